This is an optimization exercise on Yosys and OpenROAD, whose aim is small area, a short achievable clock period and few clock cycles per item, not a production implementation.
Where RTL was checked, it was by simulation tests only, not by an equivalence proof against the original.
Order is by start time. A run may have started before the one above it ended, and the first run may already hold edits.
The series may have gaps, and a smaller design here may also do less where the tests do not look.
Function not checked in run 4: the RTL went through the layout flow alone.
Power and IR drop assume default switching activity.

===== config.mk =====
export PLATFORM = sky130hd
export DESIGN_NAME = qarea
export DESIGN_NICKNAME = qarea
export VERILOG_FILES = /design/flow/design.v
export SDC_FILE = /design/flow/constraint.sdc
export NUM_CORES = 4
export LEC_CHECK = 0
export CAP_MARGIN = 20
export CORE_MARGIN = 2
export CORE_UTILIZATION = 40
export PLACE_DENSITY = 0.6
export SLEW_MARGIN = 20

===== constraint.sdc =====
create_clock -name core_clock -period 15.0 [get_ports {clk}]
set_input_delay 3.0000 -clock core_clock [delete_from_list [all_inputs] [get_ports {clk}]]
set_output_delay 3.0000 -clock core_clock [all_outputs]
set_load 0.01 [all_outputs]

===== design.v =====
module qarea (
    input  wire        clk,
    input  wire        rst,
    input  wire        in_valid,
    output wire        in_ready,
    input  wire [33:0] in_h,
    input  wire [32:0] in_d,
    input  wire [33:0] in_dy,
    input  wire [32:0] in_ua,
    input  wire [32:0] in_ub,
    output reg         out_valid,
    output reg  [24:0] out_q,
    output reg         out_part
);
    localparam [2:0] S_IDLE  = 3'd0,
                     S_MUL   = 3'd1,
                     S_DIV   = 3'd2,
                     S_ROUND = 3'd3,
                     S_FLAT  = 3'd4;
    reg [2:0] state;
    reg [2:0] mstep;         
    reg [4:0] dcount;        
    reg signed [33:0] h;
    reg        [32:0] d;
    reg signed [33:0] dy;
    reg        [32:0] ua;
    reg        [32:0] ub;
    reg signed [67:0] base;      
    reg signed [67:0] ta;        
    reg signed [67:0] tb;        
    reg        [77:0] sq_hi;     
    reg        [77:0] sq_lo;     
    reg        [72:0] de;        
    reg        [65:0] dv;        
    reg        [38:0] clo_r;
    reg        [38:0] chi_r;
    reg        [39:0] e_r;
    reg [90:0] dividend;         
    reg [66:0] rem;
    reg [24:0] quo;
    assign in_ready = (state == S_IDLE);
    wire signed [68:0] na = base + ta;
    wire signed [68:0] nb = base + tb;
    wire signed [68:0] nlo = (na < nb) ? na : nb;
    wire signed [68:0] nhi = (na < nb) ? nb : na;
    wire signed [68:0] m   = $signed({30'd0, d, 6'd0});        
    wire        [38:0] clo = (nlo < 0) ? 39'd0 : (nlo > m) ? m[38:0] : nlo[38:0];
    wire        [38:0] chi = (nhi < 0) ? 39'd0 : (nhi > m) ? m[38:0] : nhi[38:0];
    wire signed [68:0] ehi = (nhi > m) ? (nhi - m) : 69'sd0;
    wire signed [68:0] elo = (nlo > m) ? (nlo - m) : 69'sd0;
    wire signed [68:0] ediff = ehi - elo;
    wire        [39:0] e = ediff[39:0];
    wire        [33:0] dy_abs = dy[33] ? (~dy + 34'd1) : dy;
    reg  signed [40:0] ma, mb;
    wire signed [81:0] mp = ma * mb;
    always @(*) begin
        case (mstep)
            3'd0:    begin ma = {{7{h[33]}}, h};   mb = {8'd0, d};            end
            3'd1:    begin ma = {8'd0, ua};        mb = {{7{dy[33]}}, dy};    end
            3'd2:    begin ma = {8'd0, ub};        mb = {{7{dy[33]}}, dy};    end
            3'd3:    begin ma = {8'd0, d};         mb = {7'd0, dy_abs};       end
            3'd4:    begin ma = {2'd0, chi_r};     mb = {2'd0, chi_r};        end
            3'd5:    begin ma = {2'd0, clo_r};     mb = {2'd0, clo_r};        end
            default: begin ma = {8'd0, d};         mb = {1'd0, e_r};          end   
        endcase
    end
    wire [79:0] num = {2'd0, sq_hi} - {2'd0, sq_lo} + {de, 7'd0};
    wire [32:0] wspan = ub - ua;
    wire [6:0]  hcl = h[33] ? 7'd0 : (h > 34'sd64) ? 7'd64 : h[6:0];
    wire [13:0] flat = hcl * wspan[6:0];
    wire [66:0] rem_sh = {rem[65:0], dividend[90]};
    wire [66:0] rem_sub = rem_sh - {1'b0, dv};
    wire        take = ~rem_sub[66];
    wire [67:0] rem2 = {rem, 1'b0};
    wire        up = (rem2 > {2'd0, dv}) || ((rem2 == {2'd0, dv}) && quo[0]);
    wire [24:0] q_round = quo + {24'd0, up};
    wire [24:0] full = {wspan[6:0], 18'd0};
    always @(posedge clk) begin
        if (rst) begin
            state     <= S_IDLE;
            out_valid <= 1'b0;
            mstep     <= 3'd0;
        end else begin
            out_valid <= 1'b0;
            case (state)
                S_IDLE: begin
                    if (in_valid) begin
                        h     <= in_h;
                        d     <= in_d;
                        dy    <= in_dy;
                        ua    <= in_ua;
                        ub    <= in_ub;
                        mstep <= 3'd0;
                        state <= (in_dy == 34'd0) ? S_FLAT : S_MUL;
                    end
                end
                S_MUL: begin
                    case (mstep)
                        3'd0: base  <= mp[67:0];
                        3'd1: ta    <= mp[67:0];
                        3'd2: tb    <= mp[67:0];
                        3'd3: begin
                            dv    <= mp[65:0];
                            clo_r <= clo;
                            chi_r <= chi;
                            e_r   <= e;
                        end
                        3'd4: sq_hi <= mp[77:0];
                        3'd5: sq_lo <= mp[77:0];
                        3'd6: de    <= mp[72:0];
                        default: ;   
                    endcase
                    if (mstep == 3'd7) begin
                        dividend <= {num, 11'd0};
                        rem      <= 67'd0;
                        quo      <= 25'd0;
                        dcount   <= 5'd0;
                        state    <= S_DIV;
                    end
                    mstep <= mstep + 3'd1;
                end
                S_DIV: begin
                    if (dcount == 5'd0) begin
                        rem      <= {1'b0, dividend[90:25]};
                        dividend <= {dividend[24:0], 66'd0};
                    end else begin
                        rem      <= take ? rem_sub : rem_sh;
                        dividend <= {dividend[89:0], 1'b0};
                        quo      <= {quo[23:0], take};
                    end
                    dcount <= dcount + 5'd1;
                    if (dcount == 5'd25) state <= S_ROUND;
                end
                S_ROUND: begin
                    out_q     <= q_round;
                    out_part  <= (q_round != 25'd0) && (q_round < full);
                    out_valid <= 1'b1;
                    state     <= S_IDLE;
                end
                default: begin   
                    out_q     <= {flat[12:0], 12'd0};
                    out_part  <= (hcl != 7'd0) && (hcl != 7'd64);
                    out_valid <= 1'b1;
                    state     <= S_IDLE;
                end
            endcase
        end
    end
endmodule

===== run.sh =====
#!/bin/bash
# synth_recipe.tcl (not shown) runs the flow's synth.tcl, then flattens the netlist and writes it again
# the make line also repeats each setting of config.mk as NAME=value (left out here)
make -C /OpenROAD-flow-scripts/flow DESIGN_CONFIG=/design/flow/config.mk WORK_HOME=/design/flow/orfs CLKGATE_MAP_FILE= SYNTH_SCRIPT=/design/flow/synth_recipe.tcl finish

==> results of run 1 <==
area by class of cell:
| class | instances | area, sq um | area share [%] |
|---|---|---|---|
| Inverter | 1922 | 7210 | 5.37 |
| Timing Repair Buffer | 458 | 4050 | 3.01 |
| Tap cell | 4100 | 5130 | 3.82 |
| Multi-Input combinational cell | 9430 | 84600 | 62.9 |
| Antenna cell | 13 | 32.5 | 0.0242 |
| Sequential cell | 994 | 29800 | 22.2 |
| Clock inverter | 77 | 828 | 0.616 |
| Clock buffer | 127 | 2800 | 2.08 |
logic make-up after synthesis:
| group | synth area share, % |
|---|---|
| AND/OR/NAND/NOR | 13.5 |
| adder cells (fa/ha/maj) | 36.8 |
| buffers and inverters | 7.75 |
| AO/OA/AOI/OAI | 12.7 |
| flip-flops | 24.2 |
| XOR/XNOR | 4.09 |
| multiplexers | 1.03 |
metrics by stage:
step / cells / setup slack, ps / hold slack, ps / utilization, % / area [sq um]
3_3_place_gp: 16900 / 553 / 531 / 42.7 / 131000
3_5_place_dp: 16900 / 461 / 543 / 42.7 / 131000
4_1_cts: 17100 / 366 / 544 / 43.9 / 134000
2_1_floorplan: 13000 / 3230 / 510 / - / 123000
6_report: 17100 / 889 / 538 / 44.0 / 134000
5_1_grt: 17100 / 75.3 / 575 / 43.9 / 134000
worst min-delay path, cell delays in order, from the launching register on:
cell	delay (ps)
edfxtp_1	350
nand2_1	50
o21ai_0	60
cells in the final DEF, fill, tap and decap left out, types with 28 or more instances in the layout:
cell	count
nand2b_1	96
or2_2	34
and3_1	104
nor3_1	180
nor2b_1	81
buf_4	252
clkbuf_16	109
xor2_1	200
o21a_1	84
ha_1	827
xnor2_1	343
nor4_1	37
mux2_2	50
a21oi_1	666
o31ai_1	50
o21bai_1	97
nand2_1	1789
nor2_1	828
nand3_1	172
a21o_1	363
a211oi_1	122
nand4_1	129
o211ai_1	28
o21ai_0	481
and2_1	139
a31oi_1	69
mux2i_1	55
or3_1	48
edfxtp_1	987
inv_1	1921
a22oi_1	89
fa_1	1739
clkdlybuf4s50_1	197
o21ai_1	41
state kept, by name (all words and copies together) (netlist names), 5 cells and up:
register	cells
ub	33
e_r	40
ta	68
dcount	5
dv	66
sq_hi	78
quo	25
de	73
out_q	25
dy	34
clo_r	39
dividend	80
base	68
ua	33
tb	68
d	33
chi_r	39
rem	67
sq_lo	78
h	34
metal layers:
metal  global-route usage [%]  up-vias
li1                         -    42800
met1                     36.6    48600
met2                     41.0     4136
met3                     6.99      774
met4                     11.3       12
met5                        0        -
worst max path at each step:
stage               startpoint  cells after the start       to
finish                 base[0]                     54  e_r[38]
global placement       base[0]                     54  e_r[38]
detailed placement     base[0]                     53  e_r[39]
CTS                    base[0]                     53  e_r[39]
global route           base[0]                     55  e_r[39]
floorplan              base[0]                     57  e_r[39]
repair_timing:
| item | in CTS | in global routing |
|---|---|---|
| setup buffers | 0 | 1 |
| resized for setup | 0 | 18 |
| endpoints found under the setup margin | 0 | 7 |
==> out/metrics.csv, run 1 <==
stage,metric,value,unit
synthesis,ys_types,97,
drt,wl_per_cell,24.6,microns
synthesis,synth_nets,15700,
setup_path,cp_max_fo,51,
drt,drtIter0Drc,9038,
global_route,overflow,0,
synthesis,synth_top_area_share,28.3,%
setup_path,r2r-end,e_r[38],
global_route,grt_pass1_wl,628,mm
finish,drive_gt1_share,5.10,%
setup_path,r2r_start,base[0],
sta,worst_pin_slew,1330,ps
floorplan,pin_count,198,
synthesis,synth_top_area_cell,fa_1,
drt,ant_nets,0,
synthesis,synth_async_sr_flop_share,0,%
setup_path,max_stage_delay,550,ps
clock_tree,path_clk_slew,60,ps
sta,setup_tns,0,ps
min_path,min_delay_worst_endpoint,dividend[54],
floorplan,core_area,306000,sq um
drt,wl_met3,42.4,mm
floorplan,initial_core_util,40.2,%
clock_tree,clk_path_buf_depth,3,
clock_tree,clock-sinks,994,
drt,wl,421,mm
sta,maxSlewHeadroom,10.7,%
drt,routed-wl-met2,181,mm
clock_tree,hold_buffers,0,
min_path,whs_path_depth,2,
drt,drt-met1-wl,176,mm
global_route,antenna_found_initial,28,
synthesis,netlist_area,123000,sq um
setup_path,cp.arrival,14590,ps
sta,finClkSkew,72.4,ps
floorplan,die_x,558,microns
finish,fill_cells,29800,
setup_path,critPathKind,reg -> reg,
clock_tree,cts-root-buf,clkbuf_16,
global_route,track_usage,27.0,%
synthesis,synthTopCellsByArea,"fa_1 (28%), edfxtp_1 (24%), ha_1 (8.4%)",
sta,fin_crit,14110,ps
setup_path,path_buf_inv,4,
synthesis,yosysWarningCount,1,
synthesis,synthTopCellsByCount,"inv_1 (1,921), nand2_1 (1,789), fa_1 (1,739)",
job,maxCapViolCount,0,
setup_path,cp.required,15480,ps
place,gp_congestion,1.01,
clock_tree,clk_latency,800,ps
sta,rsz0062_at_grt,no,
finish,fin_nets,15700,
setup_path,startpoint_type,flop,
finish,area_growth_syn_to_layout,9.36,%
drt,top_layer_used,met5,
synthesis,synth-edff-count,987,
sta,hold_violations,0,
place,port-buffer-count,197,
place,dp_hpwl,339,mm
sta,fin_crit_sh,94.1,%
synthesis,yosysMostFrequentCell,inv_1,
drt,post-route-drc-count,0,
synthesis,ys_seq_elements,994,
floorplan,fp.dieArea,312000,sq um
clock_tree,htreeDepth,3,
synthesis,synthCells,13000,
setup_path,path_delay_family,compound AO/OA/AOI/OAI gates,
outcome,status,no timing/DRC/antenna violations,
floorplan,die_y,558,microns
global_route,grt_max_degree,153,
setup_path,rr_worst_depth,54,
synthesis,ys.flop_type,edfxtp_1,
synthesis,avgSynthCellArea,9.49,sq um
min_path,hold_start,dividend[53],
drt,vias,96300,
drt,first_pass_iters,8,
min_path,hold_path_class,reg -> reg,
setup_path,crit_slowest_cell,o21ai_1,
sta,finalSetupViolations,0,
clock_tree,cts_tree,built,
sta,fmax,70.9,MHz
drt,vias_per_cell,5.63,
setup_path,worstSetupEndpointType,flop,
synthesis,yosysSeqAreaShare,24.2,%
clock_tree,cts_buffers,109,
setup_path,regToRegSetupSlack,890,ps
sta,drv_slew,0,
floorplan,row_count,203,
global_route,grt_pass1_vias,97300,
Testbench counts, summed over its fixed seeds: cycles 152,272, items 4,800.
Power of run 1 is not shown: default switching activity piles up to over one toggle a cycle in this logic, so the estimate is an artifact.
==> run 2, diff against run 1 <==
==> design.v (replaced) <==
module qarea (
    input  wire        clk,
    input  wire        rst,
    input  wire        in_valid,
    output wire        in_ready,
    input  wire [33:0] in_h,
    input  wire [32:0] in_d,
    input  wire [33:0] in_dy,
    input  wire [32:0] in_ua,
    input  wire [32:0] in_ub,
    output reg         out_valid,
    output reg  [24:0] out_q,
    output reg         out_part
);
    localparam [3:0] S_IDLE = 4'd0, S_P1 = 4'd1, S_C0 = 4'd2, S_C1 = 4'd3,
                     S_C2 = 4'd4, S_C3 = 4'd5, S_MUL = 4'd6, S_DIV = 4'd7,
                     S_RND = 4'd8, S_OUT = 4'd9;
    reg [3:0]  state;
    reg [5:0]  cnt;
    reg [1:0]  kcls;         
    reg [33:0] h;
    reg [33:0] dy;
    reg [32:0] dr;           
    reg [32:0] uar;          
    reg [6:0]  wr;           
    reg [45:0] A;
    reg [45:0] T;
    reg        aovf, asgn;
    reg [66:0] B;
    reg [92:0] R;
    reg        cmp, up, wmode, flat, lneg;
    assign in_ready = (state == S_IDLE) || (state == S_OUT);
    wire [32:0] D   = dr;                        
    wire [45:0] M   = {7'd0, D, 6'd0};
    wire [45:0] D32 = {8'd0, D, 5'd0};
    wire [33:0] s   = dy[33] ? (~dy + 34'd1) : dy;
    wire [45:0] hx  = {{12{h[33]}}, h};
    wire [45:0] dyx = {{12{dy[33]}}, dy};
    wire bitD = dr[32];
    wire bitU = uar[32];
    reg  [45:0] x1, x2, x3;
    reg         cin;
    reg  [1:0]  fcase;       
    reg         gbig;        
    always @(*) begin
        x1 = A; x2 = T; x3 = 46'd0; cin = 1'b0;
        case (state)
            S_P1: begin
                x1 = {A[44:0], 1'b0};
                x2 = bitD ? hx : 46'd0;
                x3 = bitU ? dyx : 46'd0;
            end
            S_C1: begin x1 = M; x2 = ~A; cin = 1'b1; end
            S_C2: begin x1 = T; x2 = ~M; cin = 1'b1; end
            S_C3: begin
                case (fcase)
                    2'd0: begin x1 = A; x2 = T; end
                    2'd1: begin x1 = T; x2 = 46'd0; end
                    2'd2: begin x1 = M; x2 = ~A; cin = 1'b1; end
                    default: begin x1 = T; x2 = ~D32; cin = 1'b1; end
                endcase
            end
            default: ;   
        endcase
    end
    wire [45:0] asum = x1 + x2 + x3 + {45'd0, cin};
    wire        asum_z  = (asum == 46'd0);
    wire        asum_le = asum[45] | asum_z;
    always @(*) fcase = {gbig, lneg};
    wire [45:0] tsum = {T[44:0], 1'b0} + (wr[6] ? dyx : 46'd0);
    wire [66:0] bsum = {B[65:0], 1'b0} + (bitD ? {33'd0, s} : 67'd0);
    wire        mbit = wmode ? wr[6] : T[45];
    wire [92:0] rsum = {R[91:0], 1'b0} + (mbit ? {41'd0, A[40:0], 11'd0} : 93'd0);
    wire [67:0] dtop = (state == S_RND) ? {R[91:25], 1'b0} : R[91:24];
    wire [68:0] ddif = {1'b0, dtop} - {2'd0, B};
    wire        take = ~ddif[68];
    wire        dz   = (ddif[67:0] == 68'd0);
    wire [24:0] full = {wr, 18'd0};
    wire [24:0] qr   = R[24:0];
    wire [24:0] res  = cmp ? (full + ~qr + {24'd0, ~up}) : (qr + {24'd0, up});
    wire        part = (res != 25'd0) && (res != full);
    wire [6:0]  in_w  = in_ub[6:0] - in_ua[6:0];
    wire        in_k0 = (in_d[32:8] == 25'd0);
    wire        in_k1 = (in_d[32:16] == 17'd0);
    wire [6:0]  in_hcl = in_h[33] ? 7'd0 : (in_h[32:6] != 27'd0) ? 7'd64 : {1'b0, in_h[5:0]};
    wire        accept = in_valid && in_ready;
    always @(posedge clk) begin
        if (rst) begin
            state     <= S_IDLE;
            out_valid <= 1'b0;
        end else begin
            out_valid <= 1'b0;
            if (state == S_OUT) begin
                out_q     <= res;
                out_part  <= part;
                out_valid <= 1'b1;
                state     <= S_IDLE;
            end
            if (accept) begin
                h    <= in_h;
                dy   <= in_dy;
                wr   <= in_w;
                A    <= 46'd0;
                T    <= 46'd0;
                B    <= 67'd0;
                R    <= 93'd0;
                aovf <= 1'b0;
                cmp  <= 1'b0;
                up   <= 1'b0;
                if (in_k0) begin
                    kcls <= 2'd0;
                    dr   <= {in_d[7:0], 25'd0};
                    uar  <= {in_ua[7:0], 25'd0};
                    cnt  <= 6'd7;
                end else if (in_k1) begin
                    kcls <= 2'd1;
                    dr   <= {in_d[15:0], 17'd0};
                    uar  <= {in_ua[15:0], 17'd0};
                    cnt  <= 6'd15;
                end else begin
                    kcls <= 2'd2;
                    dr   <= in_d;
                    uar  <= in_ua;
                    cnt  <= 6'd32;
                end
                if (in_dy == 34'd0) begin
                    flat  <= 1'b1;
                    wmode <= 1'b1;
                    A     <= {38'd0, in_hcl, 1'b0};
                    cnt   <= 6'd6;
                    state <= S_MUL;
                end else begin
                    flat  <= 1'b0;
                    wmode <= 1'b0;
                    state <= S_P1;
                end
            end else begin
                case (state)
                    S_P1: begin
                        dr  <= {dr[31:0], dr[32]};
                        uar <= {uar[31:0], 1'b0};
                        A   <= asum;
                        if (!aovf && (asum[45:43] != 3'b000) && (asum[45:43] != 3'b111)) begin
                            aovf <= 1'b1;
                            asgn <= asum[45];
                        end
                        B   <= bsum;
                        if (cnt < 6'd7) begin
                            T  <= tsum;
                            wr <= {wr[5:0], wr[6]};
                        end
                        cnt <= cnt - 6'd1;
                        if (cnt == 6'd0) state <= S_C0;
                    end
                    S_C0: begin
                        if (aovf) begin
                            cmp   <= ~asgn;
                            state <= S_OUT;
                        end else begin
                            if (dy[33]) begin
                                A <= asum;
                                T <= A;
                            end else begin
                                T <= asum;
                            end
                            state <= S_C1;
                        end
                    end
                    S_C1: begin
                        lneg <= A[45];
                        if (T[45] || (T == 46'd0)) begin
                            state <= S_OUT;              
                        end else if (asum_le) begin
                            cmp   <= 1'b1;               
                            state <= S_OUT;
                        end else begin
                            state <= S_C2;
                        end
                    end
                    S_C2: begin
                        gbig  <= ~asum_le;
                        state <= S_C3;
                    end
                    S_C3: begin
                        A     <= asum;
                        state <= S_MUL;
                        case (fcase)
                            2'd0: begin              
                                wmode <= 1'b1;
                                cnt   <= 6'd6;
                                B     <= {34'd0, D};
                            end
                            2'd3: begin              
                                T     <= {1'b1, 45'd0};
                                cnt   <= 6'd7;
                                B     <= {33'd0, s};
                            end
                            default: begin           
                                cmp <= (fcase == 2'd2);
                                case (kcls)
                                    2'd0: begin T <= {asum[13:0], 32'd0}; cnt <= 6'd13; end
                                    2'd1: begin T <= {asum[21:0], 24'd0}; cnt <= 6'd21; end
                                    default: begin T <= {asum[38:0], 7'd0}; cnt <= 6'd38; end
                                endcase
                            end
                        endcase
                    end
                    S_MUL: begin
                        R <= rsum;
                        if (wmode) wr <= {wr[5:0], wr[6]};
                        else       T  <= {T[44:0], 1'b0};
                        cnt <= cnt - 6'd1;
                        if (cnt == 6'd0) begin
                            if (flat) state <= S_OUT;
                            else begin
                                cnt   <= 6'd24;
                                state <= S_DIV;
                            end
                        end
                    end
                    S_DIV: begin
                        R   <= take ? {ddif[67:0], R[23:0], 1'b1} : {dtop, R[23:0], 1'b0};
                        cnt <= cnt - 6'd1;
                        if (cnt == 6'd0) state <= S_RND;
                    end
                    S_RND: begin
                        up    <= take & (~dz | R[0]);
                        state <= S_OUT;
                    end
                    default: ;
                endcase
            end
        end
    end
endmodule
==> run 2 against run 1 <==
Against the previous run: critical path depth shrank 30; setup slack improved by 5200 ps; register-to-register slack better by 5200 ps; maximum frequency up 58%; hold slack lost 24 ps; first-iteration DRC count fell by 44%; die area down 66%; synthesized cell count down 62%; sequential cell count down 555; routed wire length fell by 61%; clock skew is 15 ps lower.
==> out/metrics.csv, run 2 <==
stage,metric,value,unit
synthesis,yosysWarningCount,1,
floorplan,die_x,323,microns
finish,mostFrequentLayoutCells,"nand2_1 (494), a21oi_1 (469), nor2_1 (443)",
setup_path,crit_slowest_cell,dfxtp_1,
clock_tree,cts_tree,built,
finish,fin_nets,5394,
setup_path,cp_max_fo,33,
drt,first_pass_iters,6,
setup_path,cp.required,15330,ps
setup_path,r2r_start,state[2],
clock_tree,post-cts-setup-buffers,0,
synthesis,synthTopCellsByCount,"nand2_1 (496), a21oi_1 (473), nor2_1 (446)",
synthesis,netlist_area,40800,sq um
sta,finClkSkew,57.0,ps
clock_tree,path_clk_slew,60,ps
drt,post-route-drc-count,0,
synthesis,ys_seq_elements,439,
floorplan,die_y,323,microns
setup_path,max_stage_delay,910,ps
setup_path,rr_worst_depth,24,
setup_path,cp_common_cell,a21oi_1,
finish,layout.cells.most_common,nand2_1,
finish,regMostFlops,R,
sta,finalSetupViolations,0,
min_path,hold_start,uar[15],
place,port-buffer-count,171,
clock_tree,clock-sinks,439,
global_route,track_usage,30.3,%
sta,fin_crit,8920,ps
sta,fmax,112,MHz
finish,top_regs,"R: 92 flops, B: 67 flops",
setup_path,cp.arrival,9250,ps
synthesis,synth_top_area_cell,edfxtp_1,
synthesis,ys_types,100,
synthesis,synth_top_area_share,31.9,%
clock_tree,htreeDepth,2,
drt,wl_per_cell,25.7,microns
synthesis,synth_async_sr_flop_share,0,%
drt,drtIter0Drc,5075,
setup_path,cp-startpoint,state[2],
floorplan,row_count,117,
sta,rsz0062_at_grt,no,
clock_tree,clk_latency,710,ps
setup_path,r2r-end,cmp,
sta,hold_violations,0,
drt,vias,39500,
synthesis,yosysSeqAreaShare,32.2,%
synthesis,ys.flop_type,edfxtp_1,
setup_path,startpoint_type,flop,
sta,worst_pin_slew,1190,ps
finish,area_growth_syn_to_layout,12.8,%
floorplan,fp.dieArea,105000,sq um
floorplan,pin_count,198,
min_path,whs_path_depth,2,
synthesis,yosysMostFrequentCell,nand2_1,
min_path,hold_path_class,reg -> reg,
place,dp_hpwl,123,mm
setup_path,worstSetupEndpointType,flop,
floorplan,core_area,101000,sq um
global_route,grt_max_degree,86,
sta,maxSlewHeadroom,19.9,%
clock_tree,cts_resized,0,
global_route,overflow,0,
drt,wl,163,mm
sta,fin_crit_sh,59.5,%
setup_path,cp_cell_sequence,nor2_1 -> a211oi_4 -> buf_4 -> nand2_1 -> buf_8 -> a21oi_1 -> a21oi_1 -> a2bb2oi_1 -> a21oi_1 -> fa_1 -> inv_1 -> ha_1 -> a211oi_1 -> o31ai_1 -> a22oi_1 -> a21oi_1 -> a31oi_1 -> o21ai_0 -> a21boi_0 -> o21ai_0 -> xnor2_1 -> nand4b_1 -> o21a_1 -> o21ai_0,
drt,ant_nets,0,
drt,vias_per_cell,6.23,
place,gp_congestion,0.998,
setup_path,critPathKind,reg -> reg,
sta,drv_slew,0,
synthesis,synthCells,4879,
setup_path,regToRegSetupSlack,6080,ps
synthesis,avgSynthCellArea,8.36,sq um
clock_tree,cts-root-buf,clkbuf_16,
sta,setup_tns,0,ps
floorplan,initial_core_util,40.2,%
outcome,status,no timing/DRC/antenna violations,
clock_tree,cts_buffers,57,
global_route,grt_pass1_wl,239,mm
clock_tree,clk_path_buf_depth,3,
global_route,grt_pass1_vias,37000,
global_route,antenna_found_initial,7,
synthesis,synthTopCellsByArea,"edfxtp_1 (32%), ha_1 (7.8%), a21oi_1 (5.8%)",
finish,largest_reg_flops,92,
synthesis,synth-edff-count,434,
min_path,min_delay_worst_endpoint,uar[16],
job,maxCapViolCount,0,
finish,drive_gt1_share,5.16,%
synthesis,synth_nets,5354,
clock_tree,hold_buffers,0,
run 2: cell count changes after synthesis, moves of 186 or more:
cell / delta
a21o_1: -226
ha_1: -574
xnor2_1: -191
clkbuf_1: -301
nor2_1: -394
nand2_1: -1293
a21oi_1: -198
inv_1: -1662
fa_1: -1688
edfxtp_1: -553
o21ai_0: -186
run 2: area by class of cell:
cell class	instances	area, sq um
sequential	439	13100
inverter	261	985
fill	10000	55400
clock inverter	41	578
clock buffer	65	1460
multi-input combinational	3913	25800
tap	1368	1710
timing repair buffer	247	2310
antenna	3	7.51
run 2: worst max-delay path: cells and delay by family, from the launching register on:
kind,cells,cell delay [ps]
AOI/OAI and AO/OA,15,4430
xor gates and xnor gates,1,620
adders and majority gates,2,680
buffers and inverters,3,920
DFF,1,910
and+or+nand+nor,3,960
run 2: through the flow:
step | utilization [%] | setup slack, ps | std cells | hold WS (ps) | area (sq um)
2_1_floorplan | - | 5950 | 4879 | 475 | 40800
4_1_cts | 45.3 | 6430 | 6333 | 513 | 46000
3_5_place_dp | 43.3 | 6450 | 6227 | 496 | 43900
6_report | 45.4 | 6080 | 6337 | 514 | 46000
3_3_place_gp | 43.3 | 6280 | 6226 | 488 | 43900
5_1_grt | 45.4 | 5730 | 6334 | 526 | 46000
run 2: cell families after synthesis:
kind of cell,synth area share (%)
xor+xnor,6.83
mux,1.12
simple gates,19.6
buf+inv,4.89
compound gates,25.0
flops,32.2
fa+ha+maj,10.3
run 2: worst max path at each step:
| stage | end | slack (ps) |
|---|---|---|
| floorplan | B[0] | 5950 |
| global placement | cmp | 6280 |
| detailed placement | cmp | 6450 |
| CTS | cmp | 6430 |
| global route | cmp | 5730 |
| finish | cmp | 6080 |
run 2: routing by layer:
layer / global-route usage, % / routed length [microns] / vias to the layer above / part of all wire (%)
met1: 41.1 / 68400 / 18800 / 42
met5: 0 / 33 / - / 0.020
met4: 14.4 / 8900 / 4 / 5.5
met2: 46.9 / 70600 / 2066 / 43
li1: - / - / 18200 / -
met3: 5.20 / 14800 / 427 / 9.1
Testbench counts for the RTL of run 2, summed over its fixed seeds: cycles 174,676, items 4,800.
Power of run 2 is not shown: the default activity estimate is doubtful for this run.
==> run 3, diff against run 2 <==
==> design.v (replaced) <==
module qarea (
    input  wire        clk,
    input  wire        rst,
    input  wire        in_valid,
    output wire        in_ready,
    input  wire [33:0] in_h,
    input  wire [32:0] in_d,
    input  wire [33:0] in_dy,
    input  wire [32:0] in_ua,
    input  wire [32:0] in_ub,
    output reg         out_valid,
    output reg  [24:0] out_q,
    output reg         out_part
);
    localparam [2:0] S_IDLE = 3'd0, S_P1 = 3'd1, S_C0 = 3'd2, S_C1 = 3'd3,
                     S_MUL = 3'd4, S_DIV = 3'd5, S_OUT = 3'd6;
    reg [2:0]  state;
    reg [5:0]  cnt;
    reg [1:0]  kcls;         
    reg [33:0] h;
    reg [33:0] dy;
    reg [32:0] dr;           
    reg [32:0] uar;          
    reg [6:0]  wr;           
    reg [45:0] A;
    reg [45:0] T;
    reg        aovf, asgn;
    reg [66:0] B;
    reg [93:0] R;
    reg        cmp, flat;
    reg [1:0]  gsel;         
    assign in_ready = (state == S_IDLE) || (state == S_OUT);
    wire [32:0] D   = dr;                        
    wire [45:0] M   = {7'd0, D, 6'd0};
    wire [45:0] D32 = {8'd0, D, 5'd0};
    wire [33:0] s   = dy[33] ? (~dy + 34'd1) : dy;
    wire [45:0] hx  = {{12{h[33]}}, h};
    wire [45:0] dyx = {{12{dy[33]}}, dy};
    wire bitD = dr[32];
    wire bitU = uar[32];
    wire lo_neg  = A[45];
    wire hi_le0  = T[45] | (T == 46'd0);
    wire lo_geM  = ~A[45] & ((A[44:39] != 6'd0) | (A[38:0] >= M[38:0]));
    wire hi_gtM  = ~T[45] & ((T[44:39] != 6'd0) | (T[38:0] >  M[38:0]));
    wire [1:0] fcase = {hi_gtM, lo_neg};    
    reg  [45:0] x1, x2, x3;
    reg         cin;
    always @(*) begin
        x1 = A; x2 = T; x3 = 46'd0; cin = 1'b0;
        if (state == S_P1) begin
            x1 = {A[44:0], 1'b0};
            x2 = bitD ? hx : 46'd0;
            x3 = bitU ? dyx : 46'd0;
        end else if (state == S_C1) begin
            case (fcase)
                2'd0: begin x1 = A; x2 = T; end
                2'd1: begin x1 = T; x2 = 46'd0; end
                2'd2: begin x1 = M; x2 = ~A; cin = 1'b1; end
                default: begin x1 = T; x2 = ~D32; cin = 1'b1; end
            endcase
        end
    end
    wire [45:0] asum = x1 + x2 + x3 + {45'd0, cin};
    wire [45:0] tsum = {T[44:0], 1'b0} + (wr[6] ? dyx : 46'd0);
    reg         gbit;
    always @(*) begin
        case (gsel)
            2'd0:    gbit = A[cnt];
            2'd1:    gbit = wr[6];
            default: gbit = (cnt == 6'd7);
        endcase
    end
    wire        isdiv = (state == S_DIV);
    wire [81:0] yv = isdiv ? {1'b1, ~B, 14'h3FFF} :
                     (state == S_P1) ? (bitD ? {48'd0, s} : 82'd0) :
                     (gbit ? {41'd0, A[40:0]} : 82'd0);
    wire [82:0] rs = {1'b0, R[92:11]} + {isdiv, yv} + {82'd0, isdiv};
    wire        take = ~rs[82];
    wire [93:0] rnext = (isdiv && !take) ? {R[92:0], 1'b0}
                                         : {rs[81:0], R[10:0], 1'b0} | {93'd0, isdiv};
    wire        rem_nz = (R[93:26] != 68'd0);
    wire        up   = ~flat & R[0] & (rem_nz | R[1]);
    wire [24:0] full = {wr, 18'd0};
    wire [24:0] qr   = R[25:1];
    wire [24:0] res  = cmp ? (full + ~qr + {24'd0, ~up}) : (qr + {24'd0, up});
    wire        part = (res != 25'd0) && (res != full);
    wire [6:0]  in_w  = in_ub[6:0] - in_ua[6:0];
    wire        in_k0 = (in_d[32:8] == 25'd0);
    wire        in_k1 = (in_d[32:16] == 17'd0);
    wire [6:0]  in_hcl = in_h[33] ? 7'd0 : (in_h[32:6] != 27'd0) ? 7'd64 : {1'b0, in_h[5:0]};
    wire        accept = in_valid && in_ready;
    always @(posedge clk) begin
        if (rst) begin
            state     <= S_IDLE;
            out_valid <= 1'b0;
        end else begin
            out_valid <= 1'b0;
            if (state == S_OUT) begin
                out_q     <= res;
                out_part  <= part;
                out_valid <= 1'b1;
                state     <= S_IDLE;
            end
            if (accept) begin
                h    <= in_h;
                dy   <= in_dy;
                wr   <= in_w;
                T    <= 46'd0;
                R    <= 94'd0;
                aovf <= 1'b0;
                cmp  <= 1'b0;
                if (in_k0) begin
                    kcls <= 2'd0;
                    dr   <= {in_d[7:0], 25'd0};
                    uar  <= {in_ua[7:0], 25'd0};
                    cnt  <= 6'd7;
                end else if (in_k1) begin
                    kcls <= 2'd1;
                    dr   <= {in_d[15:0], 17'd0};
                    uar  <= {in_ua[15:0], 17'd0};
                    cnt  <= 6'd15;
                end else begin
                    kcls <= 2'd2;
                    dr   <= in_d;
                    uar  <= in_ua;
                    cnt  <= 6'd32;
                end
                if (in_dy == 34'd0) begin
                    flat  <= 1'b1;
                    gsel  <= 2'd1;
                    A     <= {38'd0, in_hcl, 1'b0};
                    cnt   <= 6'd6;
                    state <= S_MUL;
                end else begin
                    flat  <= 1'b0;
                    A     <= 46'd0;
                    state <= S_P1;
                end
            end else begin
                case (state)
                    S_P1: begin
                        dr  <= {dr[31:0], dr[32]};
                        uar <= {uar[31:0], 1'b0};
                        A   <= asum;
                        if (!aovf && (asum[45:43] != 3'b000) && (asum[45:43] != 3'b111)) begin
                            aovf <= 1'b1;
                            asgn <= asum[45];
                        end
                        R   <= rnext;
                        if (cnt < 6'd7) begin
                            T  <= tsum;
                            wr <= {wr[5:0], wr[6]};
                        end
                        cnt <= cnt - 6'd1;
                        if (cnt == 6'd0) state <= S_C0;
                    end
                    S_C0: begin
                        B <= R[78:12];
                        R <= 94'd0;
                        if (aovf) begin
                            cmp   <= ~asgn;
                            state <= S_OUT;
                        end else begin
                            if (dy[33]) begin
                                A <= asum;
                                T <= A;
                            end else begin
                                T <= asum;
                            end
                            state <= S_C1;
                        end
                    end
                    S_C1: begin
                        if (hi_le0) begin
                            state <= S_OUT;              
                        end else if (lo_geM) begin
                            cmp   <= 1'b1;               
                            state <= S_OUT;
                        end else begin
                            A     <= asum;
                            state <= S_MUL;
                            case (fcase)
                                2'd0: begin              
                                    gsel <= 2'd1;
                                    cnt  <= 6'd6;
                                    B    <= {34'd0, D};
                                end
                                2'd3: begin              
                                    gsel <= 2'd2;
                                    cnt  <= 6'd7;
                                    B    <= {33'd0, s};
                                end
                                default: begin           
                                    cmp  <= fcase[1];
                                    gsel <= 2'd0;
                                    case (kcls)
                                        2'd0:    cnt <= 6'd13;
                                        2'd1:    cnt <= 6'd21;
                                        default: cnt <= 6'd38;
                                    endcase
                                end
                            endcase
                        end
                    end
                    S_MUL: begin
                        R <= rnext;
                        if (gsel == 2'd1) wr <= {wr[5:0], wr[6]};
                        cnt <= cnt - 6'd1;
                        if (cnt == 6'd0) begin
                            if (flat) state <= S_OUT;
                            else begin
                                cnt   <= 6'd25;
                                state <= S_DIV;
                            end
                        end
                    end
                    S_DIV: begin
                        R   <= rnext;
                        cnt <= cnt - 6'd1;
                        if (cnt == 6'd0) state <= S_OUT;
                    end
                    default: ;
                endcase
            end
        end
    end
endmodule
==> run 3 against run 2 <==
Against the previous run: hold slack got worse by 40 ps; highest routed layer unchanged; critical path depth up 5; count of clock-buffer cells in the layout down 1; register-to-register slack worse by 1300 ps; die area shrank 6.8%; final area shrank 7.2%; setup slack got worse by 1300 ps; non-clock buffer count shrank 12; area after synthesis down 6.9%; critical endpoint is now aovf.
==> out/metrics.csv, run 3 <==
stage,metric,value,unit
drt,drtIter0Drc,3934,
power,p_per_area,202,nW/um^2
drt,vias,35700,
clock_tree,clock-sinks,438,
synthesis,synth_top_area_share,34.3,%
finish,regMostFlops,R,
min_path,hold_path_class,reg -> reg,
sta,setup_tns,0,ps
power,leakagePower,16.6,nW
finish,fill_cells,9279,
finish,top_regs,"R: 94 flops, B: 67 flops",
power,clockPowerShare,16.6,%
place,place_inst,5642,
clock_tree,post-cts-setup-buffers,0,
global_route,grt_pass1_vias,33400,
global_route,grt_max_degree,99,
clock_tree,clk_path_buf_depth,3,
global_route,antenna_found_initial,9,
finish,drive_gt1_share,5.32,%
job,maxCapViolCount,0,
global_route,grt_pass1_wl,219,mm
drt,wl_per_cell,25.8,microns
min_path,whs_path_depth,2,
min_path,hold_start,uar[14],
setup_path,worstSetupEndpointType,flop,
power,seqPwrFrac,25.9,%
synthesis,avgSynthCellArea,8.59,sq um
sta,fin_crit,10230,ps
synthesis,ys_seq_elements,438,
global_route,track_usage,29.5,%
drt,wl,148,mm
min_path,min_delay_worst_endpoint,uar[15],
sta,fmax,97.8,MHz
power,p_switching,4.16,mW
sta,rsz0062_at_grt,no,
sta,worst_pin_slew,1210,ps
floorplan,die_x,312,microns
finish,area_growth_syn_to_layout,12.4,%
synthesis,ys_types,93,
clock_tree,cts_resized,0,
finish,mostFrequentLayoutCells,"nand2_1 (563), edfxtp_1 (434), o21ai_0 (394)",
sta,hold_violations,0,
sta,finalSetupViolations,0,
place,gp_congestion,1.01,
sta,finClkSkew,39.5,ps
clock_tree,cts_tree,built,
sta,maxSlewHeadroom,19.3,%
finish,layout.cells.most_common,nand2_1,
setup_path,r2r_start,dr[32],
global_route,overflow,0,
synthesis,synth-edff-count,434,
outcome,status,no timing/DRC/antenna violations,
synthesis,synth_nets,4904,
setup_path,startpoint_type,flop,
clock_tree,hold_buffers,0,
setup_path,cp_max_fo,31,
setup_path,max_stage_delay,790,ps
power,p_sw_share,48.3,%
drt,post-route-drc-count,0,
synthesis,synthTopCellsByCount,"nand2_1 (564), edfxtp_1 (434), o21ai_0 (395)",
floorplan,core_area,94600,sq um
drt,ant_nets,0,
sta,drv_slew,0,
synthesis,yosysMostFrequentCell,nand2_1,
synthesis,synth_top_area_cell,edfxtp_1,
setup_path,cp.required,15420,ps
finish,stdcell_count,5746,
setup_path,cp-startpoint,dr[32],
clock_tree,htreeDepth,2,
setup_path,rr_worst_depth,29,
floorplan,row_count,113,
clock_tree,clk_latency,700,ps
drt,vias_per_cell,6.21,
setup_path,r2r-end,aovf,
synthesis,synthCells,4422,
clock_tree,cts_buffers,54,
floorplan,pin_count,198,
power,max-vdd-ir-drop,0.000106,V
floorplan,die_y,312,microns
floorplan,initial_core_util,40.2,%
floorplan,fp.dieArea,97400,sq um
synthesis,yosysSeqAreaShare,34.5,%
synthesis,yosysWarningCount,1,
power,pwr-share-comb,57.5,%
synthesis,ys.flop_type,edfxtp_1,
finish,fin_nets,4915,
place,port-buffer-count,171,
finish,largest_reg_flops,94,
sta,fin_crit_sh,68.2,%
place,dp_hpwl,110,mm
synthesis,synth_async_sr_flop_share,0,%
synthesis,netlist_area,38000,sq um
setup_path,cp.arrival,10650,ps
setup_path,critPathKind,reg -> reg,
clock_tree,cts-root-buf,clkbuf_16,
setup_path,crit_slowest_cell,nor4b_1,
drt,first_pass_iters,7,
setup_path,regToRegSetupSlack,4770,ps
power,p_int,4.45,mW
clock_tree,path_clk_slew,60,ps
synthesis,synthTopCellsByArea,"edfxtp_1 (34%), ha_1 (8.7%), nand2_1 (5.6%)",
[run 3: cell types whose count changed after synthesis, moves of 37 or more]
cell      delta
nor2b_1     -52
o221ai_1    -37
nand3_1     -41
nor3_1      -41
nand2_1     +68
xor2_1      -39
a21oi_1     -79
nor2_1     -101
xnor2_1     -47
inv_1       -62
o21ai_0     +83
[run 3: worst max-delay path by stage]
stage | to | slack, ps | depth (start not counted)
2_1_floorplan | R[0] | 5870 | 6
3_3_place_gp | aovf | 5140 | 29
3_5_place_dp | aovf | 5120 | 29
4_1_cts | aovf | 5070 | 29
5_1_grt | aovf | 4470 | 29
6_report | aovf | 4770 | 29
[run 3: cell type report]
| cell class | instances | area, sq um | area share (%) |
|---|---|---|---|
| diodes | 4 | 10.0 | 0.0234 |
| clock buffers | 64 | 1390 | 3.25 |
| clock inverters | 36 | 475 | 1.11 |
| inverters | 201 | 756 | 1.77 |
| multi-input cells | 3503 | 23200 | 54.3 |
| flip-flops and latches | 438 | 13100 | 30.7 |
| well taps | 1265 | 1580 | 3.71 |
| repair buffers | 235 | 2200 | 5.15 |
[run 3: kinds of logic after synthesis]
| family | Yosys count | synth area share (%) |
|---|---|---|
| AO/OA/AOI/OAI | 1444 | 24.1 |
| XOR/XNOR | 232 | 5.35 |
| adder cells (fa/ha/maj) | 312 | 11.2 |
| buffers and inverters | 481 | 4.86 |
| flip-flops | 438 | 34.5 |
| multiplexers | 49 | 1.76 |
| AND/OR/NAND/NOR | 1466 | 18.1 |
[run 3: metrics by stage]
stage | power, mW | hold WS, ps | cell area, sq um | setup slack [ps] | util [%]
2_1_floorplan | 5.50 | 484 | 38000 | 5870 | -
4_1_cts | 8.48 | 458 | 42700 | 5070 | 45.1
5_1_grt | 9.12 | 476 | 42700 | 4470 | 45.1
3_3_place_gp | 7.00 | 490 | 40800 | 5140 | 43.1
3_5_place_dp | 7.04 | 491 | 40800 | 5120 | 43.2
6_report | 8.61 | 474 | 42700 | 4770 | 45.1
[run 3: power groups by stage]
| stage | clock network (mW) | logic (mW) | registers (mW) |
|---|---|---|---|
| finish | 1.43 | 4.95 | 2.23 |
| CTS | 1.44 | 4.84 | 2.21 |
| global placement | 0 | 4.76 | 2.24 |
| detailed placement | 0 | 4.81 | 2.23 |
| global route | 1.48 | 5.39 | 2.25 |
| floorplan | 0 | 3.48 | 2.02 |
[run 3: per-layer routing]
metal  global-route usage [%]  routed length, microns  share of wire (%)  vias up
li1                         -                       -                  -    16300
met5                        0                      11             0.0074        -
met3                     5.79                   13200                8.9      346
met2                     46.8                   67100                 45     1712
met1                     38.9                   60800                 41    17300
met4                     13.3                    7400                5.0        2
[run 3: critical path: cells and delay by family (launching register included)]
| kind | cells | cell delay (ps) |
|---|---|---|
| adders and majority gates | 4 | 1820 |
| AOI/OAI and AO/OA | 12 | 4230 |
| and+or+nand+nor | 6 | 1560 |
| buffers and inverters | 6 | 1730 |
| DFF | 1 | 320 |
| muxes | 1 | 280 |
Testbench counts for the RTL of run 3, summed over its fixed seeds: cycles 170,614, items 4,800.
==> run 4, diff against run 3 <==
==> design.v (replaced) <==
module qarea (
    input  wire        clk,
    input  wire        rst,
    input  wire        in_valid,
    output wire        in_ready,
    input  wire [33:0] in_h,
    input  wire [32:0] in_d,
    input  wire [33:0] in_dy,
    input  wire [32:0] in_ua,
    input  wire [32:0] in_ub,
    output reg         out_valid,
    output reg  [24:0] out_q,
    output reg         out_part
);
    reg st_idle, st_p1, st_c0, st_c1, st_c2, st_mul, st_div, st_out;
    reg        first;        
    reg [4:0]  cnt;
    reg [1:0]  kcls;         
    reg [33:0] h;
    reg [33:0] dy;
    reg [34:0] dr;           
    reg [34:0] uar;          
    reg [6:0]  w;            
    reg [8:0]  wsh;          
    reg [46:0] A;
    reg [45:0] T;
    reg        aovf, asgn;
    reg [66:0] B;
    reg [93:0] R;
    reg        cmp, flat;
    reg        f_hile0, f_logeM, f_higtM, f_loneg;
    assign in_ready = st_idle | st_out;
    wire [32:0] D   = dr[32:0];                  
    wire [46:0] M   = {8'd0, D, 6'd0};
    wire [33:0] s   = dy[33] ? (~dy + 34'd1) : dy;
    wire [2:0] tD = dr[34:32];
    wire [2:0] tU = uar[34:32];
    wire [2:0] tW = wsh[8:6];
    wire [2:0] tG = T[45:43];
    wire oneD = tD[1] ^ tD[0], twoD = tD[2] ? ~(tD[1] | tD[0]) : (tD[1] & tD[0]), negD = tD[2];
    wire oneU = tU[1] ^ tU[0], twoU = tU[2] ? ~(tU[1] | tU[0]) : (tU[1] & tU[0]), negU = tU[2];
    wire oneW = tW[1] ^ tW[0], twoW = tW[2] ? ~(tW[1] | tW[0]) : (tW[1] & tW[0]), negW = tW[2];
    wire oneG = tG[1] ^ tG[0], twoG = tG[2] ? ~(tG[1] | tG[0]) : (tG[1] & tG[0]), negG = tG[2];
    wire [46:0] hx  = {{13{h[33]}}, h};
    wire [46:0] dyx = {{13{dy[33]}}, dy};
    wire [46:0] bh  = ((oneD ? hx  : 47'd0) | (twoD ? {hx[45:0], 1'b0}  : 47'd0)) ^ {47{negD}};
    wire [46:0] bu  = ((oneU ? dyx : 47'd0) | (twoU ? {dyx[45:0], 1'b0} : 47'd0)) ^ {47{negU}};
    wire [45:0] bw  = ((oneW ? dyx[45:0] : 46'd0) | (twoW ? {dyx[44:0], 1'b0} : 46'd0)) ^ {46{negW}};
    wire [1:0] fcase = {f_higtM, f_loneg};    
    reg  [46:0] x1, x2, x3;
    reg         cin;
    always @(*) begin
        x1 = A; x2 = {T[45], T}; x3 = 47'd0; cin = 1'b0;
        if (st_p1) begin
            x1 = {A[44:0], 1'b0, negD};
            x2 = bh;
            x3 = bu;
            cin = negU;
        end else if (st_c2) begin
            case (fcase)
                2'd0: begin x1 = A; x2 = {T[45], T}; end
                2'd1: begin x1 = {T[45], T}; x2 = 47'd0; end
                2'd2: begin x1 = M; x2 = ~A; cin = 1'b1; end
                default: begin x1 = {T, 1'b0}; x2 = ~M; cin = 1'b1; end
            endcase
        end
    end
    wire [46:0] asum = x1 + x2 + x3 + {46'd0, cin};
    wire [45:0] tsum = {T[43:0], 2'b00} + bw + {45'd0, negW};
    wire [43:0] mc   = st_p1 ? {{10{dy[33]}}, dy} : {2'd0, A[41:0]};
    wire        oneR = st_p1 ? oneD : oneG;
    wire        twoR = st_p1 ? twoD : twoG;
    wire        negR = st_p1 ? (negD ^ dy[33]) : negG;
    wire [81:0] mext = {{38{mc[43]}}, mc};
    wire [81:0] bm   = ((oneR ? mext : 82'd0) | (twoR ? {mext[80:0], 1'b0} : 82'd0)) ^ {82{negR}};
    wire [81:0] xv   = st_div ? R[92:11] : R[91:10];
    wire [81:0] yv   = st_div ? {1'b1, ~B, 14'h3FFF} : bm;
    wire [82:0] rs   = {1'b0, xv} + {st_div, yv} + {82'd0, st_div | negR};
    wire        take = ~rs[82];
    wire [93:0] rnext = st_div ? (take ? {rs[81:0], R[10:0], 1'b1} : {R[92:0], 1'b0})
                               : {rs[81:0], R[9:0], 2'b00};
    wire        rem_nz = (R[93:26] != 68'd0);
    wire        up   = ~flat & R[0] & (rem_nz | R[1]);
    wire [24:0] full = {w, 18'd0};
    wire [24:0] qr   = R[25:1];
    wire [24:0] res  = cmp ? (full + ~qr + {24'd0, ~up}) : (qr + {24'd0, up});
    wire        part = (res != 25'd0) && (res != full);
    wire        in_k0 = (in_d[32:8] == 25'd0);
    wire        in_k1 = (in_d[32:16] == 17'd0);
    wire [6:0]  hcl   = h[33] ? 7'd0 : (h[32:6] != 27'd0) ? 7'd64 : {1'b0, h[5:0]};
    wire        accept = in_valid & in_ready;
    wire        isflat = (dy == 34'd0);
    always @(posedge clk) begin
        if (rst) begin
            st_idle <= 1'b1; st_p1 <= 1'b0; st_c0 <= 1'b0; st_c1 <= 1'b0;
            st_c2 <= 1'b0; st_mul <= 1'b0; st_div <= 1'b0; st_out <= 1'b0;
            out_valid <= 1'b0;
        end else begin
            out_valid <= 1'b0;
            if (st_out) begin
                out_q     <= res;
                out_part  <= part;
                out_valid <= 1'b1;
                st_out    <= 1'b0;
                st_idle   <= 1'b1;
            end
            if (accept) begin
                st_idle <= 1'b0;
                st_out  <= 1'b0;
                st_p1   <= 1'b1;
                first   <= 1'b1;
                h    <= in_h;
                dy   <= in_dy;
                w    <= in_ub[6:0] - in_ua[6:0];
                wsh  <= {1'b0, in_ub[6:0] - in_ua[6:0], 1'b0};
                A    <= 47'd0;
                T    <= 46'd0;
                R    <= 94'd0;
                aovf <= 1'b0;
                cmp  <= 1'b0;
                flat <= 1'b0;
                if (in_k0) begin
                    kcls <= 2'd0;
                    dr   <= {in_d[9:0], 25'd0};
                    uar  <= {in_ua[9:0], 25'd0};
                    cnt  <= 5'd4;
                end else if (in_k1) begin
                    kcls <= 2'd1;
                    dr   <= {in_d[17:0], 17'd0};
                    uar  <= {in_ua[17:0], 17'd0};
                    cnt  <= 5'd8;
                end else begin
                    kcls <= 2'd2;
                    dr   <= {1'b0, in_d, 1'b0};
                    uar  <= {1'b0, in_ua, 1'b0};
                    cnt  <= 5'd16;
                end
            end
            if (st_p1) begin
                first <= 1'b0;
                if (first && isflat) begin
                    flat   <= 1'b1;
                    A      <= {39'd0, hcl, 1'b0};
                    T      <= {1'b0, w, 1'b0, 37'd0};
                    cnt    <= 5'd3;
                    st_p1  <= 1'b0;
                    st_mul <= 1'b1;
                end else begin
                    dr  <= {dr[32:0], dr[34:33]};
                    uar <= {uar[32:0], 2'b00};
                    A   <= asum;
                    if (!aovf && (asum[46:43] != 4'b0000) && (asum[46:43] != 4'b1111)) begin
                        aovf <= 1'b1;
                        asgn <= asum[46];
                    end
                    R   <= rnext;
                    if (cnt < 5'd4) begin
                        T   <= tsum;
                        wsh <= {wsh[6:0], 2'b00};
                    end
                    cnt <= cnt - 5'd1;
                    if (cnt == 5'd0) begin
                        st_p1 <= 1'b0;
                        st_c0 <= 1'b1;
                    end
                end
            end
            if (st_c0) begin
                B     <= R[78:12];
                R     <= 94'd0;
                st_c0 <= 1'b0;
                if (aovf) begin
                    cmp    <= ~asgn;
                    st_out <= 1'b1;
                end else begin
                    if (dy[33]) begin
                        A <= asum;
                        T <= A[45:0];
                    end else begin
                        T <= asum[45:0];
                    end
                    st_c1 <= 1'b1;
                end
            end
            if (st_c1) begin
                st_c1   <= 1'b0;
                f_loneg <= A[46];
                f_logeM <= ~A[46] & ((A[45:39] != 7'd0) | (A[38:0] >= M[38:0]));
                f_higtM <= ~T[45] & ((T[44:39] != 6'd0) | (T[38:0] >  M[38:0]));
                f_hile0 <= T[45] | (T == 46'd0);
                st_c2   <= 1'b1;
            end
            if (st_c2) begin
                st_c2 <= 1'b0;
                if (f_hile0) begin
                    st_out <= 1'b1;                  
                end else if (f_logeM) begin
                    cmp    <= 1'b1;                  
                    st_out <= 1'b1;
                end else begin
                    A      <= asum;
                    st_mul <= 1'b1;
                    case (fcase)
                        2'd0: begin              
                            T   <= {1'b0, w, 1'b0, 37'd0};
                            cnt <= 5'd3;
                            B   <= {34'd0, D};
                        end
                        2'd3: begin              
                            T   <= {1'b0, 7'd64, 1'b0, 37'd0};
                            cnt <= 5'd3;
                            B   <= {33'd0, s};
                        end
                        default: begin           
                            cmp <= fcase[1];
                            case (kcls)
                                2'd0:    begin T <= {2'b00, asum[13:0], 1'b0, 29'd0}; cnt <= 5'd7;  end
                                2'd1:    begin T <= {2'b00, asum[21:0], 1'b0, 21'd0}; cnt <= 5'd11; end
                                default: begin T <= {1'b0,  asum[38:0], 1'b0, 5'd0};  cnt <= 5'd19; end
                            endcase
                        end
                    endcase
                end
            end
            if (st_mul) begin
                R   <= rnext;
                T   <= {T[43:0], 2'b00};
                cnt <= cnt - 5'd1;
                if (cnt == 5'd0) begin
                    st_mul <= 1'b0;
                    if (flat) st_out <= 1'b1;
                    else begin
                        cnt    <= 5'd25;
                        st_div <= 1'b1;
                    end
                end
            end
            if (st_div) begin
                R   <= rnext;
                cnt <= cnt - 5'd1;
                if (cnt == 5'd0) begin
                    st_div <= 1'b0;
                    st_out <= 1'b1;
                end
            end
        end
    end
endmodule
==> flow/run.sh (new file) <==
#!/bin/bash
# Standard layout, with timing repair aimed at a tighter setup margin.
set -o pipefail
bash standard.sh SETUP_SLACK_MARGIN=10 finish > layout.log 2>&1
==> standard.sh (new file) <==
#!/bin/bash
# synth_recipe.tcl (not shown) runs the flow's synth.tcl, then flattens the netlist and writes it again
# the make line also repeats each setting of config.mk as NAME=value (left out here)
make -C /OpenROAD-flow-scripts/flow DESIGN_CONFIG=/design/flow/config.mk WORK_HOME=/design/flow/orfs CLKGATE_MAP_FILE= SYNTH_SCRIPT=/design/flow/synth_recipe.tcl "${@:-finish}"
removed: run.sh
==> run 4 against run 3 <==
Against the previous run: still clean on timing, DRC and antenna; sequential power down 8%; routed wire length up 36%; sequential cell count up 21; total power up 19%; die area up 21%; maximum frequency up 64%; synthesized cell count up 25%; clock power up 9.8%; critical path depth down 1; setup slack better by 4000 ps; final area up 35%; combinational power up 34%.
==> out/metrics.csv, run 4 <==
stage,metric,value,unit
outcome,status,no timing/DRC/antenna violations,
power,leakagePower,21.3,nW
global_route,overflow,0,
synthesis,synth-edff-count,450,
synthesis,avgSynthCellArea,8.29,sq um
sta,fmax,160,MHz
finish,fill_cells,10700,
setup_path,crit_slowest_cell,edfxtp_1,
clock_tree,clk_path_buf_depth,3,
floorplan,row_count,124,
synthesis,synth_xor_area_share,7.38,%
power,p_per_area,178,nW/um^2
synthesis,synth_async_sr_flop_share,0,%
global_route,grt_max_degree,86,
clock_tree,htreeDepth,2,
place,port-buffer-count,171,
synthesis,synth_mux_area_share,5.58,%
finish,mostFrequentLayoutCells,"nand2_1 (558), a21oi_1 (467), edfxtp_1 (450)",
synthesis,ys_types,87,
floorplan,initial_core_util,40.2,%
setup_path,cp.arrival,6690,ps
finish,area_growth_syn_to_layout,25.2,%
floorplan,core_area,114000,sq um
finish,largest_reg_flops,94,
synthesis,synth-adder-area-share,9.48,%
drt,first_pass_iters,6,
global_route,grt_pass1_vias,43700,
synthesis,netlist_area,46000,sq um
job,maxCapViolCount,0,
clock_tree,clock-sinks,459,
finish,layout.cells.most_common,nand2_1,
min_path,hold_start,st_c1,
sta,maxSlewHeadroom,20.0,%
drt,wl,202,mm
clock_tree,cts_buffers,58,
sta,drv_slew,0,
finish,drive_gt1_share,19.1,%
setup_path,critPathCapture,R[87],
synthesis,yosys.area_share.simple,15.0,%
drt,vias,46800,
sta,setup_tns,0,ps
setup_path,r2r-end,R[87],
floorplan,pin_count,198,
setup_path,critPathKind,reg -> reg,
sta,rsz0062_at_grt,yes,
finish,fin_nets,6157,
synthesis,ys_seq_elements,459,
synthesis,synth_top_area_share,29.4,%
synthesis,synthTopCellsByCount,"nand2_1 (601), a21oi_1 (534), edfxtp_1 (450)",
setup_path,max_stage_delay,480,ps
clock_tree,cts-root-buf,clkbuf_16,
power,max-vdd-ir-drop,0.000105,V
global_route,grt_pass1_wl,289,mm
place,gp_congestion,1.00,
finish,top_regs,"R: 94 flops, B: 67 flops, A: 47 flops",
setup_path,cp.required,15430,ps
synthesis,synth_top_area_cell,edfxtp_1,
sta,finClkSkew,42.8,ps
sta,worst_pin_slew,1190,ps
setup_path,cp_max_fo,5,
finish,regMostFlops,R,
synthesis,yosysSeqAreaShare,29.8,%
clock_tree,path_clk_slew,60,ps
drt,wl_per_cell,28.0,microns
setup_path,regToRegSetupSlack,8750,ps
power,total_power,10.2,mW
global_route,antenna_found_initial,2,
synthesis,yosysMostFrequentCell,nand2_1,
synthesis,synth_comb_area_leader,compound AO/OA/AOI/OAI gates,
drt,drtIter0Drc,5427,
drt,vias_per_cell,6.48,
synthesis,synthTopCellsByArea,"edfxtp_1 (29%), ha_1 (7.3%), a21oi_1 (5.8%)",
setup_path,cp-startpoint,T[44],
synthesis,synthCells,5543,
synthesis,ys.flop_type,edfxtp_1,
sta,hold_violations,0,
floorplan,fp.dieArea,118000,sq um
drt,ant_nets,0,
synthesis,synth_nets,6031,
setup_path,startpoint_type,flop,
sta,fin_crit,6250,ps
sta,holdWs,418,ps
setup_path,rr_worst_depth,28,
sta,finalSetupViolations,0,
sta,fin_crit_sh,41.7,%
global_route,track_usage,32.6,%
clock_tree,cts_tree,built,
clock_tree,clk_latency,700,ps
setup_path,worstSetupEndpointType,flop,
floorplan,die_x,343,microns
drt,post-route-drc-count,0,
place,dp_hpwl,138,mm
synthesis,synth-compound-area-share,27.1,%
min_path,hold_path_class,reg -> reg,
setup_path,r2r_start,T[44],
floorplan,die_y,343,microns
synthesis,yosysWarningCount,1,
## run 4: changes by cell type in the layout (fill, tap and decap cells not counted), moves of 79 or more
cell	change
o21ai_0	-79
buf_4	+117
mux2i_1	+126
xnor2_1	+92
a22oi_1	+113
o21ai_1	+96
and2_1	-81
## run 4: worst min-delay path by stage
stage | cells past startpoint | to | slack [ps]
6_report | 1 | st_c1 | 420
5_1_grt | 1 | st_c1 | 420
4_1_cts | 1 | st_c1 | 410
3_5_place_dp | 1 | st_c1 | 410
3_3_place_gp | 1 | st_c1 | 400
2_1_floorplan | 1 | st_c1 | 390
## run 4: cell type report
class	count	area, sq um	share of cell area (%)
timing repair buffer	496	5580	9.70
timing repair inverter	4	40.0	0.0696
multi-input combinational	4420	33300	57.9
antenna	2	5.00	0.00870
inverter	230	908	1.58
tap	1512	1890	3.29
sequential	459	13700	23.8
clock inverter	43	572	0.994
clock buffer	61	1480	2.58
## run 4: metal layers
metal | GRT usage [%] | routed length, microns | up-vias
met5 | 0 | 0 | -
met3 | 6.00 | 18700 | 547
met1 | 42.0 | 79600 | 22700
li1 | - | - | 21000
met4 | 19.0 | 13600 | 0
met2 | 51.1 | 90200 | 2550
## run 4: cell families (layout without fill, tap and decap cells)
logic type / after synthesis / count (layout)
adders and majority gates: 318 / 318
xor gates and xnor gates: 387 / 387
other: 0 / 2
and+or+nand+nor: 1514 / 1524
muxes: 246 / 248
buffers and inverters: 676 / 834
AOI/OAI and AO/OA: 1943 / 1943
DFF: 459 / 459
## run 4: what timing repair did
item                       CTS  global route
setup buffers              142            64
hold buffers                 0             0
setup endpoints to repair  589           347
gates cloned                34             9
resized for setup          589           303
hold endpoints to repair     0             0
pin swaps                  123           171
## run 4: through the flow
stage	worst slack [ps]	util [%]	std cells	cell area [sq um]
CTS	8790	48.7	7152	55600
floorplan	6570	-	5543	46500
detailed placement	6930	42.8	6872	48900
finish	8750	50.4	7227	57500
global placement	6960	42.8	6872	48900
global route	8590	50.4	7226	57500
## run 4: power breakdown
| part | internal, mW | switching [mW] | total (mW) |
|---|---|---|---|
| registers | 1.65 | 0.400 | 2.05 |
| logic | 2.84 | 3.77 | 6.62 |
| clock network | 0.939 | 0.630 | 1.57 |
## run 4: worst max-delay path, delay by kind of cell, from the launching register on
family                   cells  cell delay, ps
AO/OA/AOI/OAI               12            2380
AND/OR/NAND/NOR              5             950
adder cells (fa/ha/maj)      3             860
buffers and inverters        5             760
flip-flops                   1             480
multiplexers                 2             430
XOR/XNOR                     1             150
==> run 5, diff against run 4 <==
==> design.v (replaced) <==
module qarea (
    input  wire        clk,
    input  wire        rst,
    input  wire        in_valid,
    output wire        in_ready,
    input  wire [33:0] in_h,
    input  wire [32:0] in_d,
    input  wire [33:0] in_dy,
    input  wire [32:0] in_ua,
    input  wire [32:0] in_ub,
    output reg         out_valid,
    output reg  [24:0] out_q,
    output reg         out_part
);
    reg st_idle, st_p1, st_c0, st_c1, st_c2, st_mul, st_div, st_out;
    reg        first;        
    reg [4:0]  cnt;
    reg [1:0]  kcls;         
    reg [33:0] h;
    reg [33:0] dy;
    reg [34:0] dr;           
    reg [34:0] uar;          
    reg [6:0]  w;            
    reg [8:0]  wsh;          
    reg [46:0] A;
    reg [45:0] T;
    reg        aovf, asgn;
    reg [66:0] B;
    reg [93:0] R;
    reg        cmp, flat;
    reg        f_higtM, f_loneg;
    reg [2:0]  dD, dU, dW, dR;       
    assign in_ready = st_idle | st_out;
    function [2:0] booth;    
        input [2:0] t;
        booth = {t[2], t[2] ? ~(t[1] | t[0]) : (t[1] & t[0]), t[1] ^ t[0]};
    endfunction
    wire [32:0] D   = dr[32:0];                  
    wire [46:0] M   = {8'd0, D, 6'd0};
    wire [33:0] s   = dy[33] ? (~dy + 34'd1) : dy;
    wire [46:0] hx  = {{13{h[33]}}, h};
    wire [46:0] dyx = {{13{dy[33]}}, dy};
    wire [46:0] bh  = ((dD[0] ? hx  : 47'd0) | (dD[1] ? {hx[45:0], 1'b0}  : 47'd0)) ^ {47{dD[2]}};
    wire [46:0] bu  = ((dU[0] ? dyx : 47'd0) | (dU[1] ? {dyx[45:0], 1'b0} : 47'd0)) ^ {47{dU[2]}};
    wire [45:0] bw  = ((dW[0] ? dyx[45:0] : 46'd0) | (dW[1] ? {dyx[44:0], 1'b0} : 46'd0)) ^ {46{dW[2]}};
    wire a_out  = (A[46:43] != 4'b0000) && (A[46:43] != 4'b1111);    
    wire hi_le0 = T[45] | (T == 46'd0);
    wire lo_geM = ~A[46] & ((A[45:39] != 7'd0) | (A[38:0] >= M[38:0]));
    wire hi_gtM = ~T[45] & ((T[44:39] != 6'd0) | (T[38:0] >  M[38:0]));
    wire [1:0] fcase = {f_higtM, f_loneg};    
    wire        rem_nz = (R[93:26] != 68'd0);
    wire        up   = ~flat & R[0] & (rem_nz | R[1]);
    wire [24:0] full = {w, 18'd0};
    wire [24:0] qr   = R[25:1];
    reg  [46:0] x1, x2, x3;
    reg         cin;
    always @(*) begin
        x1 = A; x2 = {T[45], T}; x3 = 47'd0; cin = 1'b0;
        if (st_p1) begin
            x1 = {A[44:0], 1'b0, dD[2]};
            x2 = bh;
            x3 = bu;
            cin = dU[2];
        end else if (st_out) begin
            x1 = cmp ? {22'd0, full} : 47'd0;
            x2 = cmp ? {22'h3FFFFF, ~qr} : {22'd0, qr};
            cin = cmp ^ up;
        end else if (st_c2) begin
            case (fcase)
                2'd0: begin x1 = A; x2 = {T[45], T}; end
                2'd1: begin x1 = {T[45], T}; x2 = 47'd0; end
                2'd2: begin x1 = M; x2 = ~A; cin = 1'b1; end
                default: begin x1 = {T, 1'b0}; x2 = ~M; cin = 1'b1; end
            endcase
        end
    end
    wire [46:0] asum = x1 + x2 + x3 + {46'd0, cin};
    wire [24:0] res  = asum[24:0];
    wire        part = (res != 25'd0) && (res != full);
    wire [45:0] tsum = {T[43:0], 2'b00} + bw + {45'd0, dW[2]};
    wire [43:0] mc   = st_p1 ? {{10{dy[33]}}, dy} : {2'd0, A[41:0]};
    wire [82:0] mext = {{39{mc[43]}}, mc};
    wire [82:0] bm   = ((dR[0] ? mext : 83'd0) | (dR[1] ? {mext[81:0], 1'b0} : 83'd0)) ^ {83{dR[2]}};
    wire        rneg = R[93];
    wire [82:0] xv   = st_div ? {R[93], R[92:11]} : {1'b0, R[91:10]};
    wire [82:0] yv   = st_div ? (rneg ? {2'b00, B, 14'h0000} : {2'b11, ~B, 14'h3FFF}) : bm;
    wire        rcin = st_div ? ~rneg : dR[2];
    wire [82:0] rs   = xv + yv + {82'd0, rcin};
    wire [93:0] rnext = st_div ? {rs[81:0], R[10:0], ~rs[82]}
                               : {rs[81:0], R[9:0], 2'b00};
    wire        in_k0  = (in_d[32:7] == 26'd0);
    wire        in_k1  = (in_d[32:15] == 18'd0);
    wire [6:0]  in_w   = in_ub[6:0] - in_ua[6:0];
    wire [2:0]  in_tD  = in_k0 ? {1'b0, in_d[6:5]}  : in_k1 ? {1'b0, in_d[14:13]}  : {1'b0, in_d[32:31]};
    wire [2:0]  in_tU  = in_k0 ? {1'b0, in_ua[6:5]} : in_k1 ? {1'b0, in_ua[14:13]} : {1'b0, in_ua[32:31]};
    wire [6:0]  hcl    = h[33] ? 7'd0 : (h[32:6] != 27'd0) ? 7'd64 : {1'b0, h[5:0]};
    wire        accept = in_valid & in_ready;
    wire        isflat = (dy == 34'd0);
    reg  [2:0]  g_first;
    always @(*) begin
        case (fcase)
            2'd0:    g_first = {1'b0, w[6:5]};
            2'd3:    g_first = 3'b010;
            default: case (kcls)
                         2'd0:    g_first = {1'b0, asum[12:11]};
                         2'd1:    g_first = {1'b0, asum[20:19]};
                         default: g_first = {1'b0, asum[38:37]};
                     endcase
        endcase
    end
    always @(posedge clk) begin
        if (rst) begin
            st_idle <= 1'b1; st_p1 <= 1'b0; st_c0 <= 1'b0; st_c1 <= 1'b0;
            st_c2 <= 1'b0; st_mul <= 1'b0; st_div <= 1'b0; st_out <= 1'b0;
            out_valid <= 1'b0;
        end else begin
            out_valid <= 1'b0;
            if (st_out) begin
                out_q     <= res;
                out_part  <= part;
                out_valid <= 1'b1;
                st_out    <= 1'b0;
                st_idle   <= 1'b1;
            end
            if (accept) begin
                st_idle <= 1'b0;
                st_out  <= 1'b0;
                st_p1   <= 1'b1;
                first   <= 1'b1;
                h    <= in_h;
                dy   <= in_dy;
                w    <= in_w;
                wsh  <= {1'b0, in_w, 1'b0};
                dW   <= booth({1'b0, in_w[6:5]});
                dD   <= booth(in_tD);
                dU   <= booth(in_tU);
                dR   <= booth(in_tD) ^ {in_dy[33], 2'b00};
                A    <= 47'd0;
                T    <= 46'd0;
                R    <= 94'd0;
                aovf <= 1'b0;
                cmp  <= 1'b0;
                flat <= 1'b0;
                if (in_k0) begin
                    kcls <= 2'd0;
                    dr   <= {in_d[7:0], 27'd0};
                    uar  <= {in_ua[7:0], 27'd0};
                    cnt  <= 5'd3;
                end else if (in_k1) begin
                    kcls <= 2'd1;
                    dr   <= {in_d[15:0], 19'd0};
                    uar  <= {in_ua[15:0], 19'd0};
                    cnt  <= 5'd7;
                end else begin
                    kcls <= 2'd2;
                    dr   <= {1'b0, in_d, 1'b0};
                    uar  <= {1'b0, in_ua, 1'b0};
                    cnt  <= 5'd16;
                end
            end
            if (st_p1) begin
                first <= 1'b0;
                if (first && isflat) begin
                    flat   <= 1'b1;
                    A      <= {39'd0, hcl, 1'b0};
                    T      <= {1'b0, w, 1'b0, 37'd0};
                    dR     <= dW;
                    cnt    <= 5'd3;
                    st_p1  <= 1'b0;
                    st_mul <= 1'b1;
                end else begin
                    dr  <= {dr[32:0], dr[34:33]};
                    uar <= {uar[32:0], 2'b00};
                    dD  <= booth(dr[32:30]);
                    dU  <= booth(uar[32:30]);
                    dR  <= booth(dr[32:30]) ^ {dy[33], 2'b00};
                    A   <= asum;
                    if (!aovf && a_out) begin
                        aovf <= 1'b1;
                        asgn <= A[46];
                    end
                    R   <= rnext;
                    if (cnt < 5'd4) begin
                        T   <= tsum;
                        wsh <= {wsh[6:0], 2'b00};
                        dW  <= booth(wsh[6:4]);
                    end
                    cnt <= cnt - 5'd1;
                    if (cnt == 5'd0) begin
                        st_p1 <= 1'b0;
                        st_c0 <= 1'b1;
                    end
                end
            end
            if (st_c0) begin
                B     <= R[78:12];
                R     <= 94'd0;
                st_c0 <= 1'b0;
                if (aovf | a_out) begin
                    cmp    <= aovf ? ~asgn : ~A[46];
                    st_out <= 1'b1;
                end else begin
                    if (dy[33]) begin
                        A <= asum;
                        T <= A[45:0];
                    end else begin
                        T <= asum[45:0];
                    end
                    st_c1 <= 1'b1;
                end
            end
            if (st_c1) begin
                st_c1   <= 1'b0;
                f_loneg <= A[46];
                f_higtM <= hi_gtM;
                if (hi_le0) begin
                    st_out <= 1'b1;                  
                end else if (lo_geM) begin
                    cmp    <= 1'b1;                  
                    st_out <= 1'b1;
                end else begin
                    st_c2  <= 1'b1;
                end
            end
            if (st_c2) begin
                st_c2  <= 1'b0;
                A      <= asum;
                st_mul <= 1'b1;
                dR     <= booth(g_first);
                case (fcase)
                    2'd0: begin              
                        T   <= {1'b0, w, 1'b0, 37'd0};
                        cnt <= 5'd3;
                        B   <= {34'd0, D};
                    end
                    2'd3: begin              
                        T   <= {1'b0, 7'd64, 1'b0, 37'd0};
                        cnt <= 5'd3;
                        B   <= {33'd0, s};
                    end
                    default: begin           
                        cmp <= fcase[1];
                        case (kcls)
                            2'd0:    begin T <= {1'b0, asum[12:0], 1'b0, 31'd0}; cnt <= 5'd6;  end
                            2'd1:    begin T <= {1'b0, asum[20:0], 1'b0, 23'd0}; cnt <= 5'd10; end
                            default: begin T <= {1'b0,  asum[38:0], 1'b0, 5'd0};  cnt <= 5'd19; end
                        endcase
                    end
                endcase
            end
            if (st_mul) begin
                R   <= rnext;
                T   <= {T[43:0], 2'b00};
                dR  <= booth(T[43:41]);
                cnt <= cnt - 5'd1;
                if (cnt == 5'd0) begin
                    st_mul <= 1'b0;
                    if (flat) st_out <= 1'b1;
                    else begin
                        cnt    <= 5'd25;
                        st_div <= 1'b1;
                    end
                end
            end
            if (st_div) begin
                R   <= rnext;
                cnt <= cnt - 5'd1;
                if (cnt == 5'd0) begin
                    st_div <= 1'b0;
                    st_out <= 1'b1;
                end
            end
        end
    end
endmodule
==> flow/run.sh (replaced) <==
#!/bin/bash
# Standard layout, with timing repair aimed at a tighter setup margin.
set -o pipefail
bash standard.sh SETUP_SLACK_MARGIN=11 finish > layout.log 2>&1
==> run 5 against run 4 <==
Against the previous run: non-clock buffer count up 164; setup slack lost 210 ps; hold slack better by 45 ps; sequential share of layout area decreased by 0.45 points; via count up 2.1%; combinational power down 19%; area after synthesis up 0.49%; sequential power decreased by 3%; register-to-register slack got worse by 210 ps; total power down 13%; sequential cell count rose by 6.
==> out/metrics.csv, run 5 <==
stage,metric,value,unit
global_route,gr-max-usage-layer,met2,
clock_tree,hold_buffers,0,
synthesis,synth_top_area_cell,edfxtp_1,
finish,stdcell_count,7296,
sta,fin_crit_sh,43.1,%
clock_tree,clk_path_buf_depth,3,
place,pre_cts_ws,7470,ps
sta,rsz0062_at_grt,yes,
setup_path,cp.arrival,6870,ps
finish,fill_cells,10500,
outcome,status,no timing/DRC/antenna violations,
setup_path,crit_slowest_cell,fa_2,
job,maxCapViolCount,0,
clock_tree,cts_buffers,58,
finish,drive_gt1_share,23.8,%
synthesis,ys_types,100,
drt,post-route-drc-count,0,
floorplan,pin_count,198,
drt,vias_per_cell,6.55,
global_route,track_usage,34.3,%
floorplan,row_count,124,
setup_path,startpoint_type,flop,
global_route,grt_max_degree,78,
setup_path,rr_worst_depth,26,
drt,drtIter0Drc,6455,
floorplan,die_x,344,microns
global_route,grt_use_met1,44.2,%
global_route,overflow,0,
setup_path,worstSetupEndpointType,flop,
clock_tree,clock-sinks,465,
power,max-vdd-ir-drop,0.000149,V
synthesis,ys.flop_type,edfxtp_1,
drt,wl,212,mm
power,leakagePower,22.4,nW
finish,largest_reg_flops,94,
finish,fin_nets,6213,
min_path,whs_path_depth,1,
global_route,grtUsageMet3,8.96,%
setup_path,cp_common_cell,a21oi_4,
clock_tree,cts-root-buf,clkbuf_16,
finish,utilization,52.0,%
synthesis,ys_seq_elements,465,
drt,wl_per_cell,29.1,microns
sta,holdWs,462,ps
synthesis,avgSynthCellArea,8.48,sq um
drt,vias,47800,
global_route,gr-usage-met2,51.1,%
sta,drv_slew,0,
place,port-buffer-count,171,
synthesis,synth_nets,5929,
global_route,antenna_found_initial,11,
finish,top_regs,"R: 94 flops, B: 67 flops, A: 47 flops",
clock_tree,htreeDepth,2,
sta,fin_crit,6470,ps
sta,finalWorstSetupSlack,8530,ps
sta,hold_violations,0,
setup_path,cp_max_fo,5,
setup_path,cp.required,15400,ps
synthesis,synth-edff-count,456,
synthesis,synth_async_sr_flop_share,0,%
sta,finClkSkew,39.1,ps
drt,ant_nets,0,
clock_tree,cts_tree,built,
place,gp_congestion,1.01,
drt,first_pass_iters,10,
sta,maxSlewHeadroom,24.7,%
synthesis,synthCells,5447,
synthesis,synthTopCellsByArea,"edfxtp_1 (30%), ha_1 (7.1%), a21oi_1 (5.7%)",
place,place_inst,6778,
clock_tree,path_clk_slew,70,ps
finish,regMostFlops,R,
setup_path,critPathKind,reg -> reg,
sta,setup_tns,0,ps
floorplan,core_area,114000,sq um
floorplan,fp.dieArea,118000,sq um
global_route,grt_pass1_vias,44700,
min_path,hold_path_class,reg -> reg,
sta,finalSetupViolations,0,
sta,worst_pin_slew,1130,ps
global_route,grt_pass1_wl,303,mm
synthesis,yosysMostFrequentCell,nand2_1,
synthesis,netlist_area,46200,sq um
synthesis,synthTopCellsByCount,"nand2_1 (556), a21oi_1 (524), edfxtp_1 (456)",
synthesis,synth_top_area_share,29.7,%
power,p_per_area,150,nW/um^2
synthesis,yosysWarningCount,1,
floorplan,initial_core_util,40.4,%
floorplan,die_y,344,microns
clock_tree,clk_latency,720,ps
finish,mostFrequentLayoutCells,"nand2_1 (512), edfxtp_1 (456), a21oi_1 (433)",
sta,fmax,155,MHz
place,dp_hpwl,144,mm
finish,area_growth_syn_to_layout,28.6,%
synthesis,yosysSeqAreaShare,30.0,%
setup_path,max_stage_delay,510,ps
finish,layout.cells.most_common,nand2_1,
[run 5: final cells by class]
| cell class | count | area, sq um | share of cell area (%) |
|---|---|---|---|
| Multi-Input combinational cell | 4329 | 33700 | 56.8 |
| Sequential cell | 465 | 13900 | 23.4 |
| Timing Repair Buffer | 660 | 6960 | 11.7 |
| Tap cell | 1512 | 1890 | 3.18 |
| Clock buffer | 66 | 1480 | 2.49 |
| Inverter | 215 | 857 | 1.44 |
| Clock inverter | 43 | 576 | 0.969 |
| Timing Repair inverter | 2 | 15.0 | 0.0253 |
| Antenna cell | 4 | 10.0 | 0.0169 |
[run 5: path summary, 6_finish.rpt]
| kind | slack [ps] | end | start |
|---|---|---|---|
| worst min register to register | 460 | st_c1 | st_c1 |
| worst max register to register | 8530 | dR[0] | R[28] |
| worst max-delay path | 8530 | dR[0] | R[28] |
| worst min-delay path | 460 | st_c1 | st_c1 |
[run 5: stage by stage]
step / instance area, sq um / power [mW]
floorplan: 47900 / 4.60
global placement: 50000 / 5.90
detailed placement: 50000 / 5.92
CTS: 57300 / 8.30
global route: 59400 / 9.23
finish: 59400 / 8.91
[run 5: kinds of logic after synthesis]
| family | count (synthesis) | synth area share (%) |
|---|---|---|
| fa+ha+maj | 312 | 9.27 |
| flops | 465 | 30.0 |
| simple gates | 1402 | 13.9 |
| buf+inv | 658 | 5.50 |
| xor+xnor | 445 | 8.44 |
| compound gates | 1897 | 26.7 |
| mux | 268 | 6.13 |
[run 5: per-layer routing]
metal  wire [microns]  vias to the layer above  share of wire [%]
li1                 -                    21000                  -
met5               54                        -              0.025
met4            15200                       10                7.2
met1            82300                    23100                 39
met2            90500                     3011                 43
met3            24400                      722                 11
[run 5: critical path, delay by kind of cell (launching register included)]
kind | cells | cell delay (ps)
buffers and inverters | 2 | 130
AO/OA/AOI/OAI | 11 | 2190
flip-flops | 1 | 500
XOR/XNOR | 2 | 400
adder cells (fa/ha/maj) | 4 | 1300
AND/OR/NAND/NOR | 7 | 1620
[run 5: where the power goes]
group	total [mW]	internal, mW	leakage (nW)	switching [mW]
Sequential	1.99	1.66	4.54	0.322
Combinational	5.35	2.33	16.8	3.02
Clock	1.57	0.906	0.987	0.669
Total	8.91	4.90	22.4	4.01
[run 5: repair_timing]
action	4_1_cts	5_1_grt
resized for setup	776	319
endpoints found under the hold margin	0	0
pin swaps	251	139
gates cloned	29	6
setup buffers	268	102
setup endpoints to repair	790	498
Testbench counts for the RTL of run 5, summed over its fixed seeds: cycles 122,329, items 4,800.
==> run 6, diff against run 5 <==
--- a/design.v
+++ b/design.v
@@ -19,3 +19,4 @@
     reg [33:0] h;
-    reg [33:0] dy;
+    reg [41:0] my;           
+    wire [33:0] dy = my[33:0];
     reg [34:0] dr;           
@@ -63,6 +64,2 @@
             cin = dU[2];
-        end else if (st_out) begin
-            x1 = cmp ? {22'd0, full} : 47'd0;
-            x2 = cmp ? {22'h3FFFFF, ~qr} : {22'd0, qr};
-            cin = cmp ^ up;
         end else if (st_c2) begin
@@ -77,6 +74,6 @@
     wire [46:0] asum = x1 + x2 + x3 + {46'd0, cin};
-    wire [24:0] res  = asum[24:0];
+    wire [24:0] res  = cmp ? (full + ~qr + {24'd0, ~up}) : (qr + {24'd0, up});
     wire        part = (res != 25'd0) && (res != full);
     wire [45:0] tsum = {T[43:0], 2'b00} + bw + {45'd0, dW[2]};
-    wire [43:0] mc   = st_p1 ? {{10{dy[33]}}, dy} : {2'd0, A[41:0]};
+    wire [43:0] mc   = {{2{my[41]}}, my};
     wire [82:0] mext = {{39{mc[43]}}, mc};
@@ -111,7 +108,3 @@
     always @(posedge clk) begin
-        if (rst) begin
-            st_idle <= 1'b1; st_p1 <= 1'b0; st_c0 <= 1'b0; st_c1 <= 1'b0;
-            st_c2 <= 1'b0; st_mul <= 1'b0; st_div <= 1'b0; st_out <= 1'b0;
-            out_valid <= 1'b0;
-        end else begin
+        begin
             out_valid <= 1'b0;
@@ -128,5 +121,7 @@
                 st_p1   <= 1'b1;
+            end
+            if (in_ready) begin
                 first   <= 1'b1;
                 h    <= in_h;
-                dy   <= in_dy;
+                my   <= {{8{in_dy[33]}}, in_dy};
                 w    <= in_w;
@@ -164,3 +159,3 @@
                     flat   <= 1'b1;
-                    A      <= {39'd0, hcl, 1'b0};
+                    my     <= {34'd0, hcl, 1'b0};
                     T      <= {1'b0, w, 1'b0, 37'd0};
@@ -226,3 +221,3 @@
                 st_c2  <= 1'b0;
-                A      <= asum;
+                my     <= asum[41:0];
                 st_mul <= 1'b1;
@@ -273,2 +268,7 @@
         end
+        if (rst) begin
+            st_idle <= 1'b1; st_p1 <= 1'b0; st_c0 <= 1'b0; st_c1 <= 1'b0;
+            st_c2 <= 1'b0; st_mul <= 1'b0; st_div <= 1'b0; st_out <= 1'b0;
+            out_valid <= 1'b0;
+        end
     end
==> flow/run.sh (replaced) <==
#!/bin/bash
set -o pipefail
bash standard.sh SETUP_SLACK_MARGIN=11 TNS_END_PERCENT=5 finish > layout.log 2>&1
==> run 6 against run 5 <==
Against the previous run: register-to-register slack better by 880 ps; sequential power is 5% higher; via count is 1.7% lower; count of clock-buffer cells in the layout is 5 higher; critical endpoint is now dR[1]; global-route usage is 0.19 points higher; clock skew hardly changed; hold slack worse by 7.5 ps; combinational power is 8.0% lower; final area is 10% lower.
==> out/metrics.csv, run 6 <==
stage,metric,value,unit
synthesis,yosysWarningCount,1,
floorplan,row_count,121,
sta,maxSlewHeadroom,17.7,%
setup_path,regToRegSetupSlack,9410,ps
power,total_power,8.63,mW
global_route,grt_pass1_vias,43900,
synthesis,synth-edff-count,80,
drt,drtIter0Drc,6195,
sta,fmax,179,MHz
setup_path,path_delay_family,compound AO/OA/AOI/OAI gates,
finish,mostFrequentLayoutCells,"nand2_1 (646), a21oi_1 (565), nor2_1 (408)",
min_path,hold_path_class,reg -> reg,
sta,finClkSkew,39.4,ps
place,port-buffer-count,171,
synthesis,synth_nets,6308,
setup_path,r2r_start,f_loneg,
clock_tree,htreeDepth,2,
floorplan,die_x,335,microns
clock_tree,path_clk_slew,60,ps
synthesis,synthTopCellsByArea,"dfxtp_1 (18%), ha_1 (7.8%), a21oi_1 (7.1%)",
place,dp_hpwl,139,mm
global_route,grt_max_degree,92,
drt,vias_per_cell,6.40,
setup_path,worstSetupEndpointType,flop,
setup_path,r2r-end,dR[1],
synthesis,synth_top_area_share,18.0,%
sta,setup_tns,0,ps
finish,fin_nets,6365,
setup_path,cp.arrival,6000,ps
sta,fin_crit,5590,ps
synthesis,netlist_area,43700,sq um
finish,drive_gt1_share,15.6,%
sta,worst_pin_slew,1230,ps
synthesis,yosysMostFrequentCell,nand2_1,
finish,top_regs,"R: 94 flops, B: 67 flops, A: 47 flops",
sta,fin_crit_sh,37.3,%
power,leakagePower,21.6,nW
sta,rsz0062_at_grt,yes,
setup_path,crit_slowest_cell,fa_1,
place,pre_cts_ws,7940,ps
global_route,overflow,0,
setup_path,max_stage_delay,530,ps
synthesis,yosysSeqAreaShare,23.5,%
synthesis,synth_top_area_cell,dfxtp_1,
floorplan,initial_core_util,40.2,%
clock_tree,cts_buffers,60,
setup_path,cp_max_fo,10,
finish,utilization,49.1,%
drt,first_pass_iters,7,
clock_tree,cts-root-buf,clkbuf_16,
floorplan,core_area,109000,sq um
clock_tree,clk_latency,720,ps
synthesis,synth_async_sr_flop_share,0,%
synthesis,ys.flop_type,dfxtp_1,
drt,wl_per_cell,27.5,microns
synthesis,avgSynthCellArea,7.52,sq um
drt,wl,202,mm
setup_path,cp.required,15410,ps
synthesis,synthTopCellsByCount,"nand2_1 (661), a21oi_1 (619), nor2_1 (424)",
finish,area_growth_syn_to_layout,22.0,%
setup_path,cp_common_cell,buf_6,
sta,drv_slew,0,
setup_path,startpoint_type,flop,
global_route,antenna_found_initial,6,
setup_path,critPathCapture,dR[1],
floorplan,pin_count,198,
finish,design_area,53300,sq um
floorplan,die_y,335,microns
place,gp_congestion,0.994,
setup_path,critPathKind,reg -> reg,
clock_tree,clock-sinks,473,
finish,regMostFlops,R,
finish,largest_reg_flops,94,
power,p_per_area,162,nW/um^2
global_route,track_usage,34.5,%
outcome,status,no timing/DRC/antenna violations,
drt,vias,47000,
sta,finalSetupViolations,0,
drt,post-route-drc-count,0,
power,max-vdd-ir-drop,0.000123,V
setup_path,crit_cells,31,
finish,layout.cells.most_common,nand2_1,
setup_path,rr_worst_depth,31,
setup_path,cp-startpoint,f_loneg,
clock_tree,clk_path_buf_depth,3,
synthesis,synthCells,5817,
clock_tree,cts_tree,built,
sta,hold_violations,0,
synthesis,ys_seq_elements,473,
job,maxCapViolCount,0,
synthesis,ys_types,92,
global_route,grt_pass1_wl,292,mm
sta,finalWorstSetupSlack,9410,ps
place,placed_area,46300,sq um
floorplan,fp.dieArea,112000,sq um
setup_path,path_buf_inv,9,
drt,ant_nets,0,
[run 6: per-layer routing]
metal / share of wire (%) / track usage (%) / vias to the layer above
li1: - / - / 21200
met1: 39 / 42.6 / 22400
met2: 43 / 52.8 / 2599
met3: 9.2 / 6.79 / 761
met4: 9.0 / 26.5 / 4
met5: 0.012 / 0 / -
[run 6: logic make-up after synthesis]
family          synth area share [%]
mux                             4.62
flops                           23.5
xor+xnor                        9.27
compound gates                  29.1
buf+inv                         6.32
simple gates                    17.2
fa+ha+maj                       10.0
[run 6: layout make-up]
type	instances	area [sq um]
timing repair buffer	489	5270
tap	1414	1770
inverter	215	830
sequential	473	10400
clock buffer	71	1610
fill	10500	55400
clock inverter	42	536
antenna	3	7.51
multi-input combinational	4635	33000
[run 6: metrics by stage]
step | instances | hold slack (ps)
3_5_place_dp | 7011 | 444
6_report | 7342 | 455
5_1_grt | 7339 | 484
4_1_cts | 7283 | 454
2_1_floorplan | 5817 | 415
3_3_place_gp | 7011 | 436
[run 6: what timing repair did]
item                       CTS  global route
resized for setup          394           181
setup endpoints to repair  355           310
setup buffers              135            53
hold buffers                 0             0
pin swaps                  144            99
cloned                      24             3
[run 6: worst min-delay path by stage]
stage	cells past startpoint	startpoint	endpoint	slack, ps
after floorplan	2	dr[33]	dr[0]	420
after global placement	2	uar[23]	uar[25]	440
after detailed placement	2	uar[23]	uar[25]	440
after CTS	2	uar[1]	uar[1]	450
after global routing	2	uar[1]	uar[1]	480
final	2	uar[1]	uar[1]	450
[run 6: worst min-delay path, delay by kind of cell (launching register included)]
| family | cells | cell delay, ps |
|---|---|---|
| compound gates | 1 | 50 |
| flops | 1 | 310 |
| simple gates | 1 | 50 |
[run 6: power by group]
part	total (mW)	switching (mW)	internal, mW
clock	1.62	0.682	0.940
sequential	2.09	0.517	1.57
combinational	4.92	2.90	2.02
total	8.63	4.10	4.53
Testbench counts for the RTL of run 6, summed over its fixed seeds: cycles 122,329, items 4,800.
==> run 7, diff against run 6 <==
--- a/design.v
+++ b/design.v
@@ -14,3 +14,3 @@
 );
-    reg st_idle, st_p1, st_c0, st_c1, st_c2, st_mul, st_div, st_out;
+    reg st_idle, st_p1, st_c0, st_c1, st_c2, st_c3, st_mul, st_div, st_out;
     reg        first;        
@@ -95,14 +95,2 @@
     wire        isflat = (dy == 34'd0);
-    reg  [2:0]  g_first;
-    always @(*) begin
-        case (fcase)
-            2'd0:    g_first = {1'b0, w[6:5]};
-            2'd3:    g_first = 3'b010;
-            default: case (kcls)
-                         2'd0:    g_first = {1'b0, asum[12:11]};
-                         2'd1:    g_first = {1'b0, asum[20:19]};
-                         default: g_first = {1'b0, asum[38:37]};
-                     endcase
-        endcase
-    end
     always @(posedge clk) begin
@@ -222,23 +210,30 @@
                 my     <= asum[41:0];
-                st_mul <= 1'b1;
-                dR     <= booth(g_first);
                 case (fcase)
                     2'd0: begin              
-                        T   <= {1'b0, w, 1'b0, 37'd0};
-                        cnt <= 5'd3;
-                        B   <= {34'd0, D};
+                        T      <= {1'b0, w, 1'b0, 37'd0};
+                        dR     <= booth({1'b0, w[6:5]});
+                        cnt    <= 5'd3;
+                        B      <= {34'd0, D};
+                        st_mul <= 1'b1;
                     end
                     2'd3: begin              
-                        T   <= {1'b0, 7'd64, 1'b0, 37'd0};
-                        cnt <= 5'd3;
-                        B   <= {33'd0, s};
+                        T      <= {1'b0, 7'd64, 1'b0, 37'd0};
+                        dR     <= booth(3'b010);
+                        cnt    <= 5'd3;
+                        B      <= {33'd0, s};
+                        st_mul <= 1'b1;
                     end
                     default: begin           
-                        cmp <= fcase[1];
-                        case (kcls)
-                            2'd0:    begin T <= {1'b0, asum[12:0], 1'b0, 31'd0}; cnt <= 5'd6;  end
-                            2'd1:    begin T <= {1'b0, asum[20:0], 1'b0, 23'd0}; cnt <= 5'd10; end
-                            default: begin T <= {1'b0,  asum[38:0], 1'b0, 5'd0};  cnt <= 5'd19; end
-                        endcase
-                    end
+                        cmp    <= fcase[1];
+                        st_c3  <= 1'b1;
+                    end
+                endcase
+            end
+            if (st_c3) begin
+                st_c3  <= 1'b0;
+                st_mul <= 1'b1;
+                case (kcls)
+                    2'd0:    begin T <= {1'b0, my[12:0], 1'b0, 31'd0}; cnt <= 5'd6;  dR <= booth({1'b0, my[12:11]}); end
+                    2'd1:    begin T <= {1'b0, my[20:0], 1'b0, 23'd0}; cnt <= 5'd10; dR <= booth({1'b0, my[20:19]}); end
+                    default: begin T <= {1'b0, my[38:0], 1'b0, 5'd0};  cnt <= 5'd19; dR <= booth({1'b0, my[38:37]}); end
                 endcase
@@ -270,3 +265,3 @@
             st_idle <= 1'b1; st_p1 <= 1'b0; st_c0 <= 1'b0; st_c1 <= 1'b0;
-            st_c2 <= 1'b0; st_mul <= 1'b0; st_div <= 1'b0; st_out <= 1'b0;
+            st_c2 <= 1'b0; st_c3 <= 1'b0; st_mul <= 1'b0; st_div <= 1'b0; st_out <= 1'b0;
             out_valid <= 1'b0;
--- a/config.mk
+++ b/config.mk
@@ -9,4 +9,4 @@
 export CORE_MARGIN = 2
-export CORE_UTILIZATION = 40
-export PLACE_DENSITY = 0.6
+export CORE_UTILIZATION = 50
+export PLACE_DENSITY = 0.65
 export SLEW_MARGIN = 20
==> run 7 against run 6 <==
Against the previous run: total power increased by 0.87%; critical path type unchanged; utilization grew 11 points; clock power fell by 5%; die area fell by 21%.
==> out/metrics.csv, run 7 <==
stage,metric,value,unit
sta,hold_violations,0,
finish,regMostFlops,R,
setup_path,cp.arrival,5990,ps
global_route,track_usage,40.9,%
power,leakagePower,21.4,nW
synthesis,synthCells,5767,
synthesis,ys_types,88,
sta,maxSlewHeadroom,17.9,%
sta,finClkSkew,20.1,ps
finish,drive_gt1_share,13.0,%
floorplan,core_area,85400,sq um
drt,first_pass_iters,6,
floorplan,die_x,298,microns
floorplan,pin_count,198,
clock_tree,clk_latency,700,ps
floorplan,initial_core_util,50.5,%
synthesis,synth_async_sr_flop_share,0,%
synthesis,synth_nets,6263,
floorplan,fp.dieArea,88700,sq um
clock_tree,clk_path_buf_depth,3,
global_route,grt_max_degree,113,
clock_tree,cts_tree,built,
setup_path,r2r_start,f_loneg,
global_route,grt_pass1_vias,42500,
setup_path,r2r-end,T[36],
place,dp_hpwl,132,mm
sta,fin_crit_sh,36.0,%
clock_tree,path_clk_slew,60,ps
finish,area_growth_syn_to_layout,18.9,%
job,maxCapViolCount,0,
power,max-vdd-ir-drop,0.000113,V
place,port-buffer-count,171,
synthesis,ys_seq_elements,474,
min_path,hold_start,dr[33],
synthesis,avgSynthCellArea,7.49,sq um
min_path,whs_path_depth,2,
synthesis,synth-edff-count,72,
finish,largest_reg_flops,94,
floorplan,row_count,107,
setup_path,rr_worst_depth,29,
synthesis,synthTopCellsByCount,"nand2_1 (675), a21oi_1 (627), nor2_1 (409)",
finish,top_regs,"R: 94 flops, B: 67 flops, A: 47 flops",
setup_path,critPathKind,reg -> reg,
synthesis,synth_top_area_share,18.6,%
finish,mostFrequentLayoutCells,"nand2_1 (665), a21oi_1 (584), nor2_1 (393)",
sta,drv_slew,0,
setup_path,crit_slowest_cell,fa_1,
clock_tree,hold_buffers,0,
finish,regArea,10300,sq um
sta,rsz0062_at_grt,yes,
setup_path,worstSetupEndpointType,flop,
clock_tree,clock-sinks,474,
clock_tree,htreeDepth,2,
synthesis,yosysSeqAreaShare,23.7,%
drt,wl,190,mm
synthesis,yosysMostFrequentCell,nand2_1,
clock_tree,cts_buffers,60,
drt,ant_nets,0,
synthesis,synthTopCellsByArea,"dfxtp_1 (19%), ha_1 (8.0%), a21oi_1 (7.3%)",
sta,fmax,185,MHz
global_route,grt_pass1_wl,278,mm
global_route,overflow,0,
sta,worst_pin_slew,1230,ps
sta,setup_tns,0,ps
power,p_per_area,169,nW/um^2
place,gp_congestion,1.02,
floorplan,die_y,298,microns
synthesis,netlist_area,43200,sq um
global_route,antenna_found_initial,9,
finish,layout.cells.most_common,nand2_1,
drt,wl_per_cell,27.3,microns
drt,vias_per_cell,6.58,
synthesis,yosysWarningCount,1,
synthesis,ys.flop_type,dfxtp_1,
clock_tree,cts-root-buf,clkbuf_16,
finish,fin_nets,6279,
min_path,hold_path_class,reg -> reg,
setup_path,startpoint_type,flop,
setup_path,cp_common_cell,buf_6,
synthesis,synth_top_area_cell,dfxtp_1,
setup_path,max_stage_delay,460,ps
finish,utilization,60.1,%
sta,finalSetupViolations,0,
finish,fill_cells,7936,
drt,drtIter0Drc,5279,
setup_path,cp_max_fo,5,
setup_path,regToRegSetupSlack,9590,ps
setup_path,cp.required,15580,ps
min_path,min_delay_worst_endpoint,dr[0],
outcome,status,no timing/DRC/antenna violations,
drt,vias,45900,
drt,post-route-drc-count,0,
finish,multi_input_comb_area,31800,sq um
sta,fin_crit,5410,ps
-- run 7: final cells by class --
cell class / count / share of cell area (%)
diodes: 1 / 0.00487
clock buffers: 86 / 3.47
clock inverters: 25 / 0.507
inverters: 232 / 1.79
multi-input cells: 4581 / 62.0
flip-flops and latches: 474 / 20.0
well taps: 1144 / 2.79
repair buffers: 434 / 9.42
-- run 7: logic make-up (layout without fill, tap and decap cells) --
logic type | Yosys count | count (layout) | share of synthesized area [%]
DFF | 474 | 474 | 23.7
other | 0 | 1 | 0
xor gates and xnor gates | 459 | 459 | 9.31
adders and majority gates | 326 | 326 | 10.3
and+or+nand+nor | 1656 | 1656 | 17.1
muxes | 204 | 204 | 4.97
AOI/OAI and AO/OA | 1936 | 1936 | 28.4
buffers and inverters | 712 | 777 | 6.26
-- run 7: worst max-delay path, delay by kind of cell (launching register included) --
| kind | cells | cell delay [ps] |
|---|---|---|
| fa+ha+maj | 4 | 1210 |
| buf+inv | 10 | 1210 |
| mux | 1 | 140 |
| flops | 1 | 440 |
| simple gates | 3 | 270 |
| compound gates | 11 | 2000 |
-- run 7: what timing repair did --
action                                  CTS  global route
pin swaps                               101            91
endpoints found under the setup margin  363           367
gates resized for setup                 301           154
gates cloned                             19             4
setup buffers                           100            44
endpoints found under the hold margin     0             0
-- run 7: per-layer routing --
metal / routed length [microns] / global-route usage [%] / vias to the layer above
met5: 127 / 0 / -
met4: 14200 / 24.9 / 12
met3: 21000 / 9.01 / 609
met2: 80500 / 61.7 / 2683
met1: 74600 / 53.4 / 21800
li1: - / - / 20900
-- run 7: how the worst max path moves through the flow --
stage | from | endpoint | slack [ps]
4_1_cts | in_d[29] | dR[1] | 9700
3_3_place_gp | f_higtM | T[38] | 7930
2_1_floorplan | in_d[28] | dR[1] | 9850
6_report | f_loneg | T[36] | 9590
3_5_place_dp | f_higtM | T[38] | 7830
5_1_grt | f_higtM | T[22] | 9440
-- run 7: where the power goes --
| group | switching (mW) | internal (mW) | total (mW) |
|---|---|---|---|
| clock | 0.651 | 0.892 | 1.54 |
| combinational | 2.96 | 2.04 | 4.99 |
| sequential | 0.559 | 1.61 | 2.16 |
| total | 4.17 | 4.54 | 8.70 |
-- run 7: stage by stage --
stage                     setup WS (ps)  power, mW  hold slack [ps]  std cells  cell area [sq um]
after global placement             7930       6.49              428       6698              45400
after global routing               9440       9.18              461       6976              51300
after floorplan                    9850       5.18              415       5767              43300
final                              9590       8.70              448       6977              51300
after detailed placement           7830       6.51              434       6698              45400
after CTS                          9700       8.37              444       6928              50200
Testbench counts for the RTL of run 7, summed over its fixed seeds: cycles 123,507, items 4,800.
==> run 8, diff against run 7 <==
--- a/design.v
+++ b/design.v
@@ -21,4 +21,4 @@
     wire [33:0] dy = my[33:0];
-    reg [34:0] dr;           
-    reg [34:0] uar;          
+    reg [32:0] dr;           
+    reg [32:0] uar;          
     reg [6:0]  w;            
@@ -38,3 +38,3 @@
     endfunction
-    wire [32:0] D   = dr[32:0];                  
+    wire [32:0] D   = dr;
     wire [46:0] M   = {8'd0, D, 6'd0};
@@ -55,20 +55,10 @@
     wire [24:0] qr   = R[25:1];
-    reg  [46:0] x1, x2, x3;
-    reg         cin;
-    always @(*) begin
-        x1 = A; x2 = {T[45], T}; x3 = 47'd0; cin = 1'b0;
-        if (st_p1) begin
-            x1 = {A[44:0], 1'b0, dD[2]};
-            x2 = bh;
-            x3 = bu;
-            cin = dU[2];
-        end else if (st_c2) begin
-            case (fcase)
-                2'd0: begin x1 = A; x2 = {T[45], T}; end
-                2'd1: begin x1 = {T[45], T}; x2 = 47'd0; end
-                2'd2: begin x1 = M; x2 = ~A; cin = 1'b1; end
-                default: begin x1 = {T, 1'b0}; x2 = ~M; cin = 1'b1; end
-            endcase
-        end
-    end
+    reg         k_ab, k_hi, k_mlo, k_2hm;
+    wire [46:0] sT = {T[45], T};
+    wire [46:0] x1 = ({47{st_p1}} & {A[44:0], 1'b0, dD[2]}) | ({47{k_ab}} & A) |
+                     ({47{k_hi}} & sT) | ({47{k_2hm}} & {T, 1'b0}) | ({47{k_mlo}} & M);
+    wire [46:0] x2 = ({47{st_p1}} & bh) | ({47{k_ab}} & sT) |
+                     ({47{k_mlo}} & ~A) | ({47{k_2hm}} & ~M);
+    wire [46:0] x3 = {47{st_p1}} & bu;
+    wire        cin = (st_p1 & dU[2]) | k_mlo | k_2hm;
     wire [46:0] asum = x1 + x2 + x3 + {46'd0, cin};
@@ -95,2 +85,7 @@
     wire        isflat = (dy == 34'd0);
+    wire [34:0] Dx  = {1'b0, dr, 1'b0};
+    wire [34:0] Ux  = {1'b0, uar, 1'b0};
+    wire [4:0]  di  = cnt - 5'd1;
+    wire [2:0]  tDn = Dx[{di, 1'b0} +: 3];
+    wire [2:0]  tUn = Ux[{di, 1'b0} +: 3];
     always @(posedge clk) begin
@@ -98,2 +93,6 @@
             out_valid <= 1'b0;
+            k_ab  <= 1'b0;
+            k_hi  <= 1'b0;
+            k_mlo <= 1'b0;
+            k_2hm <= 1'b0;
             if (st_out) begin
@@ -113,2 +112,4 @@
                 h    <= in_h;
+                dr   <= in_d;
+                uar  <= in_ua;
                 my   <= {{8{in_dy[33]}}, in_dy};
@@ -128,4 +129,2 @@
                     kcls <= 2'd0;
-                    dr   <= {in_d[7:0], 27'd0};
-                    uar  <= {in_ua[7:0], 27'd0};
                     cnt  <= 5'd3;
@@ -133,4 +132,2 @@
                     kcls <= 2'd1;
-                    dr   <= {in_d[15:0], 19'd0};
-                    uar  <= {in_ua[15:0], 19'd0};
                     cnt  <= 5'd7;
@@ -138,4 +135,2 @@
                     kcls <= 2'd2;
-                    dr   <= {1'b0, in_d, 1'b0};
-                    uar  <= {1'b0, in_ua, 1'b0};
                     cnt  <= 5'd16;
@@ -154,7 +149,5 @@
                 end else begin
-                    dr  <= {dr[32:0], dr[34:33]};
-                    uar <= {uar[32:0], 2'b00};
-                    dD  <= booth(dr[32:30]);
-                    dU  <= booth(uar[32:30]);
-                    dR  <= booth(dr[32:30]) ^ {dy[33], 2'b00};
+                    dD  <= booth(tDn);
+                    dU  <= booth(tUn);
+                    dR  <= booth(tDn) ^ {dy[33], 2'b00};
                     A   <= asum;
@@ -174,2 +167,3 @@
                         st_c0 <= 1'b1;
+                        k_ab  <= 1'b1;
                     end
@@ -205,2 +199,6 @@
                     st_c2  <= 1'b1;
+                    k_ab   <= ~hi_gtM & ~A[46];
+                    k_hi   <= ~hi_gtM &  A[46];
+                    k_mlo  <=  hi_gtM & ~A[46];
+                    k_2hm  <=  hi_gtM &  A[46];
                 end
--- a/config.mk
+++ b/config.mk
@@ -9,4 +9,4 @@
 export CORE_MARGIN = 2
-export CORE_UTILIZATION = 50
-export PLACE_DENSITY = 0.65
+export CORE_UTILIZATION = 60
+export PLACE_DENSITY = 0.72
 export SLEW_MARGIN = 20
==> run 8 against run 7 <==
Against the previous run: sequential share of layout area increased by 2.2 points; final area down 3.5%; final cell count fell by 9.9%; synthesized cell count decreased by 8.3%; clock skew rose by 21 ps; register-to-register slack improved by 450 ps; area after synthesis decreased by 1.1%; via count fell by 3.2%; largest cell class unchanged; sequential cell count up 2; critical path depth decreased by 11.
==> out/metrics.csv, run 8 <==
stage,metric,value,unit
outcome,status,no timing/DRC/antenna violations,
drt,wl_per_cell,28.5,microns
finish,stdcell_count,6288,
synthesis,synthCells,5291,
setup_path,max_stage_delay,580,ps
sta,hold_violations,0,
setup_path,r2r_start,dD[1],
finish,utilization,70.5,%
drt,wl,179,mm
synthesis,yosysMostFrequentCell,nand2_1,
sta,finalWorstSetupSlack,10040,ps
setup_path,worstSetupEndpointType,flop,
finish,area_growth_syn_to_layout,16.1,%
floorplan,initial_core_util,60.7,%
setup_path,critPathCapture,T[44],
sta,finClkSkew,40.7,ps
synthesis,yosysSeqAreaShare,25.6,%
global_route,antenna_found_initial,16,
setup_path,cp_max_fo,9,
finish,top_regs,"R: 94 flops, B: 67 flops, A: 47 flops",
finish,fill_cells,5714,
sta,fin_crit_sh,33.0,%
finish,largest_reg_flops,94,
drt,ant_nets,0,
power,total_power,8.51,mW
clock_tree,clock-sinks,476,
clock_tree,path_clk_slew,60,ps
place,gp_congestion,1.06,
finish,regMostFlops,R,
drt,first_pass_iters,10,
setup_path,crit_slowest_cell,xnor2_2,
power,max-vdd-ir-drop,0.000145,V
min_path,hold_path_class,reg -> reg,
sta,drv_slew,0,
floorplan,core_area,70300,sq um
floorplan,row_count,97,
clock_tree,cts_tree,built,
drt,vias,44500,
finish,design_area,49500,sq um
finish,drive_gt1_share,12.9,%
sta,worst_pin_slew,1220,ps
power,pwr-share-comb,58.2,%
sta,rsz0062_at_grt,yes,
power,p_switching,4.08,mW
global_route,gr-max-usage-layer,met2,
synthesis,avgSynthCellArea,8.07,sq um
job,maxCapViolCount,0,
setup_path,critPathKind,reg -> reg,
synthesis,synth_nets,5785,
sta,maxSlewHeadroom,18.1,%
power,p_int,4.43,mW
synthesis,synthTopCellsByCount,"nand2_1 (556), a21oi_1 (483), o21ai_0 (340)",
place,placed_area,44700,sq um
synthesis,ys_types,110,
place,dp_hpwl,121,mm
synthesis,netlist_area,42700,sq um
setup_path,startpoint_type,flop,
finish,mostFrequentLayoutCells,"nand2_1 (552), a21oi_1 (461), o21ai_0 (326)",
global_route,gr-usage-met2,71.1,%
setup_path,rr_worst_depth,18,
synthesis,synthTopCellsByArea,"dfxtp_1 (16%), edfxtp_1 (9.7%), ha_1 (8.0%)",
sta,holdWs,456,ps
drt,post-route-drc-count,0,
drt,drtIter0Drc,6251,
floorplan,pin_count,198,
sta,fin_crit,4960,ps
power,p_per_area,172,nW/um^2
synthesis,ys_seq_elements,476,
setup_path,regToRegSetupSlack,10040,ps
global_route,overflow,0,
synthesis,synth_top_area_share,15.9,%
synthesis,yosysWarningCount,1,
setup_path,r2r-end,T[44],
drt,vias_per_cell,7.07,
synthesis,ys.flop_type,dfxtp_1,
power,seqPwrFrac,24.2,%
synthesis,synth-edff-count,138,
clock_tree,cts-root-buf,clkbuf_16,
global_route,grtUsageMet3,13.9,%
power,clockPowerShare,17.6,%
global_route,track_usage,47.1,%
setup_path,cp-startpoint,dD[1],
power,p_sw_share,47.9,%
sta,setup_tns,0,ps
floorplan,die_y,271,microns
global_route,grt_max_degree,94,
clock_tree,clk_latency,690,ps
place,pre_cts_ws,8340,ps
sta,fmax,202,MHz
sta,finalSetupViolations,0,
floorplan,die_x,271,microns
global_route,grt_use_met1,55.3,%
place,port-buffer-count,171,
synthesis,synth_async_sr_flop_share,0,%
synthesis,synth_top_area_cell,dfxtp_1,
clock_tree,htreeDepth,2,
finish,layout.cells.most_common,nand2_1,
setup_path,cp_cell_sequence,buf_12 -> a22oi_2 -> xnor2_2 -> a21oi_2 -> fa_1 -> inv_1 -> ha_4 -> a21oi_1 -> o21bai_1 -> a211o_1 -> a2bb2oi_4 -> o32a_1 -> a311oi_4 -> o311ai_4 -> and2b_2 -> mux2i_2 -> a211o_1 -> a21oi_1,
setup_path,cp.required,15580,ps
floorplan,fp.dieArea,73300,sq um
power,leakagePower,20.4,nW
clock_tree,clk_path_buf_depth,3,
setup_path,cp.arrival,5540,ps
global_route,grt_pass1_vias,41600,
global_route,grt_pass1_wl,262,mm
clock_tree,cts_buffers,56,
place,place_inst,6074,
finish,fin_nets,5784,
-- run 8: cell count changes in the layout (fill, tap and decap cells not counted), sizes merged, moves of 35 or more --
cell,before,now
buf,245,172
dfxtp,402,338
nand3,188,133
a22oi,255,190
nand2,675,557
edfxtp,72,138
a21oi,628,486
o21ai,399,353
a222oi,1,36
nor2,411,278
-- run 8: metal layers --
layer  vias up  part of all wire, %
li1      19500                    -
met1     20900                   35
met2      3072                   43
met3       972                   12
met4        10                   10
met5         -                0.085
-- run 8: layout make-up --
cell class                      count  area (sq um)  share of cell area [%]
Antenna cell                       13          32.5                  0.0657
Clock buffer                       68          1520                    3.07
Clock inverter                     35           443                   0.894
Inverter                          259          1030                    2.07
Multi-Input combinational cell   4142         30600                    61.7
Sequential cell                   476         11000                    22.2
Tap cell                          940          1180                    2.37
Timing Repair Buffer              354          3790                    7.65
Timing Repair inverter              1          8.76                  0.0177
-- run 8: repair_timing --
action / in CTS / in global routing
setup buffers: 38 / 43
resized for setup: 261 / 123
setup endpoints to repair: 281 / 263
cloned: 14 / 3
hold buffers: 0 / 0
pin swaps: 63 / 45
-- run 8: how the worst min path moves through the flow --
| stage | from | end | slack, ps | cells past startpoint |
|---|---|---|---|---|
| 3_3_place_gp | wsh[2] | wsh[4] | 440 | 2 |
| 3_5_place_dp | wsh[3] | wsh[5] | 450 | 2 |
| 2_1_floorplan | wsh[2] | wsh[4] | 420 | 2 |
| 5_1_grt | first | first | 500 | 2 |
| 4_1_cts | wsh[2] | wsh[4] | 460 | 2 |
| 6_report | wsh[2] | wsh[4] | 460 | 2 |
-- run 8: cells by family after synthesis --
kind of cell | after synthesis | synth area share, %
adders and majority gates | 324 | 10.4
muxes | 221 | 6.01
buffers and inverters | 673 | 6.24
and+or+nand+nor | 1381 | 15.3
AOI/OAI and AO/OA | 1764 | 27.3
DFF | 476 | 25.6
xor gates and xnor gates | 452 | 9.28
-- run 8: worst max-delay path: cells and delay by family, from the launching register on --
| family | cells | cell delay (ps) |
|---|---|---|
| AND/OR/NAND/NOR | 1 | 240 |
| XOR/XNOR | 1 | 580 |
| multiplexers | 1 | 180 |
| AO/OA/AOI/OAI | 11 | 2330 |
| adder cells (fa/ha/maj) | 2 | 880 |
| buffers and inverters | 2 | 230 |
| flip-flops | 1 | 390 |
-- run 8: power groups by stage --
| stage | registers, mW | logic, mW | clock network (mW) |
|---|---|---|---|
| after floorplan | 1.79 | 3.48 | 0 |
| after global placement | 2.05 | 4.40 | 0 |
| after detailed placement | 2.05 | 4.46 | 0 |
| after CTS | 2.03 | 4.64 | 1.49 |
| after global routing | 2.07 | 5.31 | 1.54 |
| final | 2.06 | 4.96 | 1.50 |
Testbench counts for the RTL of run 8, summed over its fixed seeds: cycles 123,507, items 4,800.
==> run 9, diff against run 8 <==
--- a/design.v
+++ b/design.v
@@ -33,3 +33,5 @@
     reg [2:0]  dD, dU, dW, dR;       
-    assign in_ready = st_idle | st_out;
+    reg  rdy;
+    wire ld = st_idle | st_out;
+    assign in_ready = rdy;
     function [2:0] booth;    
@@ -63,6 +65,7 @@
     wire        cin = (st_p1 & dU[2]) | k_mlo | k_2hm;
-    wire [46:0] asum = x1 + x2 + x3 + {46'd0, cin};
+    wire [47:0] asum1 = {x1, 1'b1} + {x2, cin} + {x3, 1'b0};
+    wire [46:0] asum = asum1[47:1];
     wire [24:0] res  = cmp ? (full + ~qr + {24'd0, ~up}) : (qr + {24'd0, up});
     wire        part = (res != 25'd0) && (res != full);
-    wire [45:0] tsum = {T[43:0], 2'b00} + bw + {45'd0, dW[2]};
+    wire [45:0] tsum = {T[43:0], 1'b0, dW[2]} + bw;
     wire [43:0] mc   = {{2{my[41]}}, my};
@@ -74,3 +77,4 @@
     wire        rcin = st_div ? ~rneg : dR[2];
-    wire [82:0] rs   = xv + yv + {82'd0, rcin};
+    wire [83:0] rs1  = {xv, 1'b1} + {yv, rcin};
+    wire [82:0] rs   = rs1[83:1];
     wire [93:0] rnext = st_div ? {rs[81:0], R[10:0], ~rs[82]}
@@ -83,3 +87,3 @@
     wire [6:0]  hcl    = h[33] ? 7'd0 : (h[32:6] != 27'd0) ? 7'd64 : {1'b0, h[5:0]};
-    wire        accept = in_valid & in_ready;
+    wire        accept = in_valid & ld;
     wire        isflat = (dy == 34'd0);
@@ -97,2 +101,4 @@
             k_2hm <= 1'b0;
+            rdy   <= (ld & ~accept) | (st_c0 & (aovf | a_out)) | (st_c1 & (hi_le0 | lo_geM)) |
+                     (st_mul & flat & (cnt == 5'd0)) | (st_div & (cnt == 5'd0));
             if (st_out) begin
@@ -109,3 +115,3 @@
             end
-            if (in_ready) begin
+            if (ld) begin
                 first   <= 1'b1;
@@ -207,3 +213,3 @@
                 st_c2  <= 1'b0;
-                my     <= asum[41:0];
+                my     <= {asum[40:0], 1'b0};    
                 case (fcase)
@@ -233,5 +239,5 @@
                 case (kcls)
-                    2'd0:    begin T <= {1'b0, my[12:0], 1'b0, 31'd0}; cnt <= 5'd6;  dR <= booth({1'b0, my[12:11]}); end
-                    2'd1:    begin T <= {1'b0, my[20:0], 1'b0, 23'd0}; cnt <= 5'd10; dR <= booth({1'b0, my[20:19]}); end
-                    default: begin T <= {1'b0, my[38:0], 1'b0, 5'd0};  cnt <= 5'd19; dR <= booth({1'b0, my[38:37]}); end
+                    2'd0:    begin T <= {1'b0, my[13:1], 1'b0, 31'd0}; cnt <= 5'd6;  dR <= booth({1'b0, my[13:12]}); end
+                    2'd1:    begin T <= {1'b0, my[21:1], 1'b0, 23'd0}; cnt <= 5'd10; dR <= booth({1'b0, my[21:20]}); end
+                    default: begin T <= {1'b0, my[39:1], 1'b0, 5'd0};  cnt <= 5'd19; dR <= booth({1'b0, my[39:38]}); end
                 endcase
@@ -247,3 +253,3 @@
                     else begin
-                        cnt    <= 5'd25;
+                        cnt    <= 5'd24;
                         st_div <= 1'b1;
@@ -265,2 +271,3 @@
             out_valid <= 1'b0;
+            rdy <= 1'b1;
         end
==> flow/run.sh (replaced) <==
#!/bin/bash
set -o pipefail
bash standard.sh SETUP_SLACK_MARGIN=11 TNS_END_PERCENT=5 \
  'BUFFER_PORTS_ARGS=-buffer_cell sky130_fd_sc_hd__buf_2' finish > layout.log 2>&1
==> run 9 against run 8 <==
Against the previous run: clock skew decreased by 12 ps; final cell count hardly changed; setup slack improved by 9.0 ps; maximum frequency up 0.18%; synthesized cell count decreased by 0.21%; non-clock buffer count rose by 21; critical path type unchanged; critical endpoint unchanged; largest cell class unchanged; largest power group unchanged.
==> out/metrics.csv, run 9 <==
stage,metric,value,unit
place,gp_congestion,1.06,
synthesis,synth_xor_area_share,9.44,%
synthesis,yosysWarningCount,1,
power,p_per_area,183,nW/um^2
synthesis,synth_comb_area_leader,compound AO/OA/AOI/OAI gates,
synthesis,netlist_area,42200,sq um
global_route,overflow,0,
finish,drive_gt1_share,15.7,%
setup_path,worstSetupEndpointType,flop,
clock_tree,clk_path_buf_depth,3,
clock_tree,path_clk_slew,60,ps
synthesis,synth-edff-count,138,
drt,vias,44200,
synthesis,yosys.area_share.simple,15.0,%
floorplan,fp.dieArea,72500,sq um
synthesis,synthTopCellsByArea,"dfxtp_1 (16%), edfxtp_1 (9.8%), ha_1 (8.2%)",
place,port-buffer-count,171,
sta,drv_slew,0,
sta,hold_violations,0,
sta,setup_tns,0,ps
drt,ant_nets,0,
floorplan,initial_core_util,60.5,%
synthesis,synth-compound-area-share,26.9,%
power,leakagePower,20.4,nW
sta,fin_crit_sh,33.0,%
floorplan,die_x,269,microns
setup_path,startpoint_type,flop,
global_route,grt_pass1_vias,41500,
sta,worst_pin_slew,1290,ps
global_route,grt_pass1_wl,265,mm
sta,fin_crit,4950,ps
drt,wl_per_cell,28.7,microns
clock_tree,cts_tree,built,
setup_path,cp.arrival,5500,ps
sta,finClkSkew,29.2,ps
synthesis,ys_seq_elements,477,
global_route,grt_max_degree,76,
global_route,antenna_found_initial,13,
setup_path,cp_max_fo,37,
outcome,status,no timing/DRC/antenna violations,
clock_tree,clk_latency,680,ps
clock_tree,cts_buffers,57,
sta,finalSetupViolations,0,
finish,top_regs,"R: 94 flops, B: 67 flops, A: 47 flops",
clock_tree,hold_buffers,0,
power,max-vdd-ir-drop,0.000129,V
synthesis,synth_async_sr_flop_share,0,%
drt,wl,180,mm
clock_tree,cts-root-buf,clkbuf_16,
floorplan,die_y,269,microns
sta,rsz0062_at_grt,yes,
finish,area_growth_syn_to_layout,15.5,%
synthesis,synth-adder-area-share,10.5,%
drt,drtIter0Drc,6390,
floorplan,row_count,97,
sta,maxSlewHeadroom,14.3,%
clock_tree,clock-sinks,477,
global_route,track_usage,47.9,%
job,maxCapViolCount,0,
sta,fmax,202,MHz
place,dp_hpwl,120,mm
finish,fin_nets,5783,
synthesis,ys_types,89,
finish,largest_reg_flops,94,
finish,design_area,48800,sq um
synthesis,synthTopCellsByCount,"nand2_1 (579), a21oi_1 (522), clkbuf_1 (342)",
drt,vias_per_cell,7.03,
finish,layout.cells.most_common,nand2_1,
power,total_power,8.94,mW
synthesis,yosysSeqAreaShare,25.9,%
drt,first_pass_iters,7,
synthesis,synth_mux_area_share,6.07,%
clock_tree,htreeDepth,2,
synthesis,synth_nets,5774,
synthesis,synthCells,5280,
setup_path,critPathKind,reg -> reg,
place,placed_area,43500,sq um
synthesis,ys.flop_type,dfxtp_1,
synthesis,avgSynthCellArea,7.99,sq um
drt,post-route-drc-count,0,
setup_path,cp.required,15550,ps
min_path,hold_path_class,reg -> reg,
synthesis,synth_top_area_cell,dfxtp_1,
floorplan,pin_count,198,
floorplan,core_area,69800,sq um
finish,mostFrequentLayoutCells,"nand2_1 (572), a21oi_1 (502), dfxtp_1 (311)",
synthesis,yosysMostFrequentCell,nand2_1,
finish,regMostFlops,R,
synthesis,synth_top_area_share,16.1,%
## run 9: final cells by class
type / instances / area, sq um
antenna: 5 / 12.5
clock buffer: 70 / 1550
clock inverter: 38 / 464
fill: 5686 / 21000
inverter: 263 / 997
multi-input combinational: 4115 / 30100
sequential: 477 / 11000
tap: 940 / 1180
timing repair buffer: 375 / 3410
## run 9: power by group
group          switching (mW)  total, mW  internal [mW]
registers               0.457       2.06           1.60
logic                    3.20       5.35           2.15
clock network           0.645       1.54          0.892
total                    4.30       8.94           4.64
## run 9: worst paths after layout
check / start / to / slack [ps] / cells past startpoint
worst max-delay path: dW[0] / T[44] / 10050 / 16
worst min-delay path: wsh[3] / wsh[5] / 480 / 2
worst max register to register: dW[0] / T[44] / 10050 / 16
worst min register to register: wsh[3] / wsh[5] / 480 / 2
## run 9: critical path, stage by stage, from the launching register on
cell and delay (ps):
dfxtp_1 330, buf_6 370, a22oi_1 180, xnor2_1 170, ha_1 390, a21oi_1 110
o211a_1 330, nor4_1 570, o211ai_1 290, nand2_1 170, a21oi_1 150, o31a_1 350
o211a_1 260, o31ai_1 300, mux2_2 380, a2bb2oi_1 160, o31a_1 280
## run 9: per-stage QoR
step           worst slack, ps  util, %  hold slack (ps)  instances
2_1_floorplan             9820        -              420       5280
3_3_place_gp              8830     62.4              435       6051
3_5_place_dp              8830     62.4              452       6051
4_1_cts                  10180     69.0              482       6262
5_1_grt                   9960     69.9              513       6280
6_report                 10050     69.9              482       6283
## run 9: what timing repair did
item,CTS,global route
pin swaps,65,35
endpoints found under the setup margin,271,240
setup buffers,82,14
gates cloned,21,2
gates resized for setup,264,77
## run 9: cells by family (layout without fill, tap and decap cells)
| family | Yosys count | count (layout) |
|---|---|---|
| AO/OA/AOI/OAI | 1727 | 1727 |
| AND/OR/NAND/NOR | 1388 | 1388 |
| buffers and inverters | 688 | 746 |
| flip-flops | 477 | 477 |
| XOR/XNOR | 455 | 455 |
| adder cells (fa/ha/maj) | 324 | 324 |
| multiplexers | 221 | 221 |
| other | 0 | 5 |
## run 9: metal layers
layer	wire [microns]	global-route usage (%)	vias to the layer above
li1	-	-	19400
met1	62800	55.6	20700
met2	74800	70.6	3057
met3	22900	15.8	958
met4	19800	42.1	8
met5	64	0	-
Testbench counts for the RTL of run 9, summed over its fixed seeds: cycles 121,476, items 4,800.
==> run 10, diff against run 9 <==
--- a/config.mk
+++ b/config.mk
@@ -9,4 +9,4 @@
 export CORE_MARGIN = 2
-export CORE_UTILIZATION = 60
-export PLACE_DENSITY = 0.72
+export CORE_UTILIZATION = 50
+export PLACE_DENSITY = 0.65
 export SLEW_MARGIN = 20
==> run 10 against run 9 <==
Against the previous run: die area up 20%; utilization down 9.8 points; hold slack worse by 15 ps; register-to-register slack better by 60 ps; routed wire length up 1.9%; critical endpoint is now dR[0]; highest routed layer unchanged.
==> out/metrics.csv, run 10 <==
stage,metric,value,unit
outcome,status,no timing/DRC/antenna violations,
sta,hold_violations,0,
drt,post-route-drc-count,0,
clock_tree,cts-root-buf,clkbuf_16,
power,pwr-share-comb,61.0,%
clock_tree,clk_path_buf_depth,3,
power,leakagePower,20.8,nW
power,seqPwrFrac,22.5,%
drt,drtIter0Drc,5381,
global_route,grt_pass1_vias,41000,
power,clockPowerShare,16.4,%
clock_tree,clk_latency,700,ps
power,p_int,4.73,mW
clock_tree,cts_buffers,59,
synthesis,netlist_area,42200,sq um
global_route,grt_pass1_wl,265,mm
synthesis,yosysMostFrequentCell,nand2_1,
synthesis,synthTopCellsByCount,"nand2_1 (579), a21oi_1 (522), clkbuf_1 (342)",
synthesis,ys_types,89,
power,total_power,9.10,mW
sta,fin_crit,4890,ps
floorplan,initial_core_util,50.5,%
setup_path,cp_common_cell,a21oi_1,
global_route,overflow,0,
drt,vias,43700,
sta,fin_crit_sh,32.6,%
setup_path,worstSetupEndpointType,flop,
finish,stdcell_count,6470,
sta,rsz0062_at_grt,yes,
sta,maxSlewHeadroom,17.4,%
finish,utilization,60.0,%
place,gp_congestion,0.996,
setup_path,cp_max_fo,3,
setup_path,crit_slowest_cell,or4_4,
place,port-buffer-count,171,
synthesis,synth_nets,5774,
floorplan,fp.dieArea,86800,sq um
finish,layout.cells.most_common,nand2_1,
sta,finClkSkew,32.4,ps
power,p_per_area,182,nW/um^2
place,dp_hpwl,122,mm
floorplan,pin_count,198,
sta,finalSetupViolations,0,
setup_path,critPathKind,in -> reg,
power,p_switching,4.37,mW
sta,drv_slew,0,
min_path,hold_path_class,reg -> reg,
clock_tree,hold_buffers,0,
floorplan,row_count,106,
finish,regMostFlops,R,
synthesis,ys.flop_type,dfxtp_1,
synthesis,synth_top_area_cell,dfxtp_1,
drt,wl_per_cell,28.4,microns
drt,first_pass_iters,12,
sta,fmax,204,MHz
finish,fin_nets,5834,
global_route,antenna_found_initial,13,
synthesis,avgSynthCellArea,7.99,sq um
finish,multi_input_comb_area,30800,sq um
setup_path,regToRegSetupSlack,10110,ps
sta,worst_pin_slew,1240,ps
setup_path,max_stage_delay,580,ps
synthesis,synthTopCellsByArea,"dfxtp_1 (16%), edfxtp_1 (9.8%), ha_1 (8.2%)",
global_route,track_usage,40.5,%
synthesis,synth_top_area_share,16.1,%
job,maxCapViolCount,0,
global_route,grt_max_degree,120,
synthesis,synth-edff-count,138,
sta,setup_tns,0,ps
finish,mostFrequentLayoutCells,"nand2_1 (572), a21oi_1 (480), dfxtp_1 (304)",
place,place_inst,6193,
finish,top_regs,"R: 94 flops, B: 67 flops, A: 47 flops",
finish,regArea,11000,sq um
floorplan,die_y,295,microns
finish,largest_reg_flops,94,
synthesis,yosysSeqAreaShare,25.9,%
drt,ant_nets,0,
setup_path,cp.required,15560,ps
floorplan,die_x,295,microns
floorplan,core_area,83600,sq um
clock_tree,cts_tree,built,
clock_tree,htreeDepth,2,
setup_path,cp_cell_sequence,buf_2 -> or4_4 -> nor4_4 -> a21oi_1 -> a21oi_2 -> ha_2 -> and2_4 -> a211oi_4 -> a31oi_2 -> nor2_1 -> nor3_1 -> a21oi_1 -> o21ai_1,
setup_path,startpoint_type,primary input,
drt,vias_per_cell,6.75,
clock_tree,clock-sinks,477,
synthesis,ys_seq_elements,477,
drt,wl,184,mm
synthesis,yosysWarningCount,1,
power,max-vdd-ir-drop,0.000107,V
finish,drive_gt1_share,18.5,%
synthesis,synthCells,5280,
finish,area_growth_syn_to_layout,18.9,%
synthesis,synth_async_sr_flop_share,0,%
setup_path,cp.arrival,5450,ps
power,p_sw_share,48.0,%
clock_tree,path_clk_slew,60,ps
finish,fill_cells,7472,
[run 10: repair_timing]
action / CTS / global route
cloned: 21 / 11
setup buffers: 95 / 39
setup endpoints to repair: 274 / 242
resized for setup: 362 / 142
pin swaps: 116 / 86
hold endpoints to repair: 0 / 0
[run 10: per-stage QoR]
stage	hold slack (ps)	setup slack (ps)	area [sq um]
floorplan	420	9820	42500
global placement	438	8800	43700
detailed placement	463	8720	43700
CTS	474	10200	48800
global route	491	9990	50200
finish	467	10110	50200
[run 10: cell type report]
cell class                      instances  share of cell area (%)
Timing Repair Buffer                  424                    8.02
Clock buffer                           71                    3.11
Inverter                              263                    2.01
Multi-Input combinational cell       4115                    61.4
Antenna cell                            3                  0.0150
Tap cell                             1080                    2.69
Clock inverter                         37                   0.766
Sequential cell                       477                    22.0
[run 10: cells by family (layout without fill, tap and decap cells)]
| kind of cell | after synthesis | after routing | synth area share (%) |
|---|---|---|---|
| AOI/OAI and AO/OA | 1727 | 1727 | 26.9 |
| and+or+nand+nor | 1388 | 1388 | 15.0 |
| buffers and inverters | 688 | 795 | 6.21 |
| DFF | 477 | 477 | 25.9 |
| xor gates and xnor gates | 455 | 455 | 9.44 |
| adders and majority gates | 324 | 324 | 10.5 |
| muxes | 221 | 221 | 6.07 |
| other | 0 | 3 | 0 |
[run 10: power by group through the flow]
stage                     registers, mW  logic (mW)  clock network (mW)
after floorplan                    1.80        3.50                   0
after global placement             2.04        4.54                   0
after detailed placement           2.05        4.56                   0
after CTS                          2.02        5.24                1.50
after global routing               2.07        5.94                1.56
final                              2.05        5.55                1.50
[run 10: layer usage]
| layer | wire length [microns] | vias to the layer above | track usage, % |
|---|---|---|---|
| li1 | - | 19500 | - |
| met1 | 66800 | 20800 | 48.3 |
| met2 | 79000 | 2584 | 62.3 |
| met3 | 19600 | 733 | 9.76 |
| met4 | 18300 | 12 | 32.5 |
| met5 | 126 | - | 0 |
[run 10: worst paths after layout]
path	startpoint	endpoint	depth (start not counted)
max	in_d[24]	dR[0]	13
min	wsh[2]	wsh[4]	2
min reg2reg	wsh[2]	wsh[4]	2
max reg2reg	dD[0]	T[39]	21
[run 10: worst max-delay path, delay by kind of cell]
kind | cells | cell delay, ps
buffers and inverters | 1 | 120
and+or+nand+nor | 5 | 1280
AOI/OAI and AO/OA | 6 | 770
adders and majority gates | 1 | 290
==> run 11, diff against run 10 <==
--- a/config.mk
+++ b/config.mk
@@ -9,4 +9,4 @@
 export CORE_MARGIN = 2
-export CORE_UTILIZATION = 50
-export PLACE_DENSITY = 0.65
+export CORE_UTILIZATION = 65
+export PLACE_DENSITY = 0.76
 export SLEW_MARGIN = 20
==> run 11 against run 10 <==
Against the previous run: register-to-register slack worse by 190 ps; critical endpoint is now T[41]; largest cell class unchanged; area after synthesis is the same; routed wire length up 0.97%; first-iteration DRC count increased by 58%; final area down 1.4%; sequential cell count did not move; via count rose by 5.4%; die area is 23% lower; total power rose by 1.4%.
==> out/metrics.csv, run 11 <==
stage,metric,value,unit
floorplan,fp.dieArea,67000,sq um
clock_tree,cts_tree,built,
finish,regMostFlops,R,
sta,drv_slew,0,
setup_path,cp.arrival,5640,ps
setup_path,cp.required,15560,ps
synthesis,synth_nets,5774,
floorplan,initial_core_util,65.6,%
sta,finalSetupViolations,0,
sta,hold_violations,0,
clock_tree,clk_latency,690,ps
setup_path,cp_max_fo,4,
synthesis,yosysWarningCount,1,
finish,mostFrequentLayoutCells,"nand2_1 (568), a21oi_1 (482), dfxtp_1 (294)",
synthesis,ys_seq_elements,477,
synthesis,synthCells,5280,
clock_tree,cts_buffers,54,
setup_path,startpoint_type,flop,
sta,maxSlewHeadroom,18.3,%
synthesis,synth_async_sr_flop_share,0,%
power,pwr-share-comb,61.6,%
clock_tree,htreeDepth,2,
global_route,antenna_found_initial,12,
synthesis,netlist_area,42200,sq um
floorplan,row_count,93,
power,p_sw_share,48.8,%
power,p_int,4.73,mW
place,dp_hpwl,118,mm
floorplan,die_y,259,microns
clock_tree,clk_path_buf_depth,3,
drt,ant_nets,0,
sta,fin_crit,5080,ps
global_route,grt_max_degree,111,
synthesis,avgSynthCellArea,7.99,sq um
sta,setup_tns,0,ps
power,leakagePower,20.6,nW
finish,drive_gt1_share,18.1,%
drt,post-route-drc-count,0,
drt,vias,46000,
min_path,hold_start,wsh[3],
setup_path,crit_slowest_cell,fa_1,
synthesis,synth_top_area_cell,dfxtp_1,
place,gp_congestion,1.07,
setup_path,regToRegSetupSlack,9920,ps
power,p_switching,4.50,mW
setup_path,critPathKind,reg -> reg,
drt,vias_per_cell,7.40,
job,maxCapViolCount,0,
synthesis,ys.flop_type,dfxtp_1,
setup_path,cp_cell_sequence,buf_6 -> buf_16 -> a22oi_2 -> xnor2_2 -> a21oi_2 -> fa_1 -> inv_2 -> ha_4 -> inv_4 -> nor4_4 -> o31ai_4 -> a2111oi_4 -> o21ai_2 -> a311oi_2 -> nand3_2 -> o21ba_4 -> xor2_4 -> o211ai_1 -> a221o_1,
floorplan,pin_count,198,
drt,wl_per_cell,29.8,microns
setup_path,worstSetupEndpointType,flop,
setup_path,path_delay_family,compound AO/OA/AOI/OAI gates,
global_route,grt_pass1_wl,271,mm
synthesis,synthTopCellsByCount,"nand2_1 (579), a21oi_1 (522), clkbuf_1 (342)",
clock_tree,clock-sinks,477,
floorplan,die_x,259,microns
power,seqPwrFrac,22.6,%
power,max-vdd-ir-drop,0.000146,V
synthesis,yosysMostFrequentCell,nand2_1,
sta,fmax,197,MHz
synthesis,ys_types,89,
finish,fin_nets,5810,
synthesis,synth_top_area_share,16.1,%
global_route,overflow,0,
min_path,hold_path_class,reg -> reg,
clock_tree,cts-root-buf,clkbuf_16,
drt,drtIter0Drc,8507,
place,port-buffer-count,171,
sta,worst_pin_slew,1220,ps
synthesis,synth-edff-count,138,
outcome,status,no timing/DRC/antenna violations,
power,total_power,9.23,mW
setup_path,max_stage_delay,530,ps
synthesis,yosysSeqAreaShare,25.9,%
sta,finClkSkew,24.9,ps
setup_path,r2r_start,dD[0],
floorplan,core_area,64300,sq um
setup_path,cp-startpoint,dD[0],
global_route,grt_pass1_vias,43500,
power,clockPowerShare,15.8,%
sta,rsz0062_at_grt,yes,
drt,wl,186,mm
global_route,track_usage,53.2,%
power,p_per_area,187,nW/um^2
finish,top_regs,"R: 94 flops, B: 67 flops, A: 47 flops",
finish,layout.cells.most_common,nand2_1,
finish,area_growth_syn_to_layout,17.2,%
clock_tree,path_clk_slew,70,ps
finish,utilization,76.9,%
finish,largest_reg_flops,94,
sta,fin_crit_sh,33.9,%
synthesis,synthTopCellsByArea,"dfxtp_1 (16%), edfxtp_1 (9.8%), ha_1 (8.2%)",
drt,first_pass_iters,11,
setup_path,path_buf_inv,4,
-- run 11: cell types whose count changed in the layout (fill, tap and decap cells not counted), moves of 10 or more --
cell       delta
dfxtp_1      -10
buf_12       -15
o21ai_0      +12
clkbuf_16    -13
a22oi_1      +11
buf_4        -13
a22oi_2      -11
dfxtp_2      +11
-- run 11: through the flow --
stage / setup WS, ps / std cells / hold WS, ps / cell area (sq um)
after detailed placement: 8900 / 5962 / 442 / 43400
after CTS: 10150 / 6193 / 462 / 48800
after global placement: 8890 / 5962 / 434 / 43400
after floorplan: 9820 / 5280 / 420 / 42500
after global routing: 9870 / 6218 / 489 / 49500
final: 9920 / 6223 / 465 / 49500
-- run 11: worst min-delay path, stage by stage (launching register included) --
cell	delay, ps
dfxtp_1	320
nand2_1	40
o21ai_0	60
-- run 11: final timing paths --
| kind | endpoint | cells after the start |
|---|---|---|
| worst max-delay path | T[41] | 19 |
| worst min-delay path | wsh[5] | 2 |
| worst max register to register | T[41] | 19 |
| worst min register to register | wsh[5] | 2 |
-- run 11: layout make-up --
type	count	area [sq um]
Clock buffer	65	1460
Multi-Input combinational cell	4116	30700
Antenna cell	7	17.5
Sequential cell	477	11000
Tap cell	855	1070
Clock inverter	36	413
Inverter	263	1000
Timing Repair Buffer	404	3760
Fill cell	4540	14900
-- run 11: routing by layer --
metal / GRT usage, % / wire length, microns
met1: 60.3 / 60500
met2: 78.3 / 76700
met3: 18.9 / 26500
met4: 49.0 / 21900
met5: 0 / 46
-- run 11: cells by family (layout without fill, tap and decap cells) --
family                     Yosys count  after routing  synth area share (%)
AOI/OAI and AO/OA                 1727           1727                  26.9
and+or+nand+nor                   1388           1389                  15.0
buffers and inverters              688            768                  6.21
DFF                                477            477                  25.9
xor gates and xnor gates           455            455                  9.44
adders and majority gates          324            324                  10.5
muxes                              221            221                  6.07
other                                0              7                     0
-- run 11: timing repair --
action,in CTS,in global routing
endpoints found under the setup margin,271,228
hold buffers,0,0
gates resized for setup,387,102
cloned,28,1
setup buffers,102,22
pin swaps,97,75
-- run 11: power by group through the flow --
| stage | registers (mW) | clock network, mW | logic [mW] |
|---|---|---|---|
| 2_1_floorplan | 1.80 | 0 | 3.50 |
| 3_3_place_gp | 2.04 | 0 | 4.43 |
| 3_5_place_dp | 2.05 | 0 | 4.49 |
| 4_1_cts | 2.03 | 1.43 | 5.26 |
| 5_1_grt | 2.10 | 1.49 | 5.98 |
| 6_report | 2.09 | 1.46 | 5.68 |

## static timing again, ports no longer ideal
How much do the figures lean on ideal ports? The routed layouts below were timed once more, with nothing changed but the port constraints.
Step 1 (the two cells are an assumption about what drives the block):
set clk [get_ports {clk}]
set_driving_cell -lib_cell sky130_fd_sc_hd__clkbuf_16 $clk
set_driving_cell -lib_cell sky130_fd_sc_hd__buf_2 [delete_from_list [all_inputs] $clk]
Step 2 adds t to the input delays and takes it off the output delays; t is the mean of the earliest and latest rising clock arrival at the registers after step 1. Input paths then give back, and output paths get back, about the clock's delay inside the block.
Three values: ideal ports, drivers, drivers and shift; two values: the first two.
run | t, ns | slack for setup (ns) | hold WS [ns] | slew at the worst register clock pin (ns) | worst slew at a driven data input, ns
run 1 | 0.853 | 0.889 / 0.889 / 0.889 | 0.538 / 0.538 / 0.538 | 0.08 / 0.08 | 0.10
run 2 | 0.756 | 6.079 / 6.079 / 6.079 | 0.514 / 0.514 / 0.514 | 0.07 / 0.07 | 0.10
run 3 | 0.753 | 4.774 / 4.774 / 4.774 | 0.474 / 0.474 / 0.474 | 0.07 / 0.07 | 0.13
run 4 | 0.759 | 8.748 / 8.748 / 8.748 | 0.418 / 0.418 / 0.418 | 0.08 / 0.08 | 0.08
run 5 | 0.776 | 8.535 / 8.535 / 8.535 | 0.462 / 0.462 / 0.462 | 0.07 / 0.07 | 0.16
run 6 | 0.774 | 9.412 / 9.412 / 8.926 | 0.455 / 0.455 / 0.455 | 0.07 / 0.07 | 0.19
run 7 | 0.764 | 9.595 / 9.595 / 8.882 | 0.448 / 0.448 / 0.448 | 0.07 / 0.07 | 0.18
run 8 | 0.740 | 10.043 / 10.043 / 9.453 | 0.456 / 0.456 / 0.456 | 0.07 / 0.07 | 0.11
run 9 | 0.740 | 10.052 / 10.052 / 9.375 | 0.482 / 0.482 / 0.482 | 0.07 / 0.07 | 0.11
run 10 | 0.761 | 10.109 / 10.115 / 9.403 | 0.467 / 0.467 / 0.467 | 0.07 / 0.07 | 0.10
run 11 | 0.750 | 9.916 / 9.916 / 9.419 | 0.465 / 0.465 / 0.465 | 0.07 / 0.07 | 0.08
After both steps setup and hold are still met in every run listed. The setup slack of run 7, which loses most, moves by 0.000 ns with the drivers and by -0.713 ns with both steps.
